This design comes from an exercise in tuning for small area, a short achievable clock period and few clock cycles per item on the open sky130 flow, not from production work.
At most, simulation tests tie the RTL to the original design; equivalence was not proved.
Order is by start time. A run may have started before the one above it ended, and the first run may already hold edits.
The series may have gaps, and a smaller design here may also do less where the tests do not look.
Only the layout flow was run in run 2; the RTL was not checked for function there.

--- design/flow/design.v ---
module flow_hash (
    input  wire         clk,
    input  wire         rst,
    input  wire         in_valid,
    output wire         in_ready,
    input  wire [12:0]  in_fields,
    input  wire [1:0]   in_fmt,
    input  wire [4:0]   in_template,
    input  wire         in_companion,
    input  wire [11:0]  in_zone,
    input  wire [127:0] in_salt,
    input  wire [9:0]   in_port,
    input  wire [11:0]  in_ovid,
    input  wire [11:0]  in_ivid,
    input  wire [23:0]  in_vni,
    input  wire [15:0]  in_etype,
    input  wire [5:0]   in_dscp,
    input  wire [7:0]   in_proto,
    input  wire [15:0]  in_sport,
    input  wire [15:0]  in_dport,
    input  wire [47:0]  in_smac,
    input  wire [47:0]  in_dmac,
    input  wire [127:0] in_sip,
    input  wire [127:0] in_dip,
    output wire         out_valid,
    input  wire         out_ready,
    output wire [7:0]   out_key_type,
    output wire [5:0]   out_key_len,
    output wire [319:0] out_key,
    output wire [63:0]  out_hash,
    output wire [1:0]   out_stack,
    output wire [4:0]   out_channel,
    output wire [4:0]   out_bank_a,
    output wire [13:0]  out_bucket_a,
    output wire [4:0]   out_bank_b,
    output wire [13:0]  out_bucket_b
);
    reg [1:0]   state;
    reg [4:0]   step;        
    reg [255:0] v;
    reg [7:0]   key_type_r;
    reg [5:0]   key_len_r;
    reg [319:0] key_r;
    reg [11:0]  zone_r;
    reg [63:0]  hash_r;
    localparam [1:0] S_IDLE = 2'd0, S_PACK = 2'd1, S_RUN = 2'd2, S_DONE = 2'd3;
    reg [12:0]  fields_r;
    reg         ipv6_r;
    reg [9:0]   port_r;
    reg [11:0]  ovid_r, ivid_r;
    reg [23:0]  vni_r;
    reg [15:0]  etype_r;
    reg [5:0]   dscp_r;
    reg [7:0]   proto_r;
    reg [15:0]  sport_r, dport_r;
    reg [47:0]  smac_r, dmac_r;
    reg [127:0] sip_r, dip_r;
    function [127:0] netorder(input [127:0] x, input [4:0] n);
        integer k;
        begin
            netorder = 128'd0;
            for (k = 0; k < 16; k = k + 1)
                if (k < n)
                    netorder[8*k +: 8] = x[8*(n-1-k) +: 8];
        end
    endfunction
    reg [3:0]   fidx;        
    reg [127:0] fbytes;      
    reg [4:0]   fsize;       
    always @* begin
        case (fidx)
            4'd0:  begin fsize = 5'd2; fbytes = netorder({118'd0, port_r}, 5'd2); end
            4'd1:  begin fsize = 5'd2; fbytes = netorder({116'd0, ovid_r}, 5'd2); end
            4'd2:  begin fsize = 5'd2; fbytes = netorder({116'd0, ivid_r}, 5'd2); end
            4'd3:  begin fsize = 5'd3; fbytes = netorder({104'd0, vni_r}, 5'd3); end
            4'd4:  begin fsize = 5'd2; fbytes = netorder({112'd0, etype_r}, 5'd2); end
            4'd5:  begin fsize = 5'd1; fbytes = netorder({122'd0, dscp_r}, 5'd1); end
            4'd6:  begin fsize = 5'd1; fbytes = netorder({120'd0, proto_r}, 5'd1); end
            4'd7:  begin fsize = 5'd2; fbytes = netorder({112'd0, sport_r}, 5'd2); end
            4'd8:  begin fsize = 5'd2; fbytes = netorder({112'd0, dport_r}, 5'd2); end
            4'd9:  begin fsize = 5'd6; fbytes = netorder({80'd0, smac_r}, 5'd6); end
            4'd10: begin fsize = 5'd6; fbytes = netorder({80'd0, dmac_r}, 5'd6); end
            4'd11: begin
                fsize  = ipv6_r ? 5'd16 : 5'd4;
                fbytes = ipv6_r ? netorder(sip_r, 5'd16)
                                : netorder({96'd0, sip_r[31:0]}, 5'd4);
            end
            default: begin
                fsize  = ipv6_r ? 5'd16 : 5'd4;
                fbytes = ipv6_r ? netorder(dip_r, 5'd16)
                                : netorder({96'd0, dip_r[31:0]}, 5'd4);
            end
        endcase
    end
    wire [319:0] key_shifted = (key_r << (8 * fsize)) | {192'd0, fbytes};
    function [255:0] sipround(input [255:0] v);
        reg [63:0] v0, v1, v2, v3;
        begin
            v0 = v[63:0]; v1 = v[127:64]; v2 = v[191:128]; v3 = v[255:192];
            v0 = v0 + v1;
            v1 = {v1[50:0], v1[63:51]} ^ v0;
            v0 = {v0[31:0], v0[63:32]};
            v2 = v2 + v3;
            v3 = {v3[47:0], v3[63:48]} ^ v2;
            v0 = v0 + v3;
            v3 = {v3[42:0], v3[63:43]} ^ v0;
            v2 = v2 + v1;
            v1 = {v1[46:0], v1[63:47]} ^ v2;
            v2 = {v2[31:0], v2[63:32]};
            sipround = {v3, v2, v1, v0};
        end
    endfunction
    wire [63:0] m0 = {32'd0, 2'd0, key_len_r, key_type_r, 4'd0, zone_r};
    reg  [63:0] m;
    always @* begin
        case (step[3:1])
            3'd0: m = m0;
            3'd1: m = key_r[63:0];
            3'd2: m = key_r[127:64];
            3'd3: m = key_r[191:128];
            3'd4: m = key_r[255:192];
            3'd5: m = key_r[319:256];
            default: m = 64'h3000_0000_0000_0000;
        endcase
    end
    reg [255:0] v_in, v_rd, v_next;
    always @* begin
        v_in = v;
        if (step < 5'd14) begin
            if (!step[0])
                v_in[255:192] = v[255:192] ^ m;
        end else if (step == 5'd14) begin
            v_in[191:128] = v[191:128] ^ 64'hFF;
        end
        v_rd = sipround(v_in);
        v_next = v_rd;
        if (step < 5'd14 && step[0])
            v_next[63:0] = v_rd[63:0] ^ m;
    end
    wire accept = in_valid && (state == S_IDLE);
    always @(posedge clk) begin
        if (rst) begin
            state <= S_IDLE;
            step  <= 5'd0;
        end else begin
            case (state)
                S_IDLE: if (accept) begin
                    fields_r   <= in_fields;
                    ipv6_r     <= (in_fmt == 2'd2);
                    port_r     <= in_port;
                    ovid_r     <= in_ovid;
                    ivid_r     <= in_ivid;
                    vni_r      <= in_vni;
                    etype_r    <= in_etype;
                    dscp_r     <= in_dscp;
                    proto_r    <= in_proto;
                    sport_r    <= in_sport;
                    dport_r    <= in_dport;
                    smac_r     <= in_smac;
                    dmac_r     <= in_dmac;
                    sip_r      <= in_sip;
                    dip_r      <= in_dip;
                    key_r      <= 320'd0;
                    key_len_r  <= 6'd0;
                    key_type_r <= {in_companion, in_fmt, in_template};
                    zone_r     <= in_zone;
                    v[63:0]    <= in_salt[63:0]   ^ 64'h736F_6D65_7073_6575;
                    v[127:64]  <= in_salt[127:64] ^ 64'h646F_7261_6E64_6F6D;
                    v[191:128] <= in_salt[63:0]   ^ 64'h6C79_6765_6E65_7261;
                    v[255:192] <= in_salt[127:64] ^ 64'h7465_6462_7974_6573;
                    fidx       <= 4'd12;
                    state      <= S_PACK;
                end
                S_PACK: begin
                    if (fields_r[fidx]) begin
                        key_r     <= key_shifted;
                        key_len_r <= key_len_r + {1'b0, fsize};
                    end
                    if (fidx == 4'd0) begin
                        step  <= 5'd0;
                        state <= S_RUN;
                    end
                    fidx <= fidx - 4'd1;
                end
                S_RUN: begin
                    v <= v_next;
                    if (step == 5'd17) begin
                        hash_r <= v_next[63:0] ^ v_next[127:64]
                                ^ v_next[191:128] ^ v_next[255:192];
                        state  <= S_DONE;
                    end
                    step <= step + 5'd1;
                end
                S_DONE: if (out_ready) state <= S_IDLE;
                default: state <= S_IDLE;
            endcase
        end
    end
    assign in_ready     = (state == S_IDLE);
    assign out_valid    = (state == S_DONE);
    assign out_key_type = key_type_r;
    assign out_key_len  = key_len_r;
    assign out_key      = key_r;
    assign out_hash     = hash_r;
    assign out_stack    = hash_r[1:0];
    assign out_channel  = hash_r[6:2];
    assign out_bank_a   = hash_r[11:7];
    assign out_bucket_a = hash_r[25:12];
    wire [8:0] hmod = hash_r[34:26] % 9'd31;
    wire [5:0] bsum = {1'b0, hash_r[11:7]} + 6'd1 + {1'b0, hmod[4:0]};
    assign out_bank_b   = bsum[4:0];
    assign out_bucket_b = hash_r[48:35];
endmodule
--- design/flow/run.sh ---
#!/bin/bash
# synth_recipe.tcl (not shown) runs the flow's synth.tcl, then flattens the netlist and writes it again
# the make line also repeats each setting of config.mk as NAME=value (left out here)
make -C /OpenROAD-flow-scripts/flow DESIGN_CONFIG=/design/flow/config.mk WORK_HOME=/design/flow/orfs CLKGATE_MAP_FILE= SYNTH_SCRIPT=/design/flow/synth_recipe.tcl finish
--- design/flow/config.mk ---
export PLATFORM = sky130hd
export DESIGN_NAME = flow_hash
export DESIGN_NICKNAME = flow_hash
export VERILOG_FILES = /design/flow/design.v
export SDC_FILE = /design/flow/constraint.sdc
export NUM_CORES = 4
export LEC_CHECK = 0
export CAP_MARGIN = 20
export CORE_MARGIN = 2
export CORE_UTILIZATION = 35
export PLACE_DENSITY = 0.55
export SLEW_MARGIN = 20
--- design/flow/constraint.sdc ---
create_clock -name core_clock -period 11.0 [get_ports {clk}]
set_input_delay 2.2000 -clock core_clock [delete_from_list [all_inputs] [get_ports {clk}]]
set_output_delay 2.2000 -clock core_clock [all_outputs]
set_load 0.01 [all_outputs]
==> run notes, run 1 <==
synth top area cells=edfxtp_1, mux2i_1, xnor2_1; most frequent cells in the layout=edfxtp_1, clkdlybuf4s50_1, mux2i_1; first-pass GRT wire length=661000 um; share of layout cells above drive strength 1=8.98%; Total Routed Length=513000 um; core area=217000 um2; CTS tree=built; mux share of post-synthesis cell area=9.98%; Port-buffer cells=1081; Post-Syn Area=76300 um2; Avg Inst Size Synth=10.7 um2; Chip Height=471 um; met3 usage=10.8%; Synth Instances=7123; endpoint class of the critical path=register; largest family of logic cells by synthesized area=compound AO/OA/AOI/OAI gates; final net count=9121; die area=222000 um2; antenna viol nets, final=0; f_max=0.0976 GHz; area grow syn2layout=27.3%; post-synth cell types=102; cell row count=171; postcts setup bufs=0; sequential area share after synthesis=45.7%; Root Driver=clkbuf_16; Die Wd=471 um; routed vias=71900; Post-synth top flop=edfxtp_1; CP Class=reg -> reg; Fill cells=20600; total track usage=44.7%; post-synthesis adder-cell area fraction=4.66%; CTS H-tree depth=4; Slew Limit Fails=0; GRT met2 Usage=68.3%; XOR/XNOR Fraction of Synth Area=9.99%; #FFs+latches synth=1163; overflow left after global routing=0; Pre-antenna DRT Iters=8; Post-CTS Hold Buffers=0; CP startpoint kind=register; CTS resizes=0; post-synthesis compound-gate area fraction=18.1%; Synthesized Nets=8040; Clock transition at path regs=60 ps; Hold Vio Cnt, Final=0; Initial Util=35.2%; number of global-route vias before repair=67800; largest net degree at the start of global routing=160; global routing met1 resource utilization=51.9%; status=finished clean; simple-gate share of the synthesized area=8.15%; layer with the highest usage=met2; area leader, netlist=edfxtp_1; Final min period=10240 ps; EDFF count, synth=1156; Sink Count=1163; clk latency of the worst-skew pair=870 ps; TNS Setup=0 ps; MaxCap Viol Count=0; Req. time, crit path=11560 ps; Worst slew margin=7.22%; Iter 0 DRT Violations=10800; Data arrival, critical path=10800 ps; CP max FO=4; Worst Hold Class=reg -> reg; Yosys Warn Count=1; Clock Path Buffers=3; Vias/cell=6.40; DRC=0; RSZ-0062 raised after global routing=no; Async SR Flop Fraction=0%; I/O Pins=1082; WL per Instance=45.7 um; setup violators final=0; HPWL after detailed placement=423000 um; CTS Buf Count=146; Clock Skew=72.7 ps; most common cell after layout, fill and taps aside=edfxtp_1; period utilization=93.1%; worst-margin pin slew=1370 ps; Placer Congestion=1.13; initial antenna violation count=76; post-synth top area share=45.5%
[critical path, cell delays in order, from the launching register on]
cell       delay, ps
edfxtp_1         620
ha_1             520
o211ai_1         150
o211ai_1         630
a21oi_1          400
o21a_1           330
o21ai_0          390
a211oi_1         240
nor3_1           430
nor2_1           100
xnor2_1         1040
xor2_1          1000
ha_1             370
a21oi_1          120
o21bai_1         150
a21oi_1          130
nor2_1           150
a211oi_1         110
a2111oi_0        850
nor2_1           170
buf_4            210
o21ai_0          220
buf_4            160
xor2_2           770
xnor2_1          330
xnor2_1          220
xnor2_1          140
[routing by layer]
metal,vias to the layer above,routed length (um)
li1,29100,-
met1,36100,184000
met2,5308,225000
met3,1333,47100
met4,38,56900
met5,-,258
[cell type report]
class / count / area [um2] / area share, %
clock inverters: 95 / 1290 / 1.33
flip-flops and latches: 1163 / 34900 / 35.9
repair buffers: 1419 / 13600 / 14.0
inverters: 163 / 633 / 0.652
diodes: 45 / 113 / 0.116
well taps: 2854 / 3570 / 3.68
multi-input cells: 5311 / 39400 / 40.5
clock buffers: 170 / 3740 / 3.85
[cells by family (layout without fill, tap and decap cells)]
kind of cell / Yosys count / count (layout)
and+or+nand+nor: 1396 / 1396
other: 0 / 45
muxes: 749 / 749
buffers and inverters: 649 / 1847
xor gates and xnor gates: 857 / 857
DFF: 1163 / 1163
AOI/OAI and AO/OA: 2028 / 2028
adders and majority gates: 281 / 281
[flip-flops by register name, summed over array words and instances, names as in the netlist, 13 cells and up]
name      cells
dport_r      16
smac_r       48
fields_r     13
hash_r       64
dip_r       128
sip_r       128
sport_r      16
v           256
etype_r      16
dmac_r       48
vni_r        24
key_r       320
[synth_stat cells (79+ instances only)]
library cell and number:
edfxtp_1 1156, mux2i_1 688, nor2_1 539, a21oi_1 536, xnor2_1 529, nand2_1 435
clkbuf_1 360, o21ai_0 342, xor2_1 317, ha_1 274, a21o_1 188, inv_1 162
a22oi_1 131, a22o_1 118, a222oi_1 101, o22ai_1 90, nand3_1 79
[path summary, 6_finish.rpt]
| path | from | endpoint | slack (ps) | cells past startpoint |
|---|---|---|---|---|
| worst max-delay path | v[67]$_DFFE_PP_ | hash_r[13]$_DFFE_PP_ | 760 | 26 |
| worst min-delay path | state[0]$_SDFFE_PP0P_ | state[0]$_SDFFE_PP0P_ | 530 | 2 |
| worst max register to register | v[67]$_DFFE_PP_ | hash_r[13]$_DFFE_PP_ | 760 | 26 |
| worst min register to register | state[0]$_SDFFE_PP0P_ | state[0]$_SDFFE_PP0P_ | 530 | 2 |
[metrics by stage]
step	std cells	setup slack (ps)	cell area [um2]	util, %	hold slack [ps]
global placement	10900	1070	91800	42.3	517
global route	11200	513	97100	44.8	567
floorplan	7123	343	76300	-	466
CTS	11200	1020	97000	44.7	532
detailed placement	10900	1080	91900	42.4	523
finish	11200	757	97200	44.8	532
Testbench counts, summed over its fixed seeds: cycles 52,800, items 1,600.
Power of run 1 is not shown: default switching activity piles up to over one toggle a cycle in this logic, so the estimate is an artifact.
==> inputs of run 2 (changes only) <==
==> design/flow/design.v (replaced) <==
module flow_hash (
    input  wire         clk,
    input  wire         rst,
    input  wire         in_valid,
    output wire         in_ready,
    input  wire [12:0]  in_fields,
    input  wire [1:0]   in_fmt,
    input  wire [4:0]   in_template,
    input  wire         in_companion,
    input  wire [11:0]  in_zone,
    input  wire [127:0] in_salt,
    input  wire [9:0]   in_port,
    input  wire [11:0]  in_ovid,
    input  wire [11:0]  in_ivid,
    input  wire [23:0]  in_vni,
    input  wire [15:0]  in_etype,
    input  wire [5:0]   in_dscp,
    input  wire [7:0]   in_proto,
    input  wire [15:0]  in_sport,
    input  wire [15:0]  in_dport,
    input  wire [47:0]  in_smac,
    input  wire [47:0]  in_dmac,
    input  wire [127:0] in_sip,
    input  wire [127:0] in_dip,
    output wire         out_valid,
    input  wire         out_ready,
    output wire [7:0]   out_key_type,
    output wire [5:0]   out_key_len,
    output wire [319:0] out_key,
    output wire [63:0]  out_hash,
    output wire [1:0]   out_stack,
    output wire [4:0]   out_channel,
    output wire [4:0]   out_bank_a,
    output wire [13:0]  out_bucket_a,
    output wire [4:0]   out_bank_b,
    output wire [13:0]  out_bucket_b
);
    reg  [4:0]   s;           
    reg          prepped;     
    reg          in_ready_r;
    reg          out_valid_r;
    reg  [255:0] v;
    reg  [319:0] key_r;
    reg  [63:0]  hash_r;
    reg  [7:0]   key_type_r;
    reg  [5:0]   key_len_r;
    reg  [12:0] fields_r;
    reg         ipv6_r;
    wire [12:0] e = fields_r;
    wire [5:0]  ipsz = ipv6_r ? 6'd16 : 6'd4;
    wire [2:0]  g01 = {e[0] & e[1], e[0] ^ e[1], 1'b0};           
    wire [2:0]  g23 = {1'b0, e[2], 1'b0} + {1'b0, e[3], e[3]};    
    wire [2:0]  g56 = {1'b0, e[5] & e[6], e[5] ^ e[6]};           
    wire [2:0]  g78 = {e[7] & e[8], e[7] ^ e[8], 1'b0};           
    wire [3:0]  gA  = g01 + g23;                                   
    wire [3:0]  gB  = {2'b00, e[4], 1'b0} + g56;                   
    wire [4:0]  gAB = gA + gB;                                     
    wire [4:0]  g08 = gAB + g78;                                   
    wire [3:0]  g9a = (e[9] ? 4'd6 : 4'd0) + (e[10] ? 4'd6 : 4'd0);
    wire [5:0]  o11 = g08 + g9a;
    reg  [5:0]  off_c [0:12];
    always @* begin
        off_c[0]  = 6'd0;
        off_c[1]  = {4'd0, e[0], 1'b0};
        off_c[2]  = {3'd0, g01};
        off_c[3]  = {3'd0, g01} + {4'd0, e[2], 1'b0};
        off_c[4]  = {2'd0, gA};
        off_c[5]  = {2'd0, gA} + {4'd0, e[4], 1'b0};
        off_c[6]  = {2'd0, gA} + {4'd0, e[4], e[5]};
        off_c[7]  = {1'd0, gAB};
        off_c[8]  = {1'd0, gAB} + {4'd0, e[7], 1'b0};
        off_c[9]  = {1'd0, g08};
        off_c[10] = {1'd0, g08} + (e[9] ? 6'd6 : 6'd0);
        off_c[11] = o11;
        off_c[12] = o11 + (e[11] ? ipsz : 6'd0);
    end
    reg  [5:0]  off_r [0:12];
    reg  [5:0]  klen_r;
    reg         p1;          
    reg         p2;          
    reg         en12_r;      
    reg  [5:0]  ipsz_r;
    function [7:0] fb(input integer f, input integer k);
        begin
            case (f)
                0:  fb = {6'd0, in_port}    >> (8 * (1 - k));
                1:  fb = {4'd0, in_ovid}    >> (8 * (1 - k));
                2:  fb = {4'd0, in_ivid}    >> (8 * (1 - k));
                3:  fb = in_vni             >> (8 * (2 - k));
                4:  fb = in_etype           >> (8 * (1 - k));
                5:  fb = {2'd0, in_dscp};
                6:  fb = in_proto;
                7:  fb = in_sport           >> (8 * (1 - k));
                8:  fb = in_dport           >> (8 * (1 - k));
                9:  fb = in_smac            >> (8 * (5 - k));
                10: fb = in_dmac            >> (8 * (5 - k));
                11: fb = (k < 4 && !ipv6_r) ? in_sip[31:0] >> (8 * (3 - k))
                                            : in_sip >> (8 * (15 - k));
                default:
                    fb = (k < 4 && !ipv6_r) ? in_dip[31:0] >> (8 * (3 - k))
                                            : in_dip >> (8 * (15 - k));
            endcase
        end
    endfunction
    function integer fsz(input integer f);
        case (f)
            3:       fsz = 3;
            5, 6:    fsz = 1;
            9, 10:   fsz = 6;
            11, 12:  fsz = 16;
            default: fsz = 2;
        endcase
    endfunction
    wire [3:0] h = s[3:0] - 4'd1;
    reg  [31:0] hw;
    integer pf, pk, pb;
    always @* begin : pack
        reg [7:0] r;         
        hw = 32'd0;
        for (pf = 0; pf < 13; pf = pf + 1) begin
            r = {2'b00, h, 2'b00} + 8'd48 - {2'b00, off_r[pf]};
            for (pk = 0; pk < fsz(pf); pk = pk + 1)
                for (pb = 0; pb < 4; pb = pb + 1)
                    if (fields_r[pf] && (pk < 4 || ipv6_r || pf < 11)
                        && r == pk - pb + 48)
                        hw[8*pb +: 8] = hw[8*pb +: 8] | fb(pf, pk);
        end
    end
    wire [63:0] v0 = v[63:0], v1 = v[127:64], v2 = v[191:128], v3 = v[255:192];
    wire [63:0] ra  = v0 + v1;
    wire [63:0] rb  = {v1[50:0], v1[63:51]} ^ ra;
    wire [63:0] rc  = v2 + v3;
    wire [63:0] rd  = {v3[47:0], v3[63:48]} ^ rc;
    wire [63:0] ra2 = {ra[31:0], ra[63:32]} + rd;
    wire [63:0] rc2 = rc + rb;
    wire [63:0] n0  = ra2;
    wire [63:0] n1  = {rb[46:0], rb[63:47]} ^ rc2;
    wire [63:0] n2  = {rc2[31:0], rc2[63:32]};
    wire [63:0] n3  = {rd[42:0], rd[63:43]} ^ ra2;
    wire [63:0] hfin = {rb[46:0], rb[63:47]} ^ rc2 ^ n2 ^ {rd[42:0], rd[63:43]};
    localparam [63:0] LENW = 64'h3000_0000_0000_0000;
    wire [63:0] m0 = {32'd0, 2'd0, klen_r, in_companion, in_fmt, in_template,
                      4'd0, in_zone};
    reg [63:0] inj0, inj3, inj2;
    always @* begin
        inj0 = 64'd0;
        inj2 = 64'd0;
        inj3 = 64'd0;
        case (s)
            5'd2:  begin inj0 = m0; inj3 = {hw, key_r[319:288]}; end
            5'd4, 5'd6, 5'd8, 5'd10:
                   begin inj0 = key_r[287:224]; inj3 = {hw, key_r[319:288]}; end
            5'd12: begin inj0 = key_r[319:256]; inj3 = LENW; end
            5'd14: begin inj0 = LENW; inj2 = 64'hFF; end
            default: ;
        endcase
    end
    wire [63:0] m0_ld = {32'd0, 2'd0, klen_r, in_companion, in_fmt, in_template,
                         4'd0, in_zone};
    wire [255:0] v_init = {
        in_salt[127:64] ^ 64'h7465_6462_7974_6573 ^ m0_ld,
        in_salt[63:0]   ^ 64'h6C79_6765_6E65_7261,
        in_salt[127:64] ^ 64'h646F_7261_6E64_6F6D,
        in_salt[63:0]   ^ 64'h736F_6D65_7073_6575};
    wire prep_ok = (s == 5'd0) || (s >= 5'd11);
    wire start   = in_valid && prepped && (s == 5'd0 || s == 5'd18);
    wire abort   = (s == 5'd1) && out_valid_r && !out_ready;
    wire shift   = (s >= 5'd1) && (s <= 5'd10) && !abort;
    reg [4:0] s_next;
    always @* begin
        if (s == 5'd0 || s == 5'd18)
            s_next = start ? 5'd1 : 5'd0;
        else if (abort)
            s_next = 5'd0;
        else
            s_next = s + 5'd1;
    end
    integer gi;
    always @(posedge clk) begin
        if (rst) begin
            s           <= 5'd0;
            p1          <= 1'b0;
            p2          <= 1'b0;
            prepped     <= 1'b0;
            in_ready_r  <= 1'b0;
            out_valid_r <= 1'b0;
        end else begin
            s          <= s_next;
            in_ready_r <= (s_next == 5'd10);
            if (s == 5'd10) begin
                p1      <= 1'b0;
                p2      <= 1'b0;
                prepped <= 1'b0;
            end else if (prep_ok) begin
                p1      <= in_valid;
                p2      <= p1 && in_valid;
                prepped <= p2 && in_valid;
            end
            if (s == 5'd18)
                out_valid_r <= 1'b1;
            else if (out_ready)
                out_valid_r <= 1'b0;
        end
        if (prep_ok) begin
            for (gi = 0; gi < 13; gi = gi + 1)
                off_r[gi] <= off_c[gi];
            fields_r <= in_fields;
            ipv6_r   <= (in_fmt == 2'd2);
            en12_r   <= fields_r[12];
            ipsz_r   <= ipsz;
            klen_r   <= off_r[12] + (en12_r ? ipsz_r : 6'd0);
        end
        if (start)
            v <= v_init;
        else
            v <= {n3 ^ inj3, n2 ^ inj2, n1, n0 ^ inj0};
        if (shift)
            key_r <= {hw, key_r[319:32]};
        if (s == 5'd10) begin
            key_type_r <= {in_companion, in_fmt, in_template};
            key_len_r  <= klen_r;
        end
        if (s == 5'd18)
            hash_r <= hfin;
    end
    assign in_ready     = in_ready_r;
    assign out_valid    = out_valid_r;
    assign out_key_type = key_type_r;
    assign out_key_len  = key_len_r;
    assign out_key      = key_r;
    assign out_hash     = hash_r;
    assign out_stack    = hash_r[1:0];
    assign out_channel  = hash_r[6:2];
    assign out_bank_a   = hash_r[11:7];
    assign out_bucket_a = hash_r[25:12];
    wire [5:0] hab  = {2'b00, hash_r[34:31]} + {1'b0, hash_r[30:26]};
    wire       hwr  = hab[5] | (&hab[4:0]);
    wire [4:0] bsum = hash_r[11:7] + hab[4:0] + 5'd1 + {4'd0, hwr};
    assign out_bank_b   = bsum;
    assign out_bucket_b = hash_r[48:35];
endmodule
==> design/flow/config.mk (replaced) <==
export PLATFORM = sky130hd
export DESIGN_NAME = flow_hash
export DESIGN_NICKNAME = flow_hash
export VERILOG_FILES = /design/flow/design.v
export SDC_FILE = /design/flow/constraint.sdc
export NUM_CORES = 4
export LEC_CHECK = 0
export ABC_CLOCK_PERIOD_IN_PS = 3000
export CAP_MARGIN = 20
export CORE_MARGIN = 2
export CORE_UTILIZATION = 45
export PLACE_DENSITY = 0.6
export SETUP_SLACK_MARGIN = 5
export SLEW_MARGIN = 20
==> run 2 against run 1 <==
  * The flow now stops in global routing (5_1_grt)
  * Synthesized area shrank 21%
  * Synthesized cell count shrank 6.9%
==> run notes, run 2 <==
largest net degree at the start of global routing=190; Port-buffer cells=1081; mux share of post-synthesis cell area=2.24%; CTS Buf Count=83; status=aborted with a tool error; #FFs+latches synth=734; largest family of logic cells by synthesized area=compound AO/OA/AOI/OAI gates; Clock Path Buffers=3; first error=[ERROR GRT-0116] Global routing finished with congestion. Check the congestion regions in the DRC Viewer.; last step reached=global routing (5_1_grt); Synthesized Nets=7614; Chip Height=369 um; DP Area=73400 um2; first-pass GRT wire length=764000 um; Post-synth top cells=nand2_1, xnor2_1, edfxtp_1, a21oi_1; Yosys Warn Count=3; Placer Congestion=1.31; Post-CTS Hold Buffers=0; area leader, netlist=edfxtp_1; CTS H-tree depth=3; Sink Count=734; Die Wd=369 um; post-synth cell types=104; post-synthesis compound-gate area fraction=25.0%; overflow left after global routing=535; Async SR Flop Fraction=0%; Post-synth top flop=edfxtp_1; I/O Pins=1082; XOR/XNOR Fraction of Synth Area=13.2%; count leader, synth=nand2_1; EDFF count, synth=468; Synth Instances=6630; sequential area share after synthesis=32.2%; Post-Syn Area=60100 um2; HPWL after detailed placement=372000 um; cell row count=134; Placed Cells=9264; post-synth top area share=23.4%; synth top area cells=edfxtp_1, dfxtp_1, xnor2_1; post-synthesis adder-cell area fraction=7.44%; number of global-route vias before repair=82100; total track usage=78.6%; Avg Inst Size Synth=9.07 um2; Root Driver=clkbuf_16; simple-gate share of the synthesized area=15.6%; Initial Util=45.2%
==> run 2: cells by family after synthesis <==
family                   after synthesis
flip-flops                           734
adder cells (fa/ha/maj)              347
AND/OR/NAND/NOR                     1851
AO/OA/AOI/OAI                       2107
XOR/XNOR                             845
multiplexers                         131
buffers and inverters                615
==> run 2: metrics by stage <==
stage          setup slack, ps  utilization, %  hold slack (ps)
4_1_cts                   4050            61.1              447
3_5_place_dp              2940            55.2              432
3_3_place_gp              3100            55.2              430
2_1_floorplan             2900               -              428
==> run 2: repair_timing <==
item | CTS
pin swaps | 140
hold endpoints to repair | 0
setup buffers | 175
setup endpoints to repair | 282
resized for setup | 666
==> run 2: routing by layer <==
layer / global-route usage, % / overflow
met1: 79.2 / 8
met2: 94.0 / 272
met5: 31.9 / 0
met3: 64.3 / 21
met4: 77.1 / 234
==> run 2: worst min-delay path by stage <==
stage,depth (start not counted),from,slack (ps),to
after floorplan,0,off_r[12][0]$_DFFE_PP_,430,klen_r[0]$_DFFE_PP_
after global placement,0,key_r[178]$_DFFE_PP_,430,key_r[146]$_DFFE_PP_
after detailed placement,0,key_r[163]$_DFFE_PP_,430,key_r[131]$_DFFE_PP_
after CTS,0,key_r[211]$_DFFE_PP_,450,key_r[179]$_DFFE_PP_
==> inputs of run 3 (changes only) <==
--- a/design/flow/design.v
+++ b/design/flow/design.v
@@ -112,27 +112,60 @@
         endcase
     endfunction
     wire [3:0] h = s[3:0] - 4'd1;
-    reg  [31:0] hw;
+    reg  [31:0] hw_small;
     integer pf, pk, pb;
     always @* begin : pack
         reg [7:0] r;         
-        hw = 32'd0;
-        for (pf = 0; pf < 13; pf = pf + 1) begin
+        hw_small = 32'd0;
+        for (pf = 0; pf < 11; pf = pf + 1) begin
             r = {2'b00, h, 2'b00} + 8'd48 - {2'b00, off_r[pf]};
             for (pk = 0; pk < fsz(pf); pk = pk + 1)
                 for (pb = 0; pb < 4; pb = pb + 1)
-                    if (fields_r[pf] && (pk < 4 || ipv6_r || pf < 11)
-                        && r == pk - pb + 48)
-                        hw[8*pb +: 8] = hw[8*pb +: 8] | fb(pf, pk);
-        end
-    end
+                    if (fields_r[pf] && r == pk - pb + 48)
+                        hw_small[8*pb +: 8] = hw_small[8*pb +: 8] | fb(pf, pk);
+        end
+    end
+    wire [4:0] jb  = {1'b0, h} + 5'd8 - {1'b0, off_r[11][5:2]};    
+    wire [1:0] ipp = off_r[11][1:0];
+    wire [2:0] nsip = !fields_r[11] ? 3'd0 : ipv6_r ? 3'd4 : 3'd1;
+    reg  [31:0] chi, clo;
+    integer pc;
+    always @* begin : ipsel
+        reg [31:0] sc, dc;
+        chi = 32'd0;
+        clo = 32'd0;
+        for (pc = 0; pc < 4; pc = pc + 1) begin
+            sc = {fb(11, 4*pc+3), fb(11, 4*pc+2), fb(11, 4*pc+1), fb(11, 4*pc)};
+            dc = {fb(12, 4*pc+3), fb(12, 4*pc+2), fb(12, 4*pc+1), fb(12, 4*pc)};
+            if (fields_r[11] && (pc == 0 || ipv6_r)) begin
+                if (jb == pc + 8) chi = chi | sc;
+                if (jb == pc + 9) clo = clo | sc;
+            end
+            if (fields_r[12] && (pc == 0 || ipv6_r)) begin
+                if (jb == pc + 8 + nsip) chi = chi | dc;
+                if (jb == pc + 9 + nsip) clo = clo | dc;
+            end
+        end
+    end
+    wire [63:0] ippair = {chi, clo};
+    reg  [31:0] hw_ip;
+    always @* begin
+        case (ipp)
+            2'd0: hw_ip = ippair[63:32];
+            2'd1: hw_ip = ippair[55:24];
+            2'd2: hw_ip = ippair[47:16];
+            default: hw_ip = ippair[39:8];
+        endcase
+    end
+    wire [31:0] hw = hw_small | hw_ip;
     wire [63:0] v0 = v[63:0], v1 = v[127:64], v2 = v[191:128], v3 = v[255:192];
-    wire [63:0] ra  = v0 + v1;
+    wire [63:0] ra, rc, ra2, rc2;
+    sk_add64 add_a  (.a(v0), .b(v1), .s(ra));
     wire [63:0] rb  = {v1[50:0], v1[63:51]} ^ ra;
-    wire [63:0] rc  = v2 + v3;
+    sk_add64 add_c  (.a(v2), .b(v3), .s(rc));
     wire [63:0] rd  = {v3[47:0], v3[63:48]} ^ rc;
-    wire [63:0] ra2 = {ra[31:0], ra[63:32]} + rd;
-    wire [63:0] rc2 = rc + rb;
+    sk_add64 add_a2 (.a({ra[31:0], ra[63:32]}), .b(rd), .s(ra2));
+    sk_add64 add_c2 (.a(rc), .b(rb), .s(rc2));
     wire [63:0] n0  = ra2;
     wire [63:0] n1  = {rb[46:0], rb[63:47]} ^ rc2;
     wire [63:0] n2  = {rc2[31:0], rc2[63:32]};
@@ -239,3 +272,25 @@
     assign out_bank_b   = bsum;
     assign out_bucket_b = hash_r[48:35];
 endmodule
+module sk_add64 (
+    input  wire [63:0] a,
+    input  wire [63:0] b,
+    output wire [63:0] s
+);
+    wire [63:0] g0 = a & b;
+    wire [63:0] p0 = a ^ b;
+    reg  [63:0] g, p;
+    integer l, i, j;
+    always @* begin
+        g = g0;
+        p = p0;
+        for (l = 0; l < 6; l = l + 1)
+            for (i = 0; i < 64; i = i + 1)
+                if ((i >> l) & 1) begin
+                    j = ((i >> l) << l) - 1;
+                    g[i] = g[i] | (p[i] & g[j]);
+                    p[i] = p[i] & p[j];
+                end
+    end
+    assign s = p0 ^ {g[62:0], 1'b0};
+endmodule
--- a/design/flow/config.mk
+++ b/design/flow/config.mk
@@ -8,7 +8,7 @@
 export ABC_CLOCK_PERIOD_IN_PS = 3000
 export CAP_MARGIN = 20
 export CORE_MARGIN = 2
-export CORE_UTILIZATION = 45
-export PLACE_DENSITY = 0.6
+export CORE_UTILIZATION = 35
+export PLACE_DENSITY = 0.55
 export SETUP_SLACK_MARGIN = 5
 export SLEW_MARGIN = 20
==> run 3 against run 2 <==
  * Now clean on timing, DRC and antenna
  * Synthesized area down 15%
  * Synthesized cell count down 21%
==> run notes, run 3 <==
CTS Buf Count=87; status=finished clean; number of global-route vias before repair=53100; slowest stage delay, CP=480 ps; R2R Setup Slk=4260 ps; met3 usage=13.0%; Worst slew margin=11.6%; synth top area cells=edfxtp_1, dfxtp_1, ha_1; TNS Setup=0 ps; worst-margin pin slew=1320 ps; Post-synth top flop=edfxtp_1; Placer Congestion=1.14; sequential area share after synthesis=37.7%; Async SR Flop Fraction=0%; DRC=0; CTS H-tree depth=3; Synthesized Nets=6208; reg2reg end=hash_r[7]$_DFFE_PP_; setup violators final=0; most frequent cells in the layout=clkdlybuf4s50_1, edfxtp_1, nand2_1; Avg Inst Size Synth=9.87 um2; Largest Register=key_r; RSZ-0062 raised after global routing=yes; Hold Vio Cnt, Final=0; Root Driver=clkbuf_16; routed vias=56100; count leader, synth=nand2_1; Yosys Warn Count=4; first-pass GRT wire length=482000 um; Initial Util=35.2%; Synth Instances=5205; Chip Height=387 um; max reg flops=320; Sink Count=734; Req. time, crit path=11430 ps; crit path max-delay cell type=a2111oi_4; MaxCap Viol Count=0; cell row count=140; most common cell after layout, fill and taps aside=clkdlybuf4s50_1; share of layout cells above drive strength 1=22.9%; clk latency of the worst-skew pair=780 ps; Iter 0 DRT Violations=8385; Clock transition at path regs=70 ps; Hold Path Origin=key_r[65]$_DFFE_PP_; f_max=0.148 GHz; global routing met1 resource utilization=55.4%; post-synth top area share=27.4%; worst r2r path cells=29; Clock Skew=107 ps; Worst path most repeated cell=buf_6; Final min period=6740 ps; final net count=7624; WL per Instance=42.9 um; CP Class=reg -> reg; CTS tree=built; CP startpoint kind=register; Worst Hold Class=reg -> reg; post-synth cell types=99; #FFs+latches synth=734; initial antenna violation count=75; Die Wd=387 um; area grow syn2layout=50.8%; Post-synth top cells=nand2_1, edfxtp_1, xnor2_1, xor2_1, ha_1; endpoint class of the critical path=register; overflow left after global routing=0; Vias/cell=6.48; Port-buffer cells=1081; EDFF count, synth=468; core area=146000 um2; Clock Path Buffers=3; Hold EP=key_r[33]$_DFFE_PP_; largest net degree at the start of global routing=130; area leader, netlist=edfxtp_1; Hold Path Stages=0; period utilization=61.3%; Post-Syn Area=51400 um2; layer with the highest usage=met2; Data arrival, critical path=7170 ps; top flop regs=key_r x320, v x256, hash_r x64; Pre-antenna DRT Iters=12; Total Routed Length=371000 um; CP max FO=3; antenna viol nets, final=0; GRT met2 Usage=70.9%; total track usage=47.2%; die area=150000 um2; HPWL after detailed placement=296000 um; I/O Pins=1082; reg2reg start=v[64]$_DFF_P_; Slew Limit Fails=0
-- run 3: critical path: cells and delay by family, from the launching register on --
kind,cells,cell delay [ps]
fa+ha+maj,3,850
flops,1,360
xor+xnor,5,1380
compound gates,12,2570
buf+inv,6,800
simple gates,3,430
-- run 3: timing repair --
action / 4_1_cts / 5_1_grt
resized for setup: 804 / 438
hold buffers: 0 / 0
pin swaps: 257 / 273
cloned: 0 / 0
setup buffers: 227 / 114
setup endpoints to repair: 304 / 239
-- run 3: final cells by class --
| type | instances | area [um2] |
|---|---|---|
| fill | 13100 | 68300 |
| multi-input combinational | 4030 | 36700 |
| sequential | 734 | 19400 |
| timing repair buffer | 1577 | 15200 |
| clock buffer | 121 | 2400 |
| tap | 1917 | 2400 |
| inverter | 191 | 733 |
| clock inverter | 43 | 515 |
| antenna | 39 | 97.6 |
-- run 3: cell families (layout without fill, tap and decap cells) --
kind of cell	count (synthesis)	after routing	share of synthesized area, %
buffers and inverters	441	1932	3.62
AOI/OAI and AO/OA	1418	1418	19.9
adders and majority gates	366	366	9.47
DFF	734	734	37.7
muxes	120	120	2.43
and+or+nand+nor	1307	1307	12.2
other	0	39	0
xor gates and xnor gates	819	819	14.6
-- run 3: how the worst max path moves through the flow --
stage                               startpoint                   to  slack (ps)  cells after the start
after floorplan                      out_ready   key_r[0]$_DFFE_PP_        2900                      3
after global placement         s[0]$_SDFF_PP0_       v[255]$_DFF_P_        1660                     18
after detailed placement       s[0]$_SDFF_PP0_       v[255]$_DFF_P_        2050                     18
after CTS                 hash_r[31]$_DFFE_PP_        out_bank_b[3]        4260                     15
after global routing      hash_r[31]$_DFFE_PP_        out_bank_b[3]        4140                     15
final                            v[64]$_DFF_P_  hash_r[7]$_DFFE_PP_        4260                     29
-- run 3: per-stage QoR --
stage | cell area, um2 | util (%) | setup WS, ps | std cells | hold WS [ps]
after global placement | 65000 | 44.6 | 1660 | 8108 | 430
after floorplan | 51400 | - | 2900 | 5205 | 421
after global routing | 77400 | 53.1 | 4140 | 8638 | 444
final | 77500 | 53.1 | 4260 | 8652 | 422
after detailed placement | 65000 | 44.6 | 2050 | 8108 | 435
after CTS | 74200 | 50.9 | 4260 | 8499 | 427
-- run 3: per-layer routing --
layer  vias up  share of wire (%)
met5         -              0.090
met4        50                 11
met3      1347                 11
met2      4414                 43
met1     27900                 35
li1      22300                  -
Testbench counts for the RTL of run 3, summed over its fixed seeds: cycles 28,840, items 1,600.
Power of run 3 is left out for the same reason.
==> inputs of run 4 (changes only) <==
--- a/design/flow/design.v
+++ b/design/flow/design.v
@@ -40,7 +40,9 @@
     reg          in_ready_r;
     reg          out_valid_r;
     reg  [255:0] v;
-    reg  [319:0] key_r;
+    reg  [351:0] key_r;       
+    reg          pres;        
+    reg  [4:0]   bank_b_r;
     reg  [63:0]  hash_r;
     reg  [7:0]   key_type_r;
     reg  [5:0]   key_len_r;
@@ -180,10 +182,10 @@
         inj2 = 64'd0;
         inj3 = 64'd0;
         case (s)
-            5'd2:  begin inj0 = m0; inj3 = {hw, key_r[319:288]}; end
+            5'd2:  begin inj0 = m0; inj3 = {hw, key_r[351:320]}; end
             5'd4, 5'd6, 5'd8, 5'd10:
-                   begin inj0 = key_r[287:224]; inj3 = {hw, key_r[319:288]}; end
-            5'd12: begin inj0 = key_r[319:256]; inj3 = LENW; end
+                   begin inj0 = key_r[319:256]; inj3 = {hw, key_r[351:320]}; end
+            5'd12: begin inj0 = key_r[351:288]; inj3 = LENW; end
             5'd14: begin inj0 = LENW; inj2 = 64'hFF; end
             default: ;
         endcase
@@ -197,8 +199,8 @@
         in_salt[63:0]   ^ 64'h736F_6D65_7073_6575};
     wire prep_ok = (s == 5'd0) || (s >= 5'd11);
     wire start   = in_valid && prepped && (s == 5'd0 || s == 5'd18);
-    wire abort   = (s == 5'd1) && out_valid_r && !out_ready;
-    wire shift   = (s >= 5'd1) && (s <= 5'd10) && !abort;
+    wire abort   = (s == 5'd1 || s == 5'd2) && out_valid_r && !out_ready;
+    wire shift   = (pres || ((s >= 5'd1) && (s <= 5'd10))) && !abort;
     reg [4:0] s_next;
     always @* begin
         if (s == 5'd0 || s == 5'd18)
@@ -217,7 +219,9 @@
             prepped     <= 1'b0;
             in_ready_r  <= 1'b0;
             out_valid_r <= 1'b0;
+            pres        <= 1'b0;
         end else begin
+            pres       <= (s == 5'd18);
             s          <= s_next;
             in_ready_r <= (s_next == 5'd10);
             if (s == 5'd10) begin
@@ -229,7 +233,7 @@
                 p2      <= p1 && in_valid;
                 prepped <= p2 && in_valid;
             end
-            if (s == 5'd18)
+            if (pres)
                 out_valid_r <= 1'b1;
             else if (out_ready)
                 out_valid_r <= 1'b0;
@@ -248,19 +252,21 @@
         else
             v <= {n3 ^ inj3, n2 ^ inj2, n1, n0 ^ inj0};
         if (shift)
-            key_r <= {hw, key_r[319:32]};
+            key_r <= {hw, key_r[351:32]};
         if (s == 5'd10) begin
             key_type_r <= {in_companion, in_fmt, in_template};
             key_len_r  <= klen_r;
         end
         if (s == 5'd18)
             hash_r <= hfin;
+        if (pres)
+            bank_b_r <= bsum;
     end
     assign in_ready     = in_ready_r;
     assign out_valid    = out_valid_r;
     assign out_key_type = key_type_r;
     assign out_key_len  = key_len_r;
-    assign out_key      = key_r;
+    assign out_key      = key_r[319:0];
     assign out_hash     = hash_r;
     assign out_stack    = hash_r[1:0];
     assign out_channel  = hash_r[6:2];
@@ -269,7 +275,7 @@
     wire [5:0] hab  = {2'b00, hash_r[34:31]} + {1'b0, hash_r[30:26]};
     wire       hwr  = hab[5] | (&hab[4:0]);
     wire [4:0] bsum = hash_r[11:7] + hab[4:0] + 5'd1 + {4'd0, hwr};
-    assign out_bank_b   = bsum;
+    assign out_bank_b   = bank_b_r;
     assign out_bucket_b = hash_r[48:35];
 endmodule
 module sk_add64 (
==> design/flow/flow/run.sh (new file) <==
#!/bin/bash
# Layout flow: the standard flow, with the port buffers made of the
# smallest buffer cell (buffer_ports picks a 10 um2 delay buffer by default).
# Each tool's output goes to a log file in this folder.
set -o pipefail
cp standard.sh standard.sh.txt
export BUFFER_PORTS_ARGS="-buffer_cell sky130_fd_sc_hd__buf_1"
bash standard.sh > standard.log 2>&1
==> design/flow/standard.sh (new file) <==
#!/bin/bash
# synth_recipe.tcl (not shown) runs the flow's synth.tcl, then flattens the netlist and writes it again
# the make line also repeats each setting of config.mk as NAME=value (left out here)
make -C /OpenROAD-flow-scripts/flow DESIGN_CONFIG=/design/flow/config.mk WORK_HOME=/design/flow/orfs CLKGATE_MAP_FILE= SYNTH_SCRIPT=/design/flow/synth_recipe.tcl "${@:-finish}"
removed: design/flow/run.sh
==> run 4 against run 3 <==
  * Still clean
  * Register-to-register slack gained 20 ps
  * Utilization shrank 8.2 points
  * Synthesized cell count grew 6.8%
  * Global-route usage shrank 5.5 points
  * Fmax grew 0.34%
  * First-iteration DRC count grew 2.3%
  * Critical endpoint is now v[236]$_DFF_P_
  * Highest routed layer unchanged
==> run notes, run 4 <==
total track usage=41.8%; Req. time, crit path=11560 ps; Vias/cell=6.28; Clock transition at path regs=60 ps; Worst slew margin=10.5%; Data arrival, critical path=7280 ps; Slew Limit Fails=0; Port-buffer cells=1081; Total Routed Length=350000 um; Iter 0 DRT Violations=8580; die area=160000 um2; Pre-antenna DRT Iters=10; synth top area cells=edfxtp_1, dfxtp_1, ha_1; Root Driver=clkbuf_16; Sink Count=772; final net count=7582; f_max=0.149 GHz; Post-synth top cells=edfxtp_1, xnor2_1, nand2_1, buf_4, xor2_1; Avg Inst Size Synth=9.90 um2; area leader, netlist=edfxtp_1; HPWL after detailed placement=280000 um; MaxCap Viol Count=0; Post-Syn Area=55000 um2; Die Wd=400 um; Yosys Warn Count=4; CTS Buf Count=94; CP startpoint kind=register; CP max FO=5; CP Class=reg -> reg; post-synth cell types=101; DRC=0; GRT met2 Usage=62.8%; period utilization=61.1%; core area=156000 um2; first-pass GRT wire length=459000 um; share of layout cells above drive strength 1=19.3%; CTS H-tree depth=3; Async SR Flop Fraction=0%; overflow left after global routing=0; most common cell after layout, fill and taps aside=buf_1; initial antenna violation count=51; Largest Register=key_r; I/O Pins=1082; RSZ-0062 raised after global routing=yes; Clock Skew=51.2 ps; cell row count=145; global routing met1 resource utilization=51.9%; clk latency of the worst-skew pair=750 ps; worst-margin pin slew=1340 ps; top flop regs=key_r x352, v x256, hash_r x64; endpoint class of the critical path=register; Worst Hold Class=reg -> reg; sequential area share after synthesis=37.3%; layer with the highest usage=met2; number of global-route vias before repair=52200; count leader, synth=edfxtp_1; post-synth top area share=27.6%; EDFF count, synth=505; Initial Util=35.2%; #FFs+latches synth=772; CTS tree=built; routed vias=54900; Synth Instances=5559; largest net degree at the start of global routing=108; Clock Path Buffers=3; max reg flops=352; setup violators final=0; most frequent cells in the layout=buf_1, edfxtp_1, nand2_1; TNS Setup=0 ps; area grow syn2layout=27.5%; WL per Instance=40.0 um; Chip Height=400 um; met3 usage=8.98%; Hold Vio Cnt, Final=0; R2R Setup Slk=4280 ps; Synthesized Nets=6560; Placer Congestion=1.09; status=finished clean; Post-CTS Hold Buffers=0; Final min period=6720 ps; antenna viol nets, final=0; Post-synth top flop=edfxtp_1
-- run 4: cell count changes in the layout (fill, tap and decap cells not counted), moves of 38 or more --
cell,previous run,this run
ha_1,256,294
clkdlybuf4s50_1,1077,0
xnor2_1,261,301
buf_6,113,37
o21ai_0,133,199
xnor2_2,166,119
buf_1,0,1081
-- run 4: metal layers --
metal	routed length, um	vias to the layer above
li1	-	22400
met1	132000	27300
met2	149000	4133
met3	34700	1098
met4	34200	22
met5	150	-
-- run 4: repair_timing --
item / CTS / global route
endpoints found under the setup margin: 308 / 207
pin swaps: 188 / 116
gates resized for setup: 663 / 169
cloned: 2 / 0
setup buffers: 197 / 69
-- run 4: kinds of logic (layout without fill, tap and decap cells) --
family | after synthesis | after routing | share of synthesized area [%]
AOI/OAI and AO/OA | 1474 | 1475 | 19.4
DFF | 772 | 772 | 37.3
adders and majority gates | 364 | 364 | 8.80
xor gates and xnor gates | 803 | 803 | 13.4
and+or+nand+nor | 1239 | 1240 | 10.9
muxes | 105 | 105 | 2.09
buffers and inverters | 802 | 1901 | 8.08
other | 0 | 29 | 0
-- run 4: worst paths after layout --
check | cells after the start | endpoint | start
max | 21 | v[236]$_DFF_P_ | v[83]$_DFF_P_
min | 0 | key_r[216]$_DFFE_PP_ | key_r[248]$_DFFE_PP_
max reg2reg | 21 | v[236]$_DFF_P_ | v[83]$_DFF_P_
min reg2reg | 0 | key_r[216]$_DFFE_PP_ | key_r[248]$_DFFE_PP_
-- run 4: area by class of cell --
type | instances | area [um2]
Multi-Input combinational cell | 3987 | 35400
Inverter | 224 | 851
Clock buffer | 113 | 2510
Antenna cell | 29 | 72.6
Clock inverter | 62 | 646
Fill cell | 15100 | 86000
Sequential cell | 772 | 20500
Tap cell | 2058 | 2570
Timing Repair Buffer | 1502 | 7620
-- run 4: worst max-delay path, stage by stage (launching register included) --
cell and delay [ps]:
dfxtp_1 650, ha_1 390, nand4_1 380, a211oi_4 320, buf_4 170, o211ai_4 140
a21boi_0 330, o22ai_1 160, xnor2_1 880, ha_1 310, nand4_1 200, or3_4 410
nand2b_1 170, o311a_4 390, a21oi_4 270, o31a_1 290, nor4_2 60, a311oi_1 290
buf_4 220, xor2_4 200, xnor2_4 190, a21oi_2 80
-- run 4: per-stage QoR --
stage | hold slack (ps) | setup WS (ps) | cells | util (%) | instance area (um2)
after floorplan | 421 | 2420 | 5559 | - | 55000
after global placement | 427 | 2000 | 8272 | 38.3 | 59800
after detailed placement | 431 | 2290 | 8274 | 38.3 | 59900
after CTS | 426 | 4550 | 8648 | 43.9 | 68600
after global routing | 444 | 4260 | 8737 | 44.9 | 70100
final | 439 | 4280 | 8747 | 44.9 | 70200
Testbench counts for the RTL of run 4, summed over its fixed seeds: cycles 28,848, items 1,600.
Power of run 4 is left out for the same reason.
==> inputs of run 5 (changes only) <==
--- a/design/flow/config.mk
+++ b/design/flow/config.mk
@@ -9,6 +9,7 @@
 export CAP_MARGIN = 20
 export CORE_MARGIN = 2
 export CORE_UTILIZATION = 35
-export PLACE_DENSITY = 0.55
+export PLACE_DENSITY = 0.65
 export SETUP_SLACK_MARGIN = 5
 export SLEW_MARGIN = 20
+export TNS_END_PERCENT = 0
==> run 5 against run 4 <==
  * Largest cell class unchanged
  * Design area is 6.6% lower
  * First-iteration DRC count is 2.6% higher
  * Register-to-register slack worse by 190 ps
  * Wire length is 3.2% lower
  * Sequential share of layout area is 2.0 points higher
  * Still clean on timing, DRC and antenna
  * Critical path depth is 6 higher
  * Critical path type unchanged
==> run notes, run 5 <==
EDFF count, synth=505; initial antenna violation count=78; count leader, synth=edfxtp_1; Chip Height=400 um; CP startpoint kind=register; Hold EP=key_r[158]$_DFFE_PP_; I/O Pins=1082; final net count=7386; setup violators final=0; share of layout cells above drive strength 1=11.7%; die area=160000 um2; Clock Path Buffers=3; Avg Inst Size Synth=9.90 um2; worst-margin pin slew=1210 ps; most frequent cells in the layout=buf_1, edfxtp_1, nand2_1; Post-CTS Hold Buffers=0; CTS H-tree depth=3; worst r2r path cells=27; max reg flops=352; first-pass GRT wire length=446000 um; Initial Util=35.2%; Post-Syn Area=55000 um2; Synth Instances=5559; Port-buffer cells=1081; Hold Vio Cnt, Final=0; largest net degree at the start of global routing=165; cell row count=145; Req. time, crit path=11640 ps; number of global-route vias before repair=51000; f_max=0.145 GHz; TNS Setup=0 ps; Root Driver=clkbuf_16; Die Wd=400 um; Synthesized Nets=6560; total track usage=40.5%; MaxCap Viol Count=0; Sink Count=772; antenna viol nets, final=0; post-synth cell types=101; Worst slew margin=19.3%; Final min period=6910 ps; Worst Hold Class=reg -> reg; top flop regs=key_r x352, v x256, hash_r x64; overflow left after global routing=0; R2R Setup Slk=4090 ps; Yosys Warn Count=4; Post-synth top flop=edfxtp_1; core area=156000 um2; post-synth top area share=27.6%; Hold Path Origin=key_r[190]$_DFFE_PP_; CP Class=reg -> reg; CTS Buf Count=95; endpoint class of the critical path=register; Largest Register=key_r; Clock Skew=42.9 ps; sequential area share after synthesis=37.3%; clk latency of the worst-skew pair=750 ps; Async SR Flop Fraction=0%; #FFs+latches synth=772; Iter 0 DRT Violations=8801; status=finished clean; HPWL after detailed placement=273000 um; CP max FO=3; Slew Limit Fails=0; Total Routed Length=339000 um; Data arrival, critical path=7550 ps; Vias/cell=6.29; Placer Congestion=1.10; RSZ-0062 raised after global routing=yes; WL per Instance=39.5 um; area grow syn2layout=19.1%; DRC=0; reg2reg end=v[251]$_DFF_P_; period utilization=62.8%; reg2reg start=v[198]$_DFF_P_; routed vias=53900; area leader, netlist=edfxtp_1; CTS tree=built; Hold Path Stages=0; Post-synth top cells=edfxtp_1, xnor2_1, nand2_1, buf_4, xor2_1; Clock transition at path regs=60 ps; most common cell after layout, fill and taps aside=buf_1; Pre-antenna DRT Iters=13; synth top area cells=edfxtp_1, dfxtp_1, ha_1
[run 5: per-stage QoR]
step           instance area (um2)  cells  util, %  setup slack (ps)  hold slack (ps)
3_3_place_gp                 59700   8268     38.2              1900              426
4_1_cts                      65400   8522     41.8              4440              428
2_1_floorplan                55000   5559        -              2390              421
5_1_grt                      65500   8559     41.9              4040              442
3_5_place_dp                 59800   8272     38.3              2690              431
6_report                     65500   8574     42.0              4090              437
[run 5: how the worst max path moves through the flow]
stage / from / end / slack [ps] / cells after the start
after floorplan: out_ready / key_r[0]$_DFFE_PP_ / 2390 / 3
after global placement: s[0]$_SDFF_PP0_ / v[243]$_DFF_P_ / 1900 / 21
after detailed placement: s[0]$_SDFF_PP0_ / v[226]$_DFF_P_ / 2690 / 18
after CTS: v[192]$_DFF_P_ / v[63]$_DFF_P_ / 4440 / 29
after global routing: v[64]$_DFF_P_ / hash_r[1]$_DFFE_PP_ / 4040 / 22
final: v[198]$_DFF_P_ / v[251]$_DFF_P_ / 4090 / 27
[run 5: final cells by class]
| cell class | instances | area (um2) |
|---|---|---|
| tap | 2058 | 2570 |
| clock inverter | 69 | 823 |
| timing repair buffer | 1306 | 5830 |
| sequential | 772 | 20500 |
| antenna | 49 | 123 |
| multi-input combinational | 3986 | 32400 |
| inverter | 224 | 852 |
| fill | 15500 | 90700 |
| clock buffer | 110 | 2470 |
[run 5: cell families (layout without fill, tap and decap cells)]
logic type | after synthesis | in the layout | share of synthesized area (%)
other | 0 | 49 | 0
AOI/OAI and AO/OA | 1474 | 1475 | 19.4
xor gates and xnor gates | 803 | 803 | 13.4
buffers and inverters | 802 | 1709 | 8.08
adders and majority gates | 364 | 364 | 8.80
muxes | 105 | 105 | 2.09
and+or+nand+nor | 1239 | 1239 | 10.9
DFF | 772 | 772 | 37.3
[run 5: per-layer routing]
metal | wire length (um) | part of all wire (%) | track usage (%) | up-vias
li1 | - | - | - | 22100
met1 | 124000 | 37 | 48.6 | 26300
met2 | 145000 | 43 | 61.3 | 4299
met3 | 36000 | 11 | 10.5 | 1123
met4 | 33300 | 9.8 | 32.5 | 28
met5 | 194 | 0.057 | 0 | -
[run 5: worst max-delay path, stage by stage, from the launching register on]
cell and delay [ps]:
dfxtp_1 550, ha_1 340, nor3_1 470, nor2_2 170
a32oi_4 240, o211ai_1 190, buf_4 200, a22oi_2 190
buf_6 190, nor2_4 40, o21a_1 200, o41ai_2 320
xnor2_1 210, xor2_2 220, buf_6 160, ha_4 270
nand4_1 250, nor2_2 310, and3_1 210, nand3_2 120
o311a_4 190, a211oi_4 320, nor2_1 150, o21ai_1 320
a21oi_1 130, xor2_1 300, xnor3_1 350, o21ai_0 160
[run 5: what timing repair did]
item / in CTS / in global routing
pin swaps: 66 / 4
setup endpoints to repair: 306 / 286
setup buffers: 70 / 3
resized for setup: 294 / 9
gates cloned: 1 / 0
Power of run 5 is left out for the same reason.
==> inputs of run 6 (changes only) <==
--- a/design/flow/design.v
+++ b/design/flow/design.v
@@ -96,11 +96,9 @@
                 8:  fb = in_dport           >> (8 * (1 - k));
                 9:  fb = in_smac            >> (8 * (5 - k));
                 10: fb = in_dmac            >> (8 * (5 - k));
-                11: fb = (k < 4 && !ipv6_r) ? in_sip[31:0] >> (8 * (3 - k))
-                                            : in_sip >> (8 * (15 - k));
+                11: fb = in_sip >> (8 * (15 - k));
                 default:
-                    fb = (k < 4 && !ipv6_r) ? in_dip[31:0] >> (8 * (3 - k))
-                                            : in_dip >> (8 * (15 - k));
+                    fb = in_dip >> (8 * (15 - k));
             endcase
         end
     endfunction
@@ -131,21 +129,25 @@
     wire [1:0] ipp = off_r[11][1:0];
     wire [2:0] nsip = !fields_r[11] ? 3'd0 : ipv6_r ? 3'd4 : 3'd1;
     reg  [31:0] chi, clo;
-    integer pc;
+    integer ic;
     always @* begin : ipsel
         reg [31:0] sc, dc;
+        reg [4:0]  at;
         chi = 32'd0;
         clo = 32'd0;
-        for (pc = 0; pc < 4; pc = pc + 1) begin
-            sc = {fb(11, 4*pc+3), fb(11, 4*pc+2), fb(11, 4*pc+1), fb(11, 4*pc)};
-            dc = {fb(12, 4*pc+3), fb(12, 4*pc+2), fb(12, 4*pc+1), fb(12, 4*pc)};
-            if (fields_r[11] && (pc == 0 || ipv6_r)) begin
-                if (jb == pc + 8) chi = chi | sc;
-                if (jb == pc + 9) clo = clo | sc;
+        for (ic = 0; ic < 4; ic = ic + 1) begin
+            sc = {in_sip[32*(3-ic) +: 8], in_sip[32*(3-ic)+8 +: 8],
+                  in_sip[32*(3-ic)+16 +: 8], in_sip[32*(3-ic)+24 +: 8]};
+            dc = {in_dip[32*(3-ic) +: 8], in_dip[32*(3-ic)+8 +: 8],
+                  in_dip[32*(3-ic)+16 +: 8], in_dip[32*(3-ic)+24 +: 8]};
+            at = ipv6_r ? ic : 0;      
+            if (fields_r[11] && (ic == 3 || ipv6_r)) begin
+                if (jb == at + 8) chi = chi | sc;
+                if (jb == at + 9) clo = clo | sc;
             end
-            if (fields_r[12] && (pc == 0 || ipv6_r)) begin
-                if (jb == pc + 8 + nsip) chi = chi | dc;
-                if (jb == pc + 9 + nsip) clo = clo | dc;
+            if (fields_r[12] && (ic == 3 || ipv6_r)) begin
+                if (jb == at + 8 + nsip) chi = chi | dc;
+                if (jb == at + 9 + nsip) clo = clo | dc;
             end
         end
     end
@@ -238,7 +240,7 @@
             else if (out_ready)
                 out_valid_r <= 1'b0;
         end
-        if (prep_ok) begin
+        begin
             for (gi = 0; gi < 13; gi = gi + 1)
                 off_r[gi] <= off_c[gi];
             fields_r <= in_fields;
@@ -259,8 +261,7 @@
         end
         if (s == 5'd18)
             hash_r <= hfin;
-        if (pres)
-            bank_b_r <= bsum;
+        bank_b_r <= bsum;            
     end
     assign in_ready     = in_ready_r;
     assign out_valid    = out_valid_r;
--- a/design/flow/config.mk
+++ b/design/flow/config.mk
@@ -9,7 +9,7 @@
 export CAP_MARGIN = 20
 export CORE_MARGIN = 2
 export CORE_UTILIZATION = 35
-export PLACE_DENSITY = 0.65
+export PLACE_DENSITY = 0.7
 export SETUP_SLACK_MARGIN = 5
 export SLEW_MARGIN = 20
 export TNS_END_PERCENT = 0
==> run 6 against run 5 <==
  * Still clean on timing, DRC and antenna
  * Register-to-register slack gained 220 ps
  * Critical path depth down 9
  * Die area fell by 1.0%
  * Synthesized cell count is 0.79% lower
  * Cell count down 0.66%
  * Wire length is 7.3% higher
  * Sequential cell count unchanged
  * Highest routed layer unchanged
==> run notes, run 6 <==
share of layout cells above drive strength 1=13.9%; initial antenna violation count=53; Port-buffer cells=1081; Synthesized Nets=6513; Worst Hold Class=reg -> reg; core area=154000 um2; slowest stage delay, CP=700 ps; max reg flops=352; sequential area share after synthesis=36.3%; worst hold slack=425 ps; CTS H-tree depth=3; DP Area=58900 um2; synth top area cells=edfxtp_1, dfxtp_1, ha_1; setup violators final=0; Hold Vio Cnt, Final=0; Top Family by Delay on Critical Path=compound AO/OA/AOI/OAI gates; clk latency of the worst-skew pair=750 ps; die area=159000 um2; endpoint class of the critical path=register; Final min period=6690 ps; Post-synth top flop=edfxtp_1; routed vias=53000; Clock Skew=65.3 ps; Vias/cell=6.22; Crit path buffers/inverters=3; final net count=7359; period utilization=60.8%; Async SR Flop Fraction=0%; Avg Inst Size Synth=9.87 um2; Fill cells=15200; post-synth cell types=124; cell row count=144; Clock Path Buffers=3; critical path cell sequence=clkinvlp_4 -> ha_1 -> inv_1 -> ha_1 -> ha_4 -> fa_2 -> xnor2_2 -> nor2_1 -> buf_4 -> o2111ai_1 -> o221ai_1 -> a221oi_1 -> mux2i_1 -> nor2_1 -> a21oi_1 -> o31ai_2 -> xnor2_1 -> a21oi_1; number of global-route vias before repair=50300; worst-margin pin slew=1250 ps; Worst slew margin=16.1%; Synth Instances=5515; antenna viol nets, final=0; Slew Limit Fails=0; DP Worst Slack=2620 ps; Yosys Warn Count=4; TNS Setup=0 ps; Initial Util=35.3%; post-synth top area share=23.7%; WL per Instance=42.7 um; Post-synth top cells=nand2_1, xnor2_1, edfxtp_1, buf_4, dfxtp_1; Pre-antenna DRT Iters=12; count leader, synth=nand2_1; Total Routed Length=363000 um; post-route cell area=65400 um2; first-pass GRT wire length=468000 um; Largest Register=key_r; most common cell after layout, fill and taps aside=buf_1; area grow syn2layout=20.1%; Clock transition at path regs=70 ps; most frequent cells in the layout=buf_1, nand2_1, edfxtp_1; Die Wd=398 um; I/O Pins=1082; RSZ-0062 raised after global routing=yes; CP max FO=13; CP startpoint kind=register; #FFs+latches synth=772; total track usage=44.0%; top flop regs=key_r x352, v x256, hash_r x64; CTS Buf Count=93; crit path max-delay cell type=a221oi_1; Chip Height=398 um; Req. time, crit path=11590 ps; CTS tree=built; Data arrival, critical path=7280 ps; Placer Congestion=1.06; MaxCap Viol Count=0; Post-Syn Area=54500 um2; Sink Count=772; HPWL after detailed placement=301000 um; Post-CTS Hold Buffers=0; f_max=0.150 GHz; status=finished clean; Iter 0 DRT Violations=7975; overflow left after global routing=0; EDFF count, synth=430; PnR worst setup slack=4310 ps; largest net degree at the start of global routing=198; Root Driver=clkbuf_16; DRC=0; CP Class=reg -> reg; area leader, netlist=edfxtp_1
## run 6: changes by cell type in the layout (fill, tap and decap cells not counted), sizes merged, moves of 17 or more
cell,delta
dfxtp,+75
edfxtp,-75
nand2,+59
inv,-46
buf,+32
a221oi,-23
nand4,-22
a2111oi,-17
o221ai,+17
xor2,-17
## run 6: worst paths after layout
path / startpoint / end / slack (ps) / depth (start not counted)
worst min register to register: key_r[137]$_DFFE_PP_ / key_r[105]$_DFFE_PP_ / 420 / 0
worst max-delay path: s[0]$_SDFF_PP0_ / v[233]$_DFF_P_ / 4310 / 18
worst min-delay path: key_r[137]$_DFFE_PP_ / key_r[105]$_DFFE_PP_ / 420 / 0
worst max register to register: s[0]$_SDFF_PP0_ / v[233]$_DFF_P_ / 4310 / 18
## run 6: per-layer routing
metal	routed length [um]	track usage, %	part of all wire, %	vias to the layer above
li1	-	-	-	21700
met1	136000	52.5	37	26400
met2	161000	69.5	44	3739
met3	30800	9.06	8.5	1057
met4	34800	33.7	9.6	30
met5	212	0	0.058	-
## run 6: per-stage QoR
step           instances  utilization, %
2_1_floorplan       5515               -
3_3_place_gp        8205            38.2
3_5_place_dp        8207            38.2
4_1_cts             8438            41.6
5_1_grt             8496            42.4
6_report            8517            42.4
## run 6: area by class of cell
type / count / area (um2) / area share, %
Clock buffer: 114 / 2620 / 4.00
Timing Repair Buffer: 1338 / 6160 / 9.42
Multi-Input combinational cell: 3975 / 32800 / 50.2
Clock inverter: 60 / 656 / 1.00
Antenna cell: 33 / 82.6 / 0.126
Sequential cell: 772 / 19800 / 30.3
Inverter: 181 / 688 / 1.05
Tap cell: 2044 / 2560 / 3.91
## run 6: logic make-up (layout without fill, tap and decap cells)
logic type,after synthesis,count (layout),share of synthesized area [%]
simple gates,1285,1285,11.4
flops,772,772,36.3
other cells,0,33,0
compound gates,1416,1416,19.3
buf+inv,768,1693,8.06
fa+ha+maj,361,361,8.82
mux,115,115,2.22
xor+xnor,798,798,13.9
## run 6: repair_timing
item	4_1_cts	5_1_grt
gates resized for setup	239	139
setup buffers	57	46
cloned	0	0
endpoints found under the setup margin	303	272
pin swaps	51	76
Testbench counts for the RTL of run 6, summed over its fixed seeds: cycles 28,848, items 1,600.
Power of run 6 is left out for the same reason.
==> inputs of run 7 (changes only) <==
--- a/design/flow/config.mk
+++ b/design/flow/config.mk
@@ -8,8 +8,8 @@
 export ABC_CLOCK_PERIOD_IN_PS = 3000
 export CAP_MARGIN = 20
 export CORE_MARGIN = 2
-export CORE_UTILIZATION = 35
-export PLACE_DENSITY = 0.7
+export CORE_UTILIZATION = 40
+export PLACE_DENSITY = 0.65
 export SETUP_SLACK_MARGIN = 5
 export SLEW_MARGIN = 20
 export TNS_END_PERCENT = 0
==> run 7 against run 6 <==
  * Still clean on timing, DRC and antenna
  * Fmax decreased by 1.1%
  * Clock skew fell by 3.6 ps
  * Register-to-register slack got worse by 80 ps
  * Sequential cell count did not move
  * Worst hold slack better by 11 ps
  * Sequential share of layout area decreased by 0.12 points
  * Global-route usage increased by 2.8 points
  * Cell count is 2.9% lower
  * Setup slack worse by 75 ps
  * Wire length is 7.0% lower
  * Design area increased by 0.34%
  * Synthesized area is the same
==> run notes, run 7 <==
Slew Limit Fails=0; synth top area cells=edfxtp_1, dfxtp_1, ha_1; sequential area share after synthesis=36.3%; f_max=0.148 GHz; first-pass GRT wire length=444000 um; WL per Instance=40.9 um; Initial Util=40.2%; die area=139000 um2; Clock transition at path regs=60 ps; Post-Syn Area=54500 um2; XOR/XNOR Fraction of Synth Area=13.9%; Root Driver=clkbuf_16; Hold Path Origin=off_r[12][5]$_DFF_P_; most common cell after layout, fill and taps aside=buf_1; clk latency of the worst-skew pair=760 ps; setup violators final=0; Chip Height=373 um; CTS Buf Count=90; Req. time, crit path=11580 ps; CP max FO=5; Pre-antenna DRT Iters=14; crit path launch=v[225]$_DFF_P_; Final min period=6760 ps; core area=135000 um2; Port-buffer cells=1081; CTS H-tree depth=3; Clock Skew=61.8 ps; Avg Inst Size Synth=9.87 um2; RSZ-0062 raised after global routing=yes; Placer Congestion=1.09; initial antenna violation count=51; EDFF count, synth=430; number of global-route vias before repair=50900; final net count=7379; CP Class=reg -> reg; I/O Pins=1082; Clock Path Buffers=3; HPWL after detailed placement=276000 um; MaxCap Viol Count=0; count leader, synth=nand2_1; max reg flops=352; Synthesized Nets=6513; Worst Hold Class=reg -> reg; largest family of logic cells by synthesized area=compound AO/OA/AOI/OAI gates; top flop regs=key_r x352, v x256, hash_r x64; Hold Vio Cnt, Final=0; cell row count=135; Iter 0 DRT Violations=7968; endpoint class of the critical path=register; post-synthesis compound-gate area fraction=19.3%; mux share of post-synthesis cell area=2.22%; Post-synth top flop=edfxtp_1; simple-gate share of the synthesized area=11.4%; Yosys Warn Count=4; CTS tree=built; post-synth top area share=23.7%; Data arrival, critical path=7340 ps; post-synth cell types=124; Die Wd=373 um; DRC=0; largest net degree at the start of global routing=125; total track usage=46.8%; worst-margin pin slew=1210 ps; CP startpoint kind=register; #FFs+latches synth=772; overflow left after global routing=0; Sink Count=772; period utilization=61.5%; TNS Setup=0 ps; Total Routed Length=338000 um; routed vias=53400; Async SR Flop Fraction=0%; status=finished clean; Largest Register=key_r; post-synthesis adder-cell area fraction=8.82%; most frequent cells in the layout=buf_1, nand2_1, edfxtp_1; reg2reg start=v[225]$_DFF_P_; area grow syn2layout=20.5%; antenna viol nets, final=0; share of layout cells above drive strength 1=14.9%; Worst slew margin=18.4%; Post-CTS Hold Buffers=0; Vias/cell=6.46; area leader, netlist=edfxtp_1; Synth Instances=5515; Post-synth top cells=nand2_1, xnor2_1, edfxtp_1, buf_4, dfxtp_1
## run 7: cell types whose count changed in the layout (fill, tap and decap cells not counted), sizes merged
cell and delta:
clkbuf +1, clkinv -9, clkinvlp +4, bufinv +1
diode +2, inv -1, buf +21, and3 +1
## run 7: worst paths after layout
kind	end	slack [ps]	cells past startpoint
min reg2reg	klen_r[5]$_DFF_P_	440	1
min	klen_r[5]$_DFF_P_	440	1
max	v[63]$_DFF_P_	4240	24
max reg2reg	v[63]$_DFF_P_	4240	24
## run 7: per-stage QoR
| step | hold slack [ps] | setup WS, ps | utilization [%] | instances | area, um2 |
|---|---|---|---|---|---|
| after floorplan | 329 | 5020 | - | 5515 | 54500 |
| final | 436 | 4240 | 48.5 | 8274 | 65600 |
| after global routing | 452 | 4270 | 48.4 | 8252 | 65500 |
| after global placement | 427 | 2520 | 43.1 | 7933 | 58300 |
| after CTS | 425 | 4510 | 47.4 | 8183 | 64200 |
| after detailed placement | 427 | 2620 | 43.2 | 7936 | 58400 |
## run 7: worst max-delay path, stage by stage, from the launching register on
cell	delay, ps
dfxtp_1	460
ha_1	380
a21oi_1	200
o21ai_0	110
buf_4	200
a221oi_2	290
buf_4	280
o211ai_1	260
a21oi_2	260
o21ai_4	130
a221o_1	450
a31oi_1	240
xnor2_1	140
buf_4	330
xor2_2	580
ha_1	350
nand2_1	140
o21ai_2	350
nand2_1	220
a211oi_2	280
buf_4	150
o21a_1	250
xnor2_1	210
xnor2_1	200
o21ai_1	90
## run 7: repair_timing
item	in CTS	in global routing
pin swaps	89	85
resized for setup	325	148
setup buffers	77	53
cloned	1	0
setup endpoints to repair	290	257
## run 7: area by class of cell
cell class,count,area (um2)
Multi-Input combinational cell,3976,33500
Tap cell,1781,2230
Antenna cell,35,87.6
Sequential cell,772,19800
Inverter,181,688
Timing Repair Buffer,1360,6310
Clock buffer,114,2380
Fill cell,12900,69700
Clock inverter,55,622
## run 7: layer usage
metal  global-route usage [%]  vias up  share of wire, %
met1                     53.6    26200                35
met2                     70.6     4191                43
met4                     42.9       44                11
met3                     13.3     1214                11
met5                        0        -              0.13
li1                         -    21800                 -
## run 7: kinds of logic after synthesis
group,after synthesis
buffers and inverters,768
AOI/OAI and AO/OA,1416
xor gates and xnor gates,798
DFF,772
adders and majority gates,361
and+or+nand+nor,1285
muxes,115
Power of run 7 is left out for the same reason.
==> inputs of run 8 (changes only) <==
--- a/design/flow/config.mk
+++ b/design/flow/config.mk
@@ -8,8 +8,9 @@
 export ABC_CLOCK_PERIOD_IN_PS = 3000
 export CAP_MARGIN = 20
 export CORE_MARGIN = 2
-export CORE_UTILIZATION = 40
-export PLACE_DENSITY = 0.65
+export CORE_UTILIZATION = 35
+export CTS_BUF_LIST = sky130_fd_sc_hd__clkbuf_8
+export PLACE_DENSITY = 0.8
 export SETUP_SLACK_MARGIN = 5
 export SLEW_MARGIN = 20
 export TNS_END_PERCENT = 0
==> run 8 against run 7 <==
  * Still clean
  * Die area increased by 14%
  * Global-route usage is 6.1 points lower
  * Non-clock buffer count decreased by 83
  * Worst hold slack gained 6.7 ps
  * Via count increased by 1.0%
  * Utilization decreased by 7.2 points
  * Setup slack worse by 130 ps
  * Wire length decreased by 0.36%
  * Largest cell class unchanged
  * Highest routed layer unchanged
==> run notes, run 8 <==
most frequent cells in the layout=buf_1, nand2_1, edfxtp_1; Synth Instances=5515; share of layout cells above drive strength 1=12.1%; area grow syn2layout=16.9%; Initial Util=35.3%; Sink Count=772; Root Driver=clkbuf_8; Largest Register=key_r; area leader, netlist=edfxtp_1; Hold Path Stages=0; post-synth top area share=23.7%; largest net degree at the start of global routing=169; top flop regs=key_r x352, v x256, hash_r x64; Synthesized Nets=6513; Yosys Warn Count=4; MaxCap Viol Count=0; most common cell after layout, fill and taps aside=buf_1; Pre-antenna DRT Iters=12; Final min period=6890 ps; Clock transition at path regs=60 ps; Port-buffer cells=1081; f_max=0.145 GHz; Worst Hold Class=reg -> reg; Fill cells=15400; Post-Syn Area=54500 um2; Clock Skew=60.6 ps; Data arrival, critical path=7520 ps; Hold Path Origin=key_r[168]$_DFFE_PP_; Die Wd=398 um; #FFs+latches synth=772; CTS Buf Count=145; CTS H-tree depth=4; Vias/cell=6.31; final net count=7352; R2R Setup Slk=4110 ps; Total Routed Length=337000 um; Worst slew margin=10.9%; clk latency of the worst-skew pair=950 ps; I/O Pins=1082; max reg flops=352; antenna viol nets, final=0; Iter 0 DRT Violations=8814; RSZ-0062 raised after global routing=yes; FF+latch area=19800 um2; total track usage=40.7%; EDFF count, synth=430; area of the multi-input gates=32000 um2; die area=159000 um2; HPWL after detailed placement=275000 um; DRC=0; setup violators final=0; post-synth cell types=124; Post-synth top flop=edfxtp_1; number of global-route vias before repair=50500; routed vias=54000; count leader, synth=nand2_1; Post-synth top cells=nand2_1, xnor2_1, edfxtp_1, buf_4, dfxtp_1; Post-CTS Hold Buffers=0; Hold Vio Cnt, Final=0; Clock Path Buffers=3; cell row count=144; TNS Setup=0 ps; endpoint class of the critical path=register; Hold EP=key_r[136]$_DFFE_PP_; first-pass GRT wire length=438000 um; Req. time, crit path=11630 ps; CTS tree=built; reg2reg end=hash_r[31]$_DFFE_PP_; Slew Limit Fails=0; WL per Instance=39.4 um; CP max FO=6; Chip Height=398 um; Avg Inst Size Synth=9.87 um2; worst r2r path cells=21; initial antenna violation count=70; CP startpoint kind=register; Placer Congestion=1.14; synth top area cells=edfxtp_1, dfxtp_1, ha_1; reg2reg start=v[64]$_DFF_P_; overflow left after global routing=0; period utilization=62.6%; status=finished clean; CP Class=reg -> reg; Async SR Flop Fraction=0%; sequential area share after synthesis=36.3%; core area=154000 um2; worst-margin pin slew=1330 ps
## run 8: changes by cell type in the layout (fill, tap and decap cells not counted), moves of 21 or more
| cell | change |
|---|---|
| xnor2_1 | +45 |
| buf_4 | -71 |
| inv_1 | +53 |
| xnor2_2 | -29 |
| clkbuf_1 | -21 |
| clkbuf_8 | +157 |
| xor2_1 | +43 |
| xor2_2 | -21 |
| clkbuf_16 | -91 |
| xor2_4 | -22 |
## run 8: how the worst max path moves through the flow
stage / endpoint / startpoint / depth (start not counted) / slack [ps]
5_1_grt: v[254]$_DFF_P_ / v[225]$_DFF_P_ / 25 / 4210
4_1_cts: v[61]$_DFF_P_ / v[192]$_DFF_P_ / 26 / 4520
2_1_floorplan: v[254]$_DFF_P_ / v[192]$_DFF_P_ / 25 / 5020
3_3_place_gp: v[230]$_DFF_P_ / s[0]$_SDFF_PP0_ / 17 / 2620
3_5_place_dp: v[237]$_DFF_P_ / s[0]$_SDFF_PP0_ / 18 / 2750
6_report: hash_r[31]$_DFFE_PP_ / v[64]$_DFF_P_ / 21 / 4110
## run 8: worst max-delay path, cell delays in order (launching register included)
cell	delay (ps)
dfxtp_2	360
ha_1	230
fa_2	380
a211o_1	320
a21oi_4	260
o41ai_4	160
o21ai_4	280
nor2_1	80
o21ai_0	160
nand2b_1	100
xor2_1	450
xor2_1	610
ha_1	310
nand4_1	340
a211oi_4	430
o21bai_1	130
a21boi_0	310
nor2_1	120
xnor2_2	580
xnor2_1	410
xnor2_1	430
xnor2_1	120
## run 8: cells by family (layout without fill, tap and decap cells)
| group | count (synthesis) | count (layout) | synth area share (%) |
|---|---|---|---|
| xor gates and xnor gates | 798 | 798 | 13.9 |
| DFF | 772 | 772 | 36.3 |
| and+or+nand+nor | 1285 | 1286 | 11.4 |
| other | 0 | 40 | 0 |
| AOI/OAI and AO/OA | 1416 | 1416 | 19.3 |
| buffers and inverters | 768 | 1722 | 8.06 |
| muxes | 115 | 116 | 2.22 |
| adders and majority gates | 361 | 361 | 8.82 |
## run 8: per-stage QoR
| stage | hold slack [ps] | area, um2 | setup WS [ps] | util (%) | cells |
|---|---|---|---|---|---|
| 3_3_place_gp | 422 | 58600 | 2620 | 38.0 | 8177 |
| 3_5_place_dp | 433 | 58600 | 2750 | 38.0 | 8179 |
| 4_1_cts | 432 | 63400 | 4520 | 41.1 | 8508 |
| 5_1_grt | 442 | 63600 | 4210 | 41.2 | 8527 |
| 6_report | 443 | 63600 | 4110 | 41.3 | 8555 |
| 2_1_floorplan | 329 | 54500 | 5020 | - | 5515 |
## run 8: final cells by class
class	count	share of cell area, %
antenna	40	0.157
clock buffer	159	3.44
clock inverter	105	1.11
inverter	181	1.09
multi-input combinational	3977	50.3
sequential	772	31.1
tap	2044	4.02
timing repair buffer	1277	8.78
## run 8: timing repair
item | in CTS | in global routing
endpoints found under the setup margin | 300 | 258
setup buffers | 63 | 6
gates resized for setup | 222 | 24
gates cloned | 2 | 0
pin swaps | 77 | 6
## run 8: routing by layer
layer	global-route usage (%)	up-vias	share of wire [%]
met1	47.6	26200	36
met3	13.7	1325	12
met4	33.5	44	10
met2	60.3	4575	42
met5	0	-	0.085
li1	-	21800	-
Power of run 8 is left out for the same reason.
==> inputs of run 9 (changes only) <==
--- a/design/flow/config.mk
+++ b/design/flow/config.mk
@@ -10,7 +10,7 @@
 export CORE_MARGIN = 2
 export CORE_UTILIZATION = 35
 export CTS_BUF_LIST = sky130_fd_sc_hd__clkbuf_8
-export PLACE_DENSITY = 0.8
+export PLACE_DENSITY = 0.75
 export SETUP_SLACK_MARGIN = 5
 export SLEW_MARGIN = 20
 export TNS_END_PERCENT = 0
==> run 9 against run 8 <==
  * Still clean
  * Sequential cell count is the same
  * Setup slack improved by 160 ps
  * Global-route usage increased by 1.9 points
  * Cell count is 1.1% higher
  * Fmax increased by 2.4%
  * Via count fell by 0.54%
  * Synthesized area is the same
==> run notes, run 9 <==
simple-gate share of the synthesized area=11.4%; cell row count=144; clk latency of the worst-skew pair=960 ps; die area=159000 um2; Port-buffer cells=1081; Iter 0 DRT Violations=7821; Placer Congestion=1.09; CTS tree=built; Data arrival, critical path=7490 ps; worst-margin pin slew=1170 ps; Chip Height=398 um; most common cell after layout, fill and taps aside=buf_1; overflow left after global routing=0; Root Driver=clkbuf_8; post-synth cell types=124; largest net degree at the start of global routing=217; Async SR Flop Fraction=0%; routed vias=53700; total track usage=42.7%; core area=154000 um2; CP Class=reg -> reg; f_max=0.149 GHz; Post-Syn Area=54500 um2; R2R Setup Slk=4270 ps; Final min period=6730 ps; worst r2r path cells=20; final net count=7434; HPWL after detailed placement=289000 um; Post-CTS Hold Buffers=0; CP startpoint kind=register; synth top area cells=edfxtp_1, dfxtp_1, ha_1; Clock transition at path regs=70 ps; WL per Instance=40.7 um; area leader, netlist=edfxtp_1; Sink Count=772; DRC=0; post-synthesis compound-gate area fraction=19.3%; Avg Inst Size Synth=9.87 um2; Largest Register=key_r; Yosys Warn Count=4; largest family of logic cells by synthesized area=compound AO/OA/AOI/OAI gates; period utilization=61.2%; Worst Hold Class=reg -> reg; Synth Instances=5515; #FFs+latches synth=772; post-synthesis adder-cell area fraction=8.82%; Post-synth top flop=edfxtp_1; count leader, synth=nand2_1; setup violators final=0; Clock Path Buffers=3; XOR/XNOR Fraction of Synth Area=13.9%; Hold Vio Cnt, Final=0; MaxCap Viol Count=0; status=finished clean; Synthesized Nets=6513; Hold Path Stages=0; CTS H-tree depth=4; reg2reg start=s[0]$_SDFF_PP0_; number of global-route vias before repair=50500; top flop regs=key_r x352, v x256, hash_r x64; post-synth top area share=23.7%; CP max FO=32; crit path launch=s[0]$_SDFF_PP0_; I/O Pins=1082; first-pass GRT wire length=455000 um; most frequent cells in the layout=buf_1, nand2_1, edfxtp_1; mux share of post-synthesis cell area=2.22%; Pre-antenna DRT Iters=9; EDFF count, synth=430; Post-Route Utilization=42.6%; Total Routed Length=352000 um; Req. time, crit path=11760 ps; RSZ-0062 raised after global routing=yes; Initial Util=35.3%; Post-synth top cells=nand2_1, xnor2_1, edfxtp_1, buf_4, dfxtp_1; Hold Path Origin=key_r[152]$_DFFE_PP_; Slew Limit Fails=0; endpoint class of the critical path=register; Vias/cell=6.21; Die Wd=398 um; sequential area share after synthesis=36.3%; share of layout cells above drive strength 1=15.5%; Clock Skew=90.4 ps; antenna viol nets, final=0; max reg flops=352; TNS Setup=0 ps; area grow syn2layout=20.8%; CTS Buf Count=147; initial antenna violation count=56; Worst slew margin=21.6%
==> run 9: cell types whose count changed in the layout (fill, tap and decap cells not counted), sizes merged <==
cell / previous run / this run
buf: 1277 / 1359
clkinv: 34 / 42
clkinvlp: 8 / 3
diode: 40 / 44
bufinv: 7 / 10
clkbuf: 159 / 161
inv: 237 / 239
and3: 47 / 46
mux2: 36 / 35
==> run 9: per-layer routing <==
layer  vias to the layer above  global-route usage [%]  wire [um]
met5                         -                       0        187
met4                        30                    33.8      34500
met3                      1127                    11.2      33700
met2                      3899                    65.3     153000
met1                     26600                    50.7     131000
li1                      22000                       -          -
==> run 9: what timing repair did <==
action                                 in CTS  in global routing
endpoints found under the hold margin       0                  0
setup endpoints to repair                 304                274
resized for setup                         229                215
setup buffers                              60                 87
pin swaps                                  62                127
==> run 9: logic make-up after synthesis <==
group,Yosys count
fa+ha+maj,361
mux,115
simple gates,1285
compound gates,1416
buf+inv,768
flops,772
xor+xnor,798
==> run 9: cell type report <==
class	instances	area, um2
Fill cell	15300	88500
Multi-Input combinational cell	3975	33100
Sequential cell	772	19800
Timing Repair Buffer	1359	6340
Tap cell	2044	2560
Clock buffer	161	2220
Clock inverter	113	916
Inverter	181	691
Antenna cell	44	110
==> run 9: metrics by stage <==
step,cells,hold slack [ps],cell area [um2],worst slack (ps)
after floorplan,5515,329,54500,5020
after global placement,8181,419,58700,2030
after detailed placement,8183,425,58800,2740
after CTS,8517,422,63800,4350
after global routing,8626,447,65700,4210
final,8649,435,65800,4270
==> run 9: worst paths after layout <==
path / to
hold reg to reg: key_r[120]$_DFFE_PP_
hold / removal: key_r[120]$_DFFE_PP_
setup / recovery: v[230]$_DFF_P_
setup reg to reg: v[230]$_DFF_P_
==> run 9: critical path: stages, from the launching register on <==
cell and delay [ps]:
dfxtp_4 530, clkinvlp_4 190, ha_1 350, xnor2_2 160, buf_4 270, inv_1 70
ha_1 320, ha_1 290, a21o_1 190, a21oi_4 360, xor2_2 160, buf_4 360
nand3_1 760, o221a_2 580, and3_1 240, o32ai_4 370, a2111oi_4 150, a21oi_2 410
xnor2_1 250, xnor2_1 380, mux2i_1 120
Power of run 9 is left out for the same reason.
==> inputs of run 10 (changes only) <==
--- a/design/flow/config.mk
+++ b/design/flow/config.mk
@@ -10,7 +10,7 @@
 export CORE_MARGIN = 2
 export CORE_UTILIZATION = 35
 export CTS_BUF_LIST = sky130_fd_sc_hd__clkbuf_8
-export PLACE_DENSITY = 0.75
+export PLACE_DENSITY = 0.7
 export SETUP_SLACK_MARGIN = 5
 export SLEW_MARGIN = 20
 export TNS_END_PERCENT = 0
==> run 10 against run 9 <==
  * Sequential share of layout area is 0.18 points higher
  * Via count is 0.55% lower
  * Wire length is 3.5% higher
  * Count of clock-buffer cells in the layout is 4 lower
  * Cell count is 0.30% lower
  * Synthesized cell count stayed put
  * Register-to-register slack better by 70 ps
  * Sequential cell count stayed put
  * Die area stayed put
  * Utilization is 0.26 points lower
  * Critical path depth is 3 higher
  * Fmax is 1.0% higher
  * Critical endpoint is now v[61]$_DFF_P_
  * Largest cell class unchanged
  * Highest routed layer unchanged
==> run notes, run 10 <==
Post-Syn Area=54500 um2; CTS Buf Count=145; Port-buffer cells=1081; RSZ-0062 raised after global routing=yes; die area=159000 um2; Sink Count=772; Synthesized Nets=6513; R2R Setup Slk=4340 ps; Chip Height=398 um; CTS tree=built; #FFs+latches synth=772; CP startpoint kind=register; Hold Path Stages=0; top flop regs=key_r x352, v x256, hash_r x64; Placer Congestion=1.06; Pre-antenna DRT Iters=12; post-synth top area share=23.7%; total track usage=44.3%; Final min period=6660 ps; Die Wd=398 um; reg2reg end=v[61]$_DFF_P_; I/O Pins=1082; number of global-route vias before repair=50900; Req. time, crit path=11750 ps; Slew Limit Fails=0; Yosys Warn Count=4; Fill cells=15300; max reg flops=352; Worst slew margin=12.5%; endpoint class of the critical path=register; DRC=0; largest net degree at the start of global routing=198; Post-synth top cells=nand2_1, xnor2_1, edfxtp_1, buf_4, dfxtp_1; CP Class=reg -> reg; critical path cell sequence=ha_4 -> fa_2 -> a211oi_4 -> o21ai_4 -> o31ai_4 -> buf_4 -> buf_4 -> a2111oi_4 -> nor3_4 -> a21o_1 -> a31oi_2 -> xnor2_1 -> xor2_2 -> ha_1 -> o21ai_0 -> nand2b_1 -> o2111ai_4 -> buf_12 -> a211oi_4 -> or3_4 -> xor2_4 -> xor2_1 -> mux2i_1; Root Driver=clkbuf_8; MaxCap Viol Count=0; setup violators final=0; routed vias=53400; Async SR Flop Fraction=0%; Clock transition at path regs=70 ps; most frequent cells in the layout=buf_1, nand2_1, edfxtp_1; Synth Instances=5515; first-pass GRT wire length=470000 um; overflow left after global routing=0; Hold Path Origin=key_r[171]$_DFFE_PP_; EDFF count, synth=430; cell row count=144; HPWL after detailed placement=301000 um; Data arrival, critical path=7410 ps; crit path max-delay cell type=xor2_2; antenna viol nets, final=0; most common cell after layout, fill and taps aside=buf_1; f_max=0.150 GHz; Clock Skew=80.2 ps; Iter 0 DRT Violations=7835; worst-margin pin slew=1310 ps; area leader, netlist=edfxtp_1; TNS Setup=0 ps; status=finished clean; Post-synth top flop=edfxtp_1; Vias/cell=6.19; final net count=7423; sequential area share after synthesis=36.3%; area of the multi-input gates=32900 um2; worst r2r path cells=23; Largest Register=key_r; clk latency of the worst-skew pair=950 ps; Initial Util=35.3%; initial antenna violation count=61; Avg Inst Size Synth=9.87 um2; reg2reg start=v[192]$_DFF_P_; Total Routed Length=365000 um; Clock Path Buffers=3; count leader, synth=nand2_1; FF+latch area=19800 um2; CP max FO=4; slowest stage delay, CP=960 ps; period utilization=60.6%; core area=154000 um2; Hold EP=key_r[139]$_DFFE_PP_; synth top area cells=edfxtp_1, dfxtp_1, ha_1; post-synth cell types=124; area grow syn2layout=20.0%; CTS H-tree depth=4; WL per Instance=42.3 um; share of layout cells above drive strength 1=14.9%; Hold Vio Cnt, Final=0; Worst Hold Class=reg -> reg
## run 10: worst max-delay path by stage
stage / from / to / slack, ps / cells past startpoint
2_1_floorplan: v[192]$_DFF_P_ / v[254]$_DFF_P_ / 5020 / 25
5_1_grt: v[64]$_DFF_P_ / hash_r[11]$_DFFE_PP_ / 4300 / 25
3_3_place_gp: s[0]$_SDFF_PP0_ / v[250]$_DFF_P_ / 2490 / 19
4_1_cts: v[192]$_DFF_P_ / v[61]$_DFF_P_ / 4370 / 28
3_5_place_dp: s[0]$_SDFF_PP0_ / v[250]$_DFF_P_ / 2620 / 19
6_report: v[192]$_DFF_P_ / v[61]$_DFF_P_ / 4340 / 23
## run 10: area by class of cell
cell class	instances	area share (%)
diodes	34	0.130
inverters	181	1.05
repair buffers	1350	9.53
clock buffers	157	3.31
multi-input cells	3975	50.3
clock inverters	110	1.47
flip-flops and latches	772	30.3
well taps	2044	3.91
## run 10: stage by stage
step | hold WS (ps) | instances | util, % | setup WS [ps] | area [um2]
floorplan | 329 | 5515 | - | 5020 | 54500
global placement | 419 | 8205 | 38.2 | 2490 | 58900
detailed placement | 423 | 8207 | 38.2 | 2620 | 58900
CTS | 408 | 8545 | 41.6 | 4370 | 64100
global route | 421 | 8604 | 42.4 | 4300 | 65300
finish | 420 | 8623 | 42.4 | 4340 | 65400
## run 10: cells by family after synthesis
| logic type | after synthesis | synth area share [%] |
|---|---|---|
| adder cells (fa/ha/maj) | 361 | 8.82 |
| AND/OR/NAND/NOR | 1285 | 11.4 |
| buffers and inverters | 768 | 8.06 |
| multiplexers | 115 | 2.22 |
| AO/OA/AOI/OAI | 1416 | 19.3 |
| flip-flops | 772 | 36.3 |
| XOR/XNOR | 798 | 13.9 |
## run 10: worst max-delay path, delay by kind of cell (launching register included)
| kind | cells | cell delay (ps) |
|---|---|---|
| flip-flops | 1 | 360 |
| buffers and inverters | 3 | 460 |
| XOR/XNOR | 4 | 1910 |
| AO/OA/AOI/OAI | 9 | 1570 |
| multiplexers | 1 | 100 |
| AND/OR/NAND/NOR | 3 | 1090 |
| adder cells (fa/ha/maj) | 3 | 960 |
## run 10: what timing repair did
| item | 4_1_cts | 5_1_grt |
|---|---|---|
| hold buffers | 0 | 0 |
| endpoints found under the hold margin | 0 | 0 |
| pin swaps | 59 | 76 |
| setup endpoints to repair | 306 | 268 |
| setup buffers | 71 | 43 |
| resized for setup | 241 | 151 |
## run 10: metal layers
metal / GRT usage (%) / wire length [um]
met1: 52.6 / 135000
met2: 69.4 / 162000
met3: 9.72 / 32100
met4: 34.7 / 35200
met5: 0 / 199
Power of run 10 is left out for the same reason.

[afterwards: timing with drivers on the ports]
No port has a modelled driver above. Below, the same layouts with a new extraction and two added sets of constraints.
Step 1 (the two cells are an assumption about what drives the block):
set clk [get_ports {clk}]
set_driving_cell -lib_cell sky130_fd_sc_hd__clkbuf_16 $clk
set_driving_cell -lib_cell sky130_fd_sc_hd__buf_2 [delete_from_list [all_inputs] $clk]
Step 2 moves the port delays by t, midway between the first and last clock arrival at a register: inputs arrive t later, outputs are due t later. That takes back most of the time a late clock gives input paths.
Slacks: ideal ports / drivers / drivers and shift; pairs: ideal ports / drivers.
run	t (ns)	slack for setup (ns)	cell pins on the clock port's net
run 1	0.943	0.757 / 0.757 / 0.757	1
run 3	0.820	4.258 / 4.188 / 4.258	1
run 4	0.816	4.280 / 4.280 / 4.280	1
run 5	0.809	4.093 / 4.093 / 4.093	1
run 6	0.800	4.314 / 4.314 / 4.314	1
run 7	0.828	4.239 / 4.239 / 4.239	1
run 8	0.988	4.113 / 4.113 / 4.113	1
run 9	0.993	4.271 / 4.271 / 4.271	1
run 10	0.992	4.339 / 4.339 / 4.339	1
After both steps every run listed still meets setup and hold.
